Context: an optimization exercise on an open-source flow, tuned for small area, a short achievable clock period and few clock cycles per item. The choices shown serve that exercise and are no tape-out recipe.
Where RTL was checked, it was by simulation tests only, not by an equivalence proof against the original.
The runs stand in the order in which they began. Some may have run side by side, so a run need not build on the results above it, and the first need not be the original design.
Not every run is shown, and edits may drop behaviour that the tests do not exercise.
Only the layout flow was run in run 1; the RTL was not checked for function there.

[flow/design.v]
module sha256_core (
    input  wire         clk,
    input  wire         rst,         
    input  wire         in_valid,
    output wire         in_ready,
    input  wire [255:0] in_state,    
    input  wire [511:0] in_block,    
    output wire         out_valid,
    input  wire         out_ready,
    output wire [255:0] out_digest   
);
  localparam [1:0] S_IDLE = 2'd0,
                   S_RUN  = 2'd1,
                   S_DONE = 2'd2;
  reg  [1:0]   state_q;
  reg  [5:0]   round_q;
  reg  [255:0] hin_q;               
  reg  [31:0]  a_q, b_q, c_q, d_q, e_q, f_q, g_q, h_q;
  reg  [31:0]  w_q [0:15];          
  function [31:0] rotr;
    input [31:0] x;
    input integer n;
    rotr = (x >> n) | (x << (32 - n));
  endfunction
  function [31:0] big_sigma0;   input [31:0] x; big_sigma0 = rotr(x, 2) ^ rotr(x, 13) ^ rotr(x, 22); endfunction
  function [31:0] big_sigma1;   input [31:0] x; big_sigma1 = rotr(x, 6) ^ rotr(x, 11) ^ rotr(x, 25); endfunction
  function [31:0] small_sigma0; input [31:0] x; small_sigma0 = rotr(x, 7) ^ rotr(x, 18) ^ (x >> 3); endfunction
  function [31:0] small_sigma1; input [31:0] x; small_sigma1 = rotr(x, 17) ^ rotr(x, 19) ^ (x >> 10); endfunction
  function [31:0] ch;
    input [31:0] x, y, z;
    ch = (x & y) ^ (~x & z);
  endfunction
  function [31:0] maj;
    input [31:0] x, y, z;
    maj = (x & y) ^ (x & z) ^ (y & z);
  endfunction
  localparam [2047:0] K_TABLE = {
      256'hc67178f2bef9a3f7a4506ceb90befffa8cc7020884c8781478a5636f748f82ee,
      256'h682e6ff35b9cca4f4ed8aa4a391c0cb334b0bcb52748774c1e376c0819a4c116,
      256'h106aa070f40e3585d6990624d192e819c76c51a3c24b8b70a81a664ba2bfe8a1,
      256'h92722c8581c2c92e766a0abb650a735453380d134d2c6dfc2e1b213827b70a85,
      256'h1429296706ca6351d5a79147c6e00bf3bf597fc7b00327c8a831c66d983e5152,
      256'h76f988da5cb0a9dc4a7484aa2de92c6f240ca1cc0fc19dc6efbe4786e49b69c1,
      256'hc19bf1749bdc06a780deb1fe72be5d74550c7dc3243185be12835b01d807aa98,
      256'hab1c5ed5923f82a459f111f13956c25be9b5dba5b5c0fbcf71374491428a2f98
    };
  wire [31:0] t1 = h_q + big_sigma1(e_q) + ch(e_q, f_q, g_q) + K_TABLE[32*round_q +: 32] + w_q[0];
  wire [31:0] t2 = big_sigma0(a_q) + maj(a_q, b_q, c_q);
  wire [31:0] w_new = small_sigma1(w_q[14]) + w_q[9] + small_sigma0(w_q[1]) + w_q[0];
  assign out_digest = {hin_q[255:224] + a_q, hin_q[223:192] + b_q,
                       hin_q[191:160] + c_q, hin_q[159:128] + d_q,
                       hin_q[127:96]  + e_q, hin_q[95:64]   + f_q,
                       hin_q[63:32]   + g_q, hin_q[31:0]    + h_q};
  assign in_ready  = (state_q == S_IDLE);
  assign out_valid = (state_q == S_DONE);
  integer i;
  always @(posedge clk) begin
    if (rst) begin
      state_q <= S_IDLE;
    end else begin
      case (state_q)
        S_IDLE: begin
          if (in_valid) begin
            state_q <= S_RUN;
            round_q <= 6'd0;
            hin_q   <= in_state;
            {a_q, b_q, c_q, d_q, e_q, f_q, g_q, h_q} <= in_state;
            for (i = 0; i < 16; i = i + 1)
              w_q[i] <= in_block[511 - 32*i -: 32];
          end
        end
        S_RUN: begin
          h_q <= g_q;
          g_q <= f_q;
          f_q <= e_q;
          e_q <= d_q + t1;
          d_q <= c_q;
          c_q <= b_q;
          b_q <= a_q;
          a_q <= t1 + t2;
          for (i = 0; i < 15; i = i + 1)
            w_q[i] <= w_q[i+1];
          w_q[15] <= w_new;
          round_q <= round_q + 6'd1;
          if (round_q == 6'd63) state_q <= S_DONE;
        end
        S_DONE: begin
          if (out_ready) state_q <= S_IDLE;
        end
        default: state_q <= S_IDLE;
      endcase
    end
  end
endmodule
[flow/run.sh]
#!/bin/bash
# synth_recipe.tcl (not shown) runs the flow's synth.tcl, then flattens the netlist and writes it again
# the make line also repeats each setting of config.mk as NAME=value (left out here)
make -C /OpenROAD-flow-scripts/flow DESIGN_CONFIG=/design/flow/config.mk WORK_HOME=/design/flow/orfs CLKGATE_MAP_FILE= SYNTH_SCRIPT=/design/flow/synth_recipe.tcl finish
[flow/config.mk]
export PLATFORM = sky130hd
export DESIGN_NAME = sha256_core
export DESIGN_NICKNAME = sha256_core
export VERILOG_FILES = /design/flow/design.v
export SDC_FILE = /design/flow/constraint.sdc
export NUM_CORES = 4
export LEC_CHECK = 0
export CAP_MARGIN = 20
export CORE_MARGIN = 2
export CORE_UTILIZATION = 40
export SLEW_MARGIN = 20
[flow/constraint.sdc]
create_clock -name core_clock -period 10.0 [get_ports {clk}]
set_input_delay 2.0000 -clock core_clock [delete_from_list [all_inputs] [get_ports {clk}]]
set_output_delay 2.0000 -clock core_clock [all_outputs]
set_load 0.01 [all_outputs]
==> results.cfg, run 1 <==
[timing]
period_share_pct = 88.8
maxSlewHeadroom_pct = 14.7
timing.final.max_slew_violations = 0
rsz0062_at_grt = false
skew_ns = 0.0879
finalSetupViolations = 0
tightestPinTransition_ns = 1.28
min_period_ns = 8.88
setup_tns_ns = 0
fmax_mhz = 113
setup_ws_ns = 1.12
hold_viol_final = 0

[worst_setup_path]
r2r_start = round_q[1]
worst_ep_arrival_time_ns = 9.41
path_max_fanout = 14
path_common_cell = nor2_1
endpoint_kind = flip-flop
required_ns = 10.53
cp-start-kind = flip-flop
r2r_slack_ns = 1.12
r2r_end = a_q[31]
crit_type = flip-flop to flip-flop
cp_slowest_cell = nor2_1
max_stage_delay_ns = 0.69
rr_worst_depth = 33

[clock_tree]
cts_max_path_buffers = 3
cts.sinks = 1032
clock_latency_ns = 0.80
ctsHtreeMaxLevel = 3
cts_root_buf = clkbuf_16
clk_transition_reported_paths_ns = 0.07
cts-resized-gates = 0
cts_tree = done
cts_inserted_buffers = 117
hold_buffers = 0
postCtsSetupRepairBufs = 0

[logic_synthesis]
ys_types = 89
synthFlopType = edfxtp_1
syn_area_um2 = 69300
synth_edf_count = 1030
async_reset_ff_share_pct = 0
ys_seq_area_share_pct = 44.7
syn_area_per_cell_um2 = 9.50
synthCells = 7302
ys_warn_count = 2
synth-seq-cells = 1032

[place]
dp.cells = 10400
dpl_worst_slack_ns = 1.26
port_buffers = 1029
routabilityCongestion = 0.967
dp.final_hpwl_um = 237000

[finish]
regArea_um2 = 31000
fill_cells = 16200
layout.cells.non_filler = 10600
drive_gt1_share_pct = 3.50
final_nets = 9551
fin_util_pct = 50.0
multi_input_comb_area_um2 = 35900
area_growth_pct = 23.8

[worst_hold_path]
worstHoldStart = w_q[3][1]
hold_depth = 2
hp-class = flip-flop to flip-flop
hold_path_end = w_q[2][1]

[global_route]
grtUsageTotal_pct = 32.6
grt-ovfl-total = 0
first_global_vias = 57100
antenna_found_initial = 74
grt_pass1_wl_um = 411000
grt_max_degree = 203

[floorplan]
row_count = 152
die_h_um = 420
start_util_pct = 40.3
die_w_um = 420
core_um2 = 172000
io_pins = 1030
dieArea_um2 = 177000

[outcome]
status = complete, no violations

[routing]
vias = 59000
drt-wirelength-per-cell_um = 27.8
ant_nets = 0
drc = 0
drt-pass1-iter-count = 6
via_per_inst = 5.55
wirelength_um = 296000
drt-initial-drc-count = 5975

[job]
maxCapViolations = 0
-- final cells by class --
type                    count  area share, %
flip-flops and latches   1032           36.1
multi-input cells        5607           41.9
repair buffers           1075           12.6
diodes                     48          0.140
well taps                2310           3.37
inverters                 348           1.52
clock buffers             134           3.48
clock inverters            81          0.983
-- worst max-delay path: cells and delay by family (launching register included) --
family | cells | cell delay (ns)
flip-flops | 1 | 0.45
adder cells (fa/ha/maj) | 5 | 1.85
AND/OR/NAND/NOR | 8 | 2.38
multiplexers | 1 | 0.38
AO/OA/AOI/OAI | 14 | 2.84
XOR/XNOR | 1 | 0.26
buffers and inverters | 4 | 0.44
-- metrics by stage --
step | hold slack (ns) | area, µm²
after floorplan | 0.484 | 69400
after global routing | 0.517 | 85900
after global placement | 0.489 | 81900
after detailed placement | 0.491 | 81900
after CTS | 0.496 | 85700
final | 0.488 | 85900
-- metal layers --
metal	global-route usage, %	routed length [µm]
met5	0	199
met4	16.1	15000
met3	4.96	20300
met2	54.0	142000
met1	41.6	118000
-- worst max path at each step --
stage	start	slack [ns]	cells past startpoint	to
after floorplan	in_valid	-10.82	2	a_q[0]
after global placement	round_q[1]	1.39	33	a_q[31]
after detailed placement	round_q[1]	1.26	33	a_q[31]
after CTS	round_q[1]	1.22	33	a_q[31]
after global routing	round_q[1]	0.45	33	a_q[31]
final	round_q[1]	1.12	33	a_q[31]
-- synth_stat cells, types with 11 or more instances --
cell type,number,area (µm²)
a211oi_1,71,533
a21oi_1,317,1590
o21ai_1,74,370
a21o_1,194,1460
xor2_1,136,1190
o31ai_1,30,225
ha_1,403,5040
o21a_1,83,623
xnor2_1,400,3500
o311ai_1,17,149
a221oi_1,20,175
nor2b_1,66,413
o311ai_0,11,96.3
o21ai_0,236,1180
o21bai_1,37,278
mux2_2,23,259
o211ai_1,35,263
edfxtp_1,1030,30900
nor2_1,269,1010
nor3_1,126,631
nand3b_1,13,97.6
nand2_1,2286,8580
and3_1,40,250
buf_1,18,67.6
a2111oi_0,16,140
fa_1,195,3900
and2_1,22,138
a211o_1,22,193
nand2b_1,56,350
clkbuf_1,296,1110
mux2i_1,24,240
nand4_1,29,181
a31oi_1,41,257
or2_2,12,75.1
nor4_1,13,81.3
or3_1,34,213
inv_1,347,1300
nand3_1,62,310
-- flip-flops by register name, indices dropped and copies added, names as in the netlist --
signal   cells
h_q         32
g_q         32
a_q         32
state_q      2
e_q         32
c_q         32
hin_q      256
b_q         32
round_q      6
f_q         32
w_q        512
d_q         32
-- cell usage in the layout (no fill, tap or decap), drive strengths merged, types with 41 or more instances in the layout --
cell type,synthesis,final
nand2,2286,2286
edfxtp,1030,1030
clkdlybuf4s50,0,1029
ha,403,403
xnor2,400,400
inv,348,351
a21oi,318,318
o21ai,310,310
nor2,269,269
fa,195,195
a21o,194,194
xor2,136,136
clkbuf,296,134
nor3,126,126
o21a,83,83
a211oi,72,72
nor2b,67,67
nand3,62,62
clkinv,0,60
nand2b,56,56
diode,0,48
buf,19,46
a31oi,41,41
and3,41,41
-- logic make-up (layout without fill, tap and decap cells) --
| logic type | after synthesis | count (layout) | share of synthesized area, % |
|---|---|---|---|
| compound gates | 1347 | 1347 | 12.8 |
| simple gates | 3067 | 3067 | 18.2 |
| buf+inv | 663 | 1638 | 3.59 |
| other cells | 0 | 48 | 0 |
| xor+xnor | 536 | 536 | 6.77 |
| fa+ha+maj | 601 | 601 | 12.9 |
| mux | 56 | 56 | 0.996 |
| flops | 1032 | 1032 | 44.7 |
Power of run 1 is not shown: default switching activity piles up to over one toggle a cycle in this logic, so the estimate is an artifact.
==> inputs of run 2 (changes only) <==
==> flow/design.v (replaced) <==
module sha256_core (
    input  wire         clk,
    input  wire         rst,         
    input  wire         in_valid,
    output wire         in_ready,
    input  wire [255:0] in_state,    
    input  wire [511:0] in_block,    
    output wire         out_valid,
    input  wire         out_ready,
    output wire [255:0] out_digest   
);
  reg          busy_q;              
  reg          ov_q;                
  reg  [5:0]   t_q;                 
  reg  [31:0]  a_q, b_q, c_q, d_q, e_q, f_q, g_q, h_q;
  reg  [31:0]  ha_q;                
  reg  [31:0]  k_q;                 
  reg  [31:0]  w_q [0:15];          
  function [31:0] rotr;
    input [31:0] x;
    input integer n;
    rotr = (x >> n) | (x << (32 - n));
  endfunction
  function [31:0] big_sigma0;   input [31:0] x; big_sigma0 = rotr(x, 2) ^ rotr(x, 13) ^ rotr(x, 22); endfunction
  function [31:0] big_sigma1;   input [31:0] x; big_sigma1 = rotr(x, 6) ^ rotr(x, 11) ^ rotr(x, 25); endfunction
  function [31:0] small_sigma0; input [31:0] x; small_sigma0 = rotr(x, 7) ^ rotr(x, 18) ^ (x >> 3); endfunction
  function [31:0] small_sigma1; input [31:0] x; small_sigma1 = rotr(x, 17) ^ rotr(x, 19) ^ (x >> 10); endfunction
  function [31:0] ch;
    input [31:0] x, y, z;
    ch = (x & y) ^ (~x & z);
  endfunction
  function [31:0] maj;
    input [31:0] x, y, z;
    maj = (x & y) ^ (x & z) ^ (y & z);
  endfunction
  function [31:0] csa_s;
    input [31:0] x, y, z;
    csa_s = x ^ y ^ z;
  endfunction
  function [31:0] csa_c;
    input [31:0] x, y, z;
    csa_c = ((x & y) | (x & z) | (y & z)) << 1;
  endfunction
  localparam [2047:0] K_TABLE = {
      256'hc67178f2bef9a3f7a4506ceb90befffa8cc7020884c8781478a5636f748f82ee,
      256'h682e6ff35b9cca4f4ed8aa4a391c0cb334b0bcb52748774c1e376c0819a4c116,
      256'h106aa070f40e3585d6990624d192e819c76c51a3c24b8b70a81a664ba2bfe8a1,
      256'h92722c8581c2c92e766a0abb650a735453380d134d2c6dfc2e1b213827b70a85,
      256'h1429296706ca6351d5a79147c6e00bf3bf597fc7b00327c8a831c66d983e5152,
      256'h76f988da5cb0a9dc4a7484aa2de92c6f240ca1cc0fc19dc6efbe4786e49b69c1,
      256'hc19bf1749bdc06a780deb1fe72be5d74550c7dc3243185be12835b01d807aa98,
      256'hab1c5ed5923f82a459f111f13956c25be9b5dba5b5c0fbcf71374491428a2f98
    };
  wire [31:0] H0 = in_state[255:224], H1 = in_state[223:192],
              H2 = in_state[191:160], H3 = in_state[159:128],
              H4 = in_state[127:96],  H5 = in_state[95:64],
              H6 = in_state[63:32],   H7 = in_state[31:0];
  wire load = in_valid & ~busy_q & (~ov_q | out_ready);
  wire r62  = busy_q & (t_q == 6'd62);
  wire r63  = busy_q & (t_q == 6'd63);
  assign in_ready  = r63;
  assign out_valid = ov_q;
  assign out_digest = {a_q, b_q, c_q, d_q, e_q, f_q, g_q, h_q};
  wire [5:0]  t_next = busy_q ? t_q + 6'd1 : 6'd0;
  wire [31:0] kt = k_q;
  wire [31:0] wt = w_q[15];
  wire [31:0] s1 = big_sigma1(e_q);
  wire [31:0] cf = ch(e_q, f_q, g_q);
  wire [31:0] s0 = big_sigma0(a_q);
  wire [31:0] mj = maj(a_q, b_q, c_q);
  wire [31:0] a1s = csa_s(ha_q, wt, kt),   a1c = csa_c(ha_q, wt, kt);
  wire [31:0] a2s = csa_s(s1, cf, s0),     a2c = csa_c(s1, cf, s0);
  wire [31:0] a3s = csa_s(a1s, a1c, mj),   a3c = csa_c(a1s, a1c, mj);
  wire [31:0] a4s = csa_s(a2s, a2c, a3s),  a4c = csa_c(a2s, a2c, a3s);
  wire [31:0] a5s = csa_s(a4s, a4c, a3c),  a5c = csa_c(a4s, a4c, a3c);
  wire [31:0] a_new = a5s + a5c;
  wire [31:0] e1s = csa_s(d_q, h_q, wt),   e1c = csa_c(d_q, h_q, wt);
  wire [31:0] e2s = csa_s(e1s, e1c, kt),   e2c = csa_c(e1s, e1c, kt);
  wire [31:0] e3s = csa_s(s1, cf, e2s),    e3c = csa_c(s1, cf, e2s);
  wire [31:0] e4s = csa_s(e3s, e3c, e2c),  e4c = csa_c(e3s, e3c, e2c);
  wire [31:0] e_new = e4s + e4c;
  wire [31:0] b_new  = a_q + (H1 & {32{r63}});
  wire [31:0] c_new  = b_q + (H2 & {32{r63}});
  wire [31:0] d_new  = c_q + (r62 ? H4 : (H3 & {32{r63}}));
  wire [31:0] f_new  = e_q + (H5 & {32{r63}});
  wire [31:0] g_new  = f_q + (H6 & {32{r63}});
  wire [31:0] gh_new = g_q + (r62 ? H0 : (H7 & {32{r63}}));
  wire [31:0] m0 = small_sigma1(w_q[14]);
  wire [31:0] m1 = small_sigma0(w_q[1]);
  wire [31:0] w1s = csa_s(m0, m1, w_q[9]), w1c = csa_c(m0, m1, w_q[9]);
  wire [31:0] w2s = csa_s(w1s, w1c, w_q[0]), w2c = csa_c(w1s, w1c, w_q[0]);
  wire [31:0] w_sched = w2s + w2c;
  wire [3:0]  widx   = busy_q ? (t_q[3:0] + 4'd1) : 4'd0;
  wire [31:0] w_port = in_block[511 - 32*widx -: 32];
  wire        from_port = ~busy_q | (t_q < 6'd15);
  wire [31:0] w_next = from_port ? w_port : w_sched;
  integer i;
  always @(posedge clk) begin
    for (i = 0; i < 15; i = i + 1)
      w_q[i] <= w_q[i+1];
    w_q[15] <= w_next;
    k_q     <= K_TABLE[32*t_next +: 32];
    if (busy_q | ~ov_q | out_ready) begin
      a_q  <= busy_q ? a_new : H0;
      b_q  <= busy_q ? b_new : H1;
      c_q  <= busy_q ? c_new : H2;
      d_q  <= busy_q ? d_new : H3;
      e_q  <= busy_q ? e_new : H4;
      f_q  <= busy_q ? f_new : H5;
      g_q  <= busy_q ? g_new : H6;
      h_q  <= busy_q ? (r62 ? g_q : gh_new) : H7;
      ha_q <= busy_q ? gh_new : H7;
    end
    if (rst) begin
      busy_q <= 1'b0;
      ov_q   <= 1'b0;
      t_q    <= 6'd0;
    end else begin
      if (out_ready) ov_q <= 1'b0;
      if (load) begin
        busy_q <= 1'b1;
        t_q    <= 6'd0;
      end else if (busy_q) begin
        t_q <= t_q + 6'd1;
        if (r63) begin
          busy_q <= 1'b0;
          ov_q   <= in_valid;
        end
      end
    end
  end
endmodule
--- a/flow/config.mk
+++ b/flow/config.mk
@@ -8,4 +8,5 @@
 export CAP_MARGIN = 20
 export CORE_MARGIN = 2
 export CORE_UTILIZATION = 40
+export SETUP_SLACK_MARGIN = 5
 export SLEW_MARGIN = 20
==> run 2 against run 1 <==
  * Setup slack improved by 3.2 ns
  * Clock-buffer cell count fell by 6
  * Worst hold slack got worse by 0.20 ns
  * Sequential cell count fell by 192
  * Highest routed layer unchanged
==> results.cfg, run 2 <==
[worst_setup_path]
path_buf_inv = 2
path_cells = xnor2_1 -> fa_1 -> inv_1 -> fa_1 -> inv_1 -> fa_1 -> ha_1 -> a21oi_1 -> nor2b_1 -> o21ai_0 -> o21ai_2 -> a221oi_4 -> a21oi_4 -> o21a_2 -> a31o_1 -> a21oi_2 -> xnor2_1 -> mux2_2
crit_family = adder cells
endpoint_kind = flip-flop
path_common_cell = fa_1
required_ns = 10.46
r2r_end = a_q[27]
crit_type = flip-flop to flip-flop
r2r_start = a_q[31]
r2r_slack_ns = 4.29
cp_slowest_cell = edfxtp_1
max_stage_delay_ns = 0.92
worst_ep_arrival_time_ns = 6.17
rr_worst_depth = 18
path_max_fanout = 6
cp-start-kind = flip-flop

[timing]
finalSetupViolations = 0
fmax_mhz = 175
tightestPinTransition_ns = 1.26
rsz0062_at_grt = true
setup_ws_ns = 4.29
period_share_pct = 57.1
setup_tns_ns = 0
skew_ns = 0.0529
maxSlewHeadroom_pct = 15.3
timing.final.max_slew_violations = 0
min_period_ns = 5.71
hold_viol_final = 0

[finish]
area_growth_pct = 32.8
final_cell_mix = clkdlybuf4s50_1, dfxtp_1, inv_1
drive_gt1_share_pct = 15.1
layout_commonest_cell = clkdlybuf4s50_1
final_nets = 7924
largest-register = w_q
largest_reg_flops = 512
regArea_um2 = 19700
fill_cells = 12600
multi_input_comb_area_um2 = 35600
layout.cells.non_filler = 8486

[floorplan]
start_util_pct = 40.4
die_w_um = 379
dieArea_um2 = 144000
row_count = 137
io_pins = 1030
die_h_um = 379
core_um2 = 140000

[routing]
met3_wirelength_um = 28800
drt-pass1-iter-count = 6
wl_met2_um = 122000
top_layer = met5
drt-met1-wl_um = 117000
ant_nets = 0
drt-initial-drc-count = 5805
wirelength_um = 283000
drc = 0
vias = 49500
via_per_inst = 5.83
drt-wirelength-per-cell_um = 33.4

[logic_synthesis]
synth_commonest_cells = dfxtp_1, inv_1, xnor2_1
ys_seq_area_share_pct = 34.9
ys_types = 97
synth_edf_count = 288
syn_area_um2 = 56400
syn_area_per_cell_um2 = 10.4
yosys.area.top_type = dfxtp_1
ys_warn_count = 2
yosysMostFrequentCell = dfxtp_1
synthCells = 5397
yosys-top-cells-area = dfxtp_1, edfxtp_1, fa_1
synthFlopType = dfxtp_1
synth-seq-cells = 840
yosysTopAreaCellShare_pct = 19.6
async_reset_ff_share_pct = 0

[clock_tree]
cts_tree = done
clock_latency_ns = 0.74
ctsHtreeMaxLevel = 3
cts_max_path_buffers = 3
clk_transition_reported_paths_ns = 0.06
cts_root_buf = clkbuf_16
cts.sinks = 840
cts_inserted_buffers = 89
hold_buffers = 0

[place]
dpl_worst_slack_ns = 3.58
port_buffers = 1029
dp.final_hpwl_um = 227000
routabilityCongestion = 1.03
dp.cells = 8113

[global_route]
first_global_vias = 47400
antenna_found_initial = 61
grtUsageTotal_pct = 38.3
grt-ovfl-total = 0
grt_max_degree = 151
grt_pass1_wl_um = 380000

[worst_hold_path]
hold_path_end = w_q[10][22]
hold_depth = 0
worstHoldStart = w_q[11][22]
hp-class = flip-flop to flip-flop

[outcome]
status = complete, no violations

[job]
maxCapViolations = 0
==> run 2: changes by cell type after synthesis, sizes merged, moves of 93 or more <==
cell / previous run / this run
and3: 41 / 138
clkbuf: 296 / 203
dfxtp: 2 / 552
edfxtp: 1030 / 288
fa: 195 / 342
ha: 403 / 298
inv: 348 / 465
mux2: 24 / 202
mux4: 8 / 128
nand2: 2286 / 393
==> run 2: layout make-up <==
cell class / count / area share [%]
clock inverter: 39 / 0.528
multi-input combinational: 3850 / 47.5
sequential: 840 / 26.4
timing repair buffer: 1266 / 16.5
antenna: 22 / 0.0735
clock buffer: 128 / 3.47
tap: 1876 / 3.13
inverter: 465 / 2.35
==> run 2: routing by layer <==
layer  up-vias  GRT usage [%]
li1      21400              -
met1     24800           52.4
met2      2763           57.4
met3       548           9.64
met4        36           16.2
met5         -              0
==> run 2: kinds of logic after synthesis <==
| kind of cell | after synthesis | share of synthesized area (%) |
|---|---|---|
| compound gates | 1250 | 14.7 |
| xor+xnor | 509 | 7.91 |
| fa+ha+maj | 670 | 19.3 |
| buf+inv | 709 | 4.73 |
| flops | 840 | 34.9 |
| mux | 357 | 9.63 |
| simple gates | 1062 | 8.81 |
==> run 2: per-stage QoR <==
| stage | area (µm²) | hold WS (ns) | utilization (%) |
|---|---|---|---|
| after floorplan | 56600 | 0.310 | - |
| after global placement | 68800 | 0.310 | 49.3 |
| after detailed placement | 68800 | 0.312 | 49.3 |
| after CTS | 73700 | 0.289 | 52.7 |
| after global routing | 74900 | 0.304 | 53.6 |
| final | 74900 | 0.289 | 53.6 |
==> run 2: how the worst max path moves through the flow <==
stage | from | endpoint | depth (start not counted)
after floorplan | in_state[96] | d_q[30] | 14
final | a_q[31] | a_q[27] | 18
after global routing | w_q[15][2] | a_q[28] | 23
after detailed placement | in_state[171] | c_q[30] | 14
after global placement | in_state[192] | b_q[30] | 16
after CTS | w_q[15][2] | a_q[28] | 23
==> run 2: worst reg2reg max path, cell delays in order, from the launching register on <==
cell and delay (ns):
edfxtp_1 0.92, xnor2_1 0.34, fa_1 0.61, inv_1 0.08, fa_1 0.49, inv_1 0.05
fa_1 0.45, ha_1 0.37, a21oi_1 0.15, nor2b_1 0.05, o21ai_0 0.18, o21ai_2 0.14
a221oi_4 0.45, a21oi_4 0.13, o21a_2 0.27, a31o_1 0.24, a21oi_2 0.20, xnor2_1 0.08
mux2_2 0.26
==> run 2: what timing repair did <==
action | CTS | global route
endpoints found under the setup margin | 202 | 105
gates cloned | 3 | 1
pin swaps | 101 | 99
setup buffers | 120 | 60
gates resized for setup | 220 | 161
Testbench counts for the RTL of run 2, summed over its fixed seeds: cycles 62,408, blocks 960.
Power of run 2 is left out for the same reason.
==> inputs of run 3 (changes only) <==
--- a/flow/design.v
+++ b/flow/design.v
@@ -56,12 +56,14 @@
               H4 = in_state[127:96],  H5 = in_state[95:64],
               H6 = in_state[63:32],   H7 = in_state[31:0];
   wire load = in_valid & ~busy_q & (~ov_q | out_ready);
-  wire r62  = busy_q & (t_q == 6'd62);
-  wire r63  = busy_q & (t_q == 6'd63);
+  wire       busy_d = ~rst & (load | (busy_q & (t_q != 6'd63)));
+  wire [5:0] t_d    = busy_q ? t_q + 6'd1 : 6'd0;
+  reg        r62, r63;              
+  reg        fp_q;                  
+  reg  [3:0] widx_q;                
   assign in_ready  = r63;
   assign out_valid = ov_q;
   assign out_digest = {a_q, b_q, c_q, d_q, e_q, f_q, g_q, h_q};
-  wire [5:0]  t_next = busy_q ? t_q + 6'd1 : 6'd0;
   wire [31:0] kt = k_q;
   wire [31:0] wt = w_q[15];
   wire [31:0] s1 = big_sigma1(e_q);
@@ -73,33 +75,39 @@
   wire [31:0] a3s = csa_s(a1s, a1c, mj),   a3c = csa_c(a1s, a1c, mj);
   wire [31:0] a4s = csa_s(a2s, a2c, a3s),  a4c = csa_c(a2s, a2c, a3s);
   wire [31:0] a5s = csa_s(a4s, a4c, a3c),  a5c = csa_c(a4s, a4c, a3c);
-  wire [31:0] a_new = a5s + a5c;
+  wire [31:0] a_new;
+  sha256_add32 u_add_a (.x(a5s), .y(a5c), .s(a_new));
   wire [31:0] e1s = csa_s(d_q, h_q, wt),   e1c = csa_c(d_q, h_q, wt);
-  wire [31:0] e2s = csa_s(e1s, e1c, kt),   e2c = csa_c(e1s, e1c, kt);
-  wire [31:0] e3s = csa_s(s1, cf, e2s),    e3c = csa_c(s1, cf, e2s);
+  wire [31:0] e2s = csa_s(kt, cf, s1),     e2c = csa_c(kt, cf, s1);
+  wire [31:0] e3s = csa_s(e1s, e1c, e2s),  e3c = csa_c(e1s, e1c, e2s);
   wire [31:0] e4s = csa_s(e3s, e3c, e2c),  e4c = csa_c(e3s, e3c, e2c);
-  wire [31:0] e_new = e4s + e4c;
-  wire [31:0] b_new  = a_q + (H1 & {32{r63}});
-  wire [31:0] c_new  = b_q + (H2 & {32{r63}});
-  wire [31:0] d_new  = c_q + (r62 ? H4 : (H3 & {32{r63}}));
-  wire [31:0] f_new  = e_q + (H5 & {32{r63}});
-  wire [31:0] g_new  = f_q + (H6 & {32{r63}});
-  wire [31:0] gh_new = g_q + (r62 ? H0 : (H7 & {32{r63}}));
+  wire [31:0] e_new;
+  sha256_add32 u_add_e (.x(e4s), .y(e4c), .s(e_new));
+  wire [31:0] b_new, c_new, d_new, f_new, g_new, gh_new;
+  sha256_add32s u_add_b (.x(a_q), .y(H1 & {32{r63}}), .s(b_new));
+  sha256_add32s u_add_c (.x(b_q), .y(H2 & {32{r63}}), .s(c_new));
+  sha256_add32s u_add_d (.x(c_q), .y(r62 ? H4 : (H3 & {32{r63}})), .s(d_new));
+  sha256_add32s u_add_f (.x(e_q), .y(H5 & {32{r63}}), .s(f_new));
+  sha256_add32s u_add_g (.x(f_q), .y(H6 & {32{r63}}), .s(g_new));
+  sha256_add32s u_add_h (.x(g_q), .y(r62 ? H0 : (H7 & {32{r63}})), .s(gh_new));
   wire [31:0] m0 = small_sigma1(w_q[14]);
   wire [31:0] m1 = small_sigma0(w_q[1]);
   wire [31:0] w1s = csa_s(m0, m1, w_q[9]), w1c = csa_c(m0, m1, w_q[9]);
   wire [31:0] w2s = csa_s(w1s, w1c, w_q[0]), w2c = csa_c(w1s, w1c, w_q[0]);
-  wire [31:0] w_sched = w2s + w2c;
-  wire [3:0]  widx   = busy_q ? (t_q[3:0] + 4'd1) : 4'd0;
-  wire [31:0] w_port = in_block[511 - 32*widx -: 32];
-  wire        from_port = ~busy_q | (t_q < 6'd15);
-  wire [31:0] w_next = from_port ? w_port : w_sched;
+  wire [31:0] w_sched;
+  sha256_add32s u_add_w (.x(w2s), .y(w2c), .s(w_sched));
+  wire [31:0] w_port = in_block[511 - 32*widx_q -: 32];
+  wire [31:0] w_next = fp_q ? w_port : w_sched;
   integer i;
   always @(posedge clk) begin
     for (i = 0; i < 15; i = i + 1)
       w_q[i] <= w_q[i+1];
     w_q[15] <= w_next;
-    k_q     <= K_TABLE[32*t_next +: 32];
+    r62     <= busy_d & (t_d == 6'd62);
+    r63     <= busy_d & (t_d == 6'd63);
+    fp_q    <= ~busy_d | (t_d < 6'd15);
+    widx_q  <= busy_d ? t_d[3:0] + 4'd1 : 4'd0;
+    k_q     <= K_TABLE[32*t_d +: 32];
     if (busy_q | ~ov_q | out_ready) begin
       a_q  <= busy_q ? a_new : H0;
       b_q  <= busy_q ? b_new : H1;
@@ -130,3 +138,66 @@
     end
   end
 endmodule
+module sha256_add32 (
+    input  wire [31:0] x,
+    input  wire [31:0] y,
+    output wire [31:0] s
+);
+  wire [31:0] g0 = x & y;
+  wire [31:0] p0 = x ^ y;
+  wire [31:0] g1, p1, g2, p2, g3, p3, g4, p4, g5, p5;
+  sha256_pfx #(.D(1))  u_l1 (.gi(g0), .pi(p0), .go(g1), .po(p1));
+  sha256_pfx #(.D(2))  u_l2 (.gi(g1), .pi(p1), .go(g2), .po(p2));
+  sha256_pfx #(.D(4))  u_l3 (.gi(g2), .pi(p2), .go(g3), .po(p3));
+  sha256_pfx #(.D(8))  u_l4 (.gi(g3), .pi(p3), .go(g4), .po(p4));
+  sha256_pfx #(.D(16)) u_l5 (.gi(g4), .pi(p4), .go(g5), .po(p5));
+  assign s = p0 ^ {g5[30:0], 1'b0};
+endmodule
+module sha256_pfx #(
+    parameter D = 1
+) (
+    input  wire [31:0] gi,
+    input  wire [31:0] pi,
+    output wire [31:0] go,
+    output wire [31:0] po
+);
+  assign go = gi | (pi & (gi << D));
+  assign po = pi & ((pi << D) | ((32'd1 << D) - 32'd1));
+endmodule
+module sha256_add32s (
+    input  wire [31:0] x,
+    input  wire [31:0] y,
+    output wire [31:0] s
+);
+  wire [31:0] g0 = x & y;
+  wire [31:0] p0 = x ^ y;
+  wire [31:0] g1, p1, g2, p2, g3, p3, g4, p4, g5, p5;
+  sha256_skl #(.K(0)) u_l1 (.gi(g0), .pi(p0), .go(g1), .po(p1));
+  sha256_skl #(.K(1)) u_l2 (.gi(g1), .pi(p1), .go(g2), .po(p2));
+  sha256_skl #(.K(2)) u_l3 (.gi(g2), .pi(p2), .go(g3), .po(p3));
+  sha256_skl #(.K(3)) u_l4 (.gi(g3), .pi(p3), .go(g4), .po(p4));
+  sha256_skl #(.K(4)) u_l5 (.gi(g4), .pi(p4), .go(g5), .po(p5));
+  assign s = p0 ^ {g5[30:0], 1'b0};
+endmodule
+module sha256_skl #(
+    parameter K = 0
+) (
+    input  wire [31:0] gi,
+    input  wire [31:0] pi,
+    output wire [31:0] go,
+    output wire [31:0] po
+);
+  genvar i;
+  generate
+    for (i = 0; i < 32; i = i + 1) begin : bit_
+      if ((i >> K) & 1) begin : comb
+        localparam integer J = ((i >> K) << K) - 1;
+        assign go[i] = gi[i] | (pi[i] & gi[J]);
+        assign po[i] = pi[i] & pi[J];
+      end else begin : pass
+        assign go[i] = gi[i];
+        assign po[i] = pi[i];
+      end
+    end
+  endgenerate
+endmodule
==> flow/flow/run.sh (new file) <==
#!/bin/bash
set -euo pipefail
export BUFFER_PORTS_ARGS="-buffer_cell sky130_fd_sc_hd__buf_1"
bash standard.sh > standard.log 2>&1
==> flow/standard.sh (new file) <==
#!/bin/bash
# synth_recipe.tcl (not shown) runs the flow's synth.tcl, then flattens the netlist and writes it again
# the make line also repeats each setting of config.mk as NAME=value (left out here)
make -C /OpenROAD-flow-scripts/flow DESIGN_CONFIG=/design/flow/config.mk WORK_HOME=/design/flow/orfs CLKGATE_MAP_FILE= SYNTH_SCRIPT=/design/flow/synth_recipe.tcl "${@:-finish}"
--- a/flow/config.mk
+++ b/flow/config.mk
@@ -10,3 +10,4 @@
 export CORE_UTILIZATION = 40
 export SETUP_SLACK_MARGIN = 5
 export SLEW_MARGIN = 20
+export SYNTH_HIERARCHICAL = 1
removed: flow/run.sh
==> run 3 against run 2 <==
  * Critical path depth fell by 5
  * Register-to-register slack improved by 0.62 ns
  * Area after synthesis rose by 19%
  * Largest cell class unchanged
==> results.cfg, run 3 <==
[routing]
drt-pass1-iter-count = 8
wirelength_um = 304000
drt-wirelength-per-cell_um = 34.9
ant_nets = 0
drt-initial-drc-count = 5201
drc = 0
vias = 49600
via_per_inst = 5.69

[floorplan]
start_util_pct = 40.1
core_um2 = 166000
row_count = 150
die_w_um = 413
die_h_um = 413
io_pins = 1030
dieArea_um2 = 170000

[finish]
largest_reg_flops = 512
final_nets = 7782
area_growth_pct = 3.65
layout.cells.non_filler = 8713
drive_gt1_share_pct = 11.3
fin_util_pct = 41.6
final_cell_mix = buf_1, a21o_1, and2_1
layout_commonest_cell = buf_1
largest-register = w_q

[clock_tree]
clk_transition_reported_paths_ns = 0.07
cts_inserted_buffers = 93
clock_latency_ns = 0.75
cts.sinks = 847
cts_max_path_buffers = 3
ctsHtreeMaxLevel = 3
hold_buffers = 0
cts_tree = done
cts_root_buf = clkbuf_16

[worst_setup_path]
cp-start-kind = flip-flop
worst_ep_arrival_time_ns = 5.57
path_max_fanout = 4
endpoint_kind = flip-flop
rr_worst_depth = 13
crit_type = flip-flop to flip-flop
r2r_start = c_q[23]
r2r_slack_ns = 4.91
r2r_end = a_q[29]
required_ns = 10.48

[place]
routabilityCongestion = 1.03
port_buffers = 1029
dp.final_hpwl_um = 251000
dp.cells = 8464

[timing]
skew_ns = 0.0344
hold_viol_final = 0
tightestPinTransition_ns = 1.35
rsz0062_at_grt = true
finalSetupViolations = 0
maxSlewHeadroom_pct = 9.06
setup_tns_ns = 0
fmax_mhz = 197
min_period_ns = 5.09
period_share_pct = 50.9
timing.final.max_slew_violations = 0

[global_route]
antenna_found_initial = 113
grt-ovfl-total = 0
first_global_vias = 47800
grt_max_degree = 144
grt_pass1_wl_um = 401000
grtUsageTotal_pct = 34.4

[logic_synthesis]
syn_area_per_cell_um2 = 10.5
synthCells = 6343
syn_area_um2 = 66800
ys_warn_count = 8

[outcome]
status = complete, no violations

[job]
maxCapViolations = 0

[worst_hold_path]
hp-class = flip-flop to flip-flop
worstHoldStart = w_q[13][10]
hold_depth = 0
hold_path_end = w_q[12][10]
-- run 3: changes by cell type in the layout (fill, tap and decap cells not counted), moves of 244 or more --
cell and delta:
buf_1 +1029, clkdlybuf4s50_1 -1001, and2_1 +625, a21o_1 +620
nand2_1 -281, xor2_1 +267, inv_1 -244
-- run 3: worst max path at each step --
stage	start	end	slack, ns	cells past startpoint
after floorplan	out_ready	a_q[0]	5.40	2
after global placement	e_q[6]	e_q[25]	4.56	14
after detailed placement	e_q[6]	e_q[31]	4.59	14
after CTS	c_q[23]	a_q[29]	5.01	13
after global routing	c_q[23]	a_q[29]	4.96	13
final	c_q[23]	a_q[29]	4.91	13
-- run 3: area by class of cell --
type                    instances  area, µm²
diodes                         36       90.1
clock buffers                 123       2550
clock inverters                50        616
fillers                     16300      97200
inverters                     206        773
multi-input cells            4100      37800
flip-flops and latches        847      19900
well taps                    2204       2760
repair buffers               1147       4840
-- run 3: worst max-delay path, stage by stage, from the launching register on --
cell and delay (ns):
edfxtp_1 0.47, o21ai_0 0.96, fa_1 0.59, fa_1 0.56
inv_1 0.05, fa_1 0.44, ha_1 0.36, and2_1 0.22
a21o_1 0.20, a21o_1 0.22, a21o_1 0.16, a21o_1 0.20
xor2_1 0.15, mux2_2 0.26
-- run 3: per-stage QoR --
stage	hold WS [ns]	worst slack (ns)	area, µm²
finish	0.318	4.91	69300
global route	0.324	4.96	69200
CTS	0.313	5.01	68900
detailed placement	0.312	4.59	65600
global placement	0.310	4.56	65600
floorplan	0.310	5.40	66900
-- run 3: what timing repair did --
item / 4_1_cts / 5_1_grt
gates cloned: 1 / 0
endpoints found under the setup margin: 46 / 31
setup buffers: 14 / 25
gates resized for setup: 9 / 16
-- run 3: layer usage --
layer / up-vias / global-route usage [%] / routed length, µm
met1: 25000 / 43.5 / 121000
met4: 50 / 17.0 / 18200
met3: 665 / 12.5 / 33300
li1: 21100 / - / -
met2: 2803 / 51.6 / 131000
met5: - / 0 / 326
Testbench counts for the RTL of run 3, summed over its fixed seeds: cycles 62,408, blocks 960.
Power of run 3 is left out for the same reason.
==> inputs of run 4 (changes only) <==
--- a/flow/design.v
+++ b/flow/design.v
@@ -83,19 +83,21 @@
   wire [31:0] e4s = csa_s(e3s, e3c, e2c),  e4c = csa_c(e3s, e3c, e2c);
   wire [31:0] e_new;
   sha256_add32 u_add_e (.x(e4s), .y(e4c), .s(e_new));
+  wire [31:0] hb = {32{busy_q}};
+  wire [31:0] hl = {32{r63 | ~busy_q}};
   wire [31:0] b_new, c_new, d_new, f_new, g_new, gh_new;
-  sha256_add32s u_add_b (.x(a_q), .y(H1 & {32{r63}}), .s(b_new));
-  sha256_add32s u_add_c (.x(b_q), .y(H2 & {32{r63}}), .s(c_new));
-  sha256_add32s u_add_d (.x(c_q), .y(r62 ? H4 : (H3 & {32{r63}})), .s(d_new));
-  sha256_add32s u_add_f (.x(e_q), .y(H5 & {32{r63}}), .s(f_new));
-  sha256_add32s u_add_g (.x(f_q), .y(H6 & {32{r63}}), .s(g_new));
-  sha256_add32s u_add_h (.x(g_q), .y(r62 ? H0 : (H7 & {32{r63}})), .s(gh_new));
+  sha256_add32b u_add_b (.x(a_q & hb), .y(H1 & hl), .s(b_new));
+  sha256_add32b u_add_c (.x(b_q & hb), .y(H2 & hl), .s(c_new));
+  sha256_add32b u_add_d (.x(c_q & hb), .y(r62 ? H4 : (H3 & hl)), .s(d_new));
+  sha256_add32b u_add_f (.x(e_q & hb), .y(H5 & hl), .s(f_new));
+  sha256_add32b u_add_g (.x(f_q & hb), .y(H6 & hl), .s(g_new));
+  sha256_add32b u_add_h (.x(g_q & hb), .y(r62 ? H0 : (H7 & hl)), .s(gh_new));
   wire [31:0] m0 = small_sigma1(w_q[14]);
   wire [31:0] m1 = small_sigma0(w_q[1]);
   wire [31:0] w1s = csa_s(m0, m1, w_q[9]), w1c = csa_c(m0, m1, w_q[9]);
   wire [31:0] w2s = csa_s(w1s, w1c, w_q[0]), w2c = csa_c(w1s, w1c, w_q[0]);
   wire [31:0] w_sched;
-  sha256_add32s u_add_w (.x(w2s), .y(w2c), .s(w_sched));
+  sha256_add32b u_add_w (.x(w2s), .y(w2c), .s(w_sched));
   wire [31:0] w_port = in_block[511 - 32*widx_q -: 32];
   wire [31:0] w_next = fp_q ? w_port : w_sched;
   integer i;
@@ -110,14 +112,14 @@
     k_q     <= K_TABLE[32*t_d +: 32];
     if (busy_q | ~ov_q | out_ready) begin
       a_q  <= busy_q ? a_new : H0;
-      b_q  <= busy_q ? b_new : H1;
-      c_q  <= busy_q ? c_new : H2;
-      d_q  <= busy_q ? d_new : H3;
+      b_q  <= b_new;
+      c_q  <= c_new;
+      d_q  <= d_new;
       e_q  <= busy_q ? e_new : H4;
-      f_q  <= busy_q ? f_new : H5;
-      g_q  <= busy_q ? g_new : H6;
-      h_q  <= busy_q ? (r62 ? g_q : gh_new) : H7;
-      ha_q <= busy_q ? gh_new : H7;
+      f_q  <= f_new;
+      g_q  <= g_new;
+      h_q  <= r62 ? g_q : gh_new;
+      ha_q <= gh_new;
     end
     if (rst) begin
       busy_q <= 1'b0;
@@ -164,7 +166,7 @@
   assign go = gi | (pi & (gi << D));
   assign po = pi & ((pi << D) | ((32'd1 << D) - 32'd1));
 endmodule
-module sha256_add32s (
+module sha256_add32b (
     input  wire [31:0] x,
     input  wire [31:0] y,
     output wire [31:0] s
@@ -172,15 +174,21 @@
   wire [31:0] g0 = x & y;
   wire [31:0] p0 = x ^ y;
   wire [31:0] g1, p1, g2, p2, g3, p3, g4, p4, g5, p5;
-  sha256_skl #(.K(0)) u_l1 (.gi(g0), .pi(p0), .go(g1), .po(p1));
-  sha256_skl #(.K(1)) u_l2 (.gi(g1), .pi(p1), .go(g2), .po(p2));
-  sha256_skl #(.K(2)) u_l3 (.gi(g2), .pi(p2), .go(g3), .po(p3));
-  sha256_skl #(.K(3)) u_l4 (.gi(g3), .pi(p3), .go(g4), .po(p4));
-  sha256_skl #(.K(4)) u_l5 (.gi(g4), .pi(p4), .go(g5), .po(p5));
-  assign s = p0 ^ {g5[30:0], 1'b0};
-endmodule
-module sha256_skl #(
-    parameter K = 0
+  wire [31:0] g6, p6, g7, p7, g8, p8, g9, p9;
+  sha256_bk #(.D(1),  .S(1))  u_u1 (.gi(g0), .pi(p0), .go(g1), .po(p1));
+  sha256_bk #(.D(2),  .S(3))  u_u2 (.gi(g1), .pi(p1), .go(g2), .po(p2));
+  sha256_bk #(.D(4),  .S(7))  u_u3 (.gi(g2), .pi(p2), .go(g3), .po(p3));
+  sha256_bk #(.D(8),  .S(15)) u_u4 (.gi(g3), .pi(p3), .go(g4), .po(p4));
+  sha256_bk #(.D(16), .S(31)) u_u5 (.gi(g4), .pi(p4), .go(g5), .po(p5));
+  sha256_bk #(.D(8),  .S(23)) u_d4 (.gi(g5), .pi(p5), .go(g6), .po(p6));
+  sha256_bk #(.D(4),  .S(11)) u_d3 (.gi(g6), .pi(p6), .go(g7), .po(p7));
+  sha256_bk #(.D(2),  .S(5))  u_d2 (.gi(g7), .pi(p7), .go(g8), .po(p8));
+  sha256_bk #(.D(1),  .S(2))  u_d1 (.gi(g8), .pi(p8), .go(g9), .po(p9));
+  assign s = p0 ^ {g9[30:0], 1'b0};
+endmodule
+module sha256_bk #(
+    parameter D = 1,
+    parameter S = 1
 ) (
     input  wire [31:0] gi,
     input  wire [31:0] pi,
@@ -190,10 +198,9 @@
   genvar i;
   generate
     for (i = 0; i < 32; i = i + 1) begin : bit_
-      if ((i >> K) & 1) begin : comb
-        localparam integer J = ((i >> K) << K) - 1;
-        assign go[i] = gi[i] | (pi[i] & gi[J]);
-        assign po[i] = pi[i] & pi[J];
+      if (i >= S && ((i - S) % (2 * D)) == 0) begin : comb
+        assign go[i] = gi[i] | (pi[i] & gi[i-D]);
+        assign po[i] = pi[i] & pi[i-D];
       end else begin : pass
         assign go[i] = gi[i];
         assign po[i] = pi[i];
==> flow/flow/run.sh (replaced) <==
#!/bin/bash
set -euo pipefail
export BUFFER_PORTS_ARGS="-buffer_cell sky130_fd_sc_hd__buf_1"
export SETUP_SLACK_MARGIN=5.5
bash standard.sh > standard.log 2>&1
--- a/flow/config.mk
+++ b/flow/config.mk
@@ -7,7 +7,6 @@
 export LEC_CHECK = 0
 export CAP_MARGIN = 20
 export CORE_MARGIN = 2
-export CORE_UTILIZATION = 40
-export SETUP_SLACK_MARGIN = 5
+export CORE_UTILIZATION = 55
 export SLEW_MARGIN = 20
 export SYNTH_HIERARCHICAL = 1
==> run 4 against run 3 <==
  * Critical endpoint is now a_q[28]
  * Fmax up 9.0%
  * Design area up 0.66%
  * Global-route usage up 0.51 points
  * Wire length down 14%
  * Worst hold slack worse by 0.0063 ns
  * Area after synthesis up 17%
  * Via count down 5.9%
  * Cell count down 4.1%
  * Highest routed layer unchanged
  * Register-to-register slack better by 0.42 ns
  * Non-clock buffer count up 141
  * Sequential cell count unchanged
==> results.cfg, run 4 <==
[outcome]
status = complete, no violations

[timing]
hold_viol_final = 0
rsz0062_at_grt = true
timing.final.max_slew_violations = 0
finalSetupViolations = 0
maxSlewHeadroom_pct = 23.0
tightestPinTransition_ns = 1.15
skew_ns = 0.0449
setup_tns_ns = 0
period_share_pct = 46.7
fmax_mhz = 214
holdWs_ns = 0.312
min_period_ns = 4.67

[clock_tree]
cts.sinks = 847
hold_buffers = 0
cts_root_buf = clkbuf_16
clk_transition_reported_paths_ns = 0.06
cts_max_path_buffers = 3
clock_latency_ns = 0.72
ctsHtreeMaxLevel = 3
cts_tree = done
cts_inserted_buffers = 92

[finish]
largest-register = w_q
regArea_um2 = 20000
layout_commonest_cell = buf_1
multi_input_comb_area_um2 = 37000
largest_reg_flops = 512
final_nets = 7755
area_growth_pct = -10.6
fill_cells = 13200
final_cell_mix = buf_1, and2_1, a21o_1
drive_gt1_share_pct = 16.3

[place]
dp.final_hpwl_um = 212000
port_buffers = 1029
routabilityCongestion = 1.03

[floorplan]
start_util_pct = 55.3
die_w_um = 381
io_pins = 1030
die_h_um = 381
dieArea_um2 = 145000
core_um2 = 141000
row_count = 138

[worst_setup_path]
cp_slowest_cell = fa_2
max_stage_delay_ns = 0.66
endpoint_kind = flip-flop
crit_type = flip-flop to flip-flop
path_cells = fa_2 -> inv_2 -> fa_1 -> fa_1 -> inv_1 -> fa_2 -> ha_4 -> a21o_1 -> a21o_1 -> a21o_1 -> a21o_1 -> a21o_1 -> xor2_1 -> mux2_4
path_max_fanout = 4
cp-start-kind = flip-flop
required_ns = 10.43
worst_ep_arrival_time_ns = 5.09
path_common_cell = a21o_1

[global_route]
antenna_found_initial = 38
first_global_vias = 46200
grt-ovfl-total = 0
grt_pass1_wl_um = 356000
grtUsageTotal_pct = 34.9
grt_max_degree = 130

[logic_synthesis]
syn_area_per_cell_um2 = 9.59
synthCells = 8137
syn_area_um2 = 78000
ys_warn_count = 8

[routing]
drt-pass1-iter-count = 6
ant_nets = 0
wirelength_um = 263000
drc = 0
via_per_inst = 5.59
drt-initial-drc-count = 4176
vias = 46700
drt-wirelength-per-cell_um = 31.5

[job]
maxCapViolations = 0

[worst_hold_path]
hp-class = flip-flop to flip-flop
## run 4: worst max-delay path: cells and delay by family (launching register included)
family | cells | cell delay (ns)
AOI/OAI and AO/OA | 5 | 0.94
xor gates and xnor gates | 1 | 0.14
DFF | 1 | 0.50
buffers and inverters | 2 | 0.10
adders and majority gates | 5 | 2.45
muxes | 1 | 0.26
## run 4: metal layers
layer | global-route usage [%] | vias up | wire, µm
met5 | 0 | - | 163
met4 | 22.0 | 26 | 20700
met3 | 7.49 | 647 | 21100
met2 | 57.1 | 2457 | 121000
met1 | 41.8 | 23100 | 99700
li1 | - | 20500 | -
## run 4: final timing paths
check                   from         end  slack [ns]  cells after the start
setup / recovery    ha_q[15]     a_q[28]        5.33                     14
hold / removal    w_q[4][16]  w_q[3][16]        0.31                      0
setup reg to reg    ha_q[15]     a_q[28]        5.33                     14
hold reg to reg   w_q[4][16]  w_q[3][16]        0.31                      0
## run 4: what timing repair did
item / 4_1_cts / 5_1_grt
gates resized for setup: 245 / 237
setup buffers: 155 / 48
gates cloned: 1 / 1
setup endpoints to repair: 157 / 101
pin swaps: 46 / 88
## run 4: stage by stage
stage / area, µm² / instances / setup slack [ns] / util [%]
6_report: 69700 / 8354 / 5.33 / 49.4
5_1_grt: 69700 / 8336 / 5.29 / 49.3
4_1_cts: 68100 / 8286 / 5.35 / 48.2
3_5_place_dp: 62100 / 7959 / 4.58 / 43.9
3_3_place_gp: 62100 / 7959 / 4.62 / 43.9
2_1_floorplan: 78100 / 8141 / 5.43 / -
## run 4: area by class of cell
cell class	count	area share [%]
sequential	847	28.7
antenna	19	0.0682
multi-input combinational	3932	53.0
clock inverter	60	1.27
clock buffer	111	3.51
inverter	207	1.11
tap	1890	3.39
timing repair buffer	1288	8.94
Testbench counts for the RTL of run 4, summed over its fixed seeds: cycles 62,408, blocks 960.
Power of run 4 is left out for the same reason.
==> inputs of run 5 (changes only) <==
--- a/flow/design.v
+++ b/flow/design.v
@@ -75,14 +75,17 @@
   wire [31:0] a3s = csa_s(a1s, a1c, mj),   a3c = csa_c(a1s, a1c, mj);
   wire [31:0] a4s = csa_s(a2s, a2c, a3s),  a4c = csa_c(a2s, a2c, a3s);
   wire [31:0] a5s = csa_s(a4s, a4c, a3c),  a5c = csa_c(a4s, a4c, a3c);
-  wire [31:0] a_new;
-  sha256_add32 u_add_a (.x(a5s), .y(a5c), .s(a_new));
+  wire        hold  = ov_q & ~out_ready;
+  wire [31:0] a_alt = hold ? a_q : H0;
+  wire [31:0] e_alt = hold ? e_q : H4;
+  wire [31:0] a_next;
+  sha256_add32 u_add_a (.x(a5s), .y(a5c), .sel(busy_q), .alt(a_alt), .s(a_next));
   wire [31:0] e1s = csa_s(d_q, h_q, wt),   e1c = csa_c(d_q, h_q, wt);
   wire [31:0] e2s = csa_s(kt, cf, s1),     e2c = csa_c(kt, cf, s1);
   wire [31:0] e3s = csa_s(e1s, e1c, e2s),  e3c = csa_c(e1s, e1c, e2s);
   wire [31:0] e4s = csa_s(e3s, e3c, e2c),  e4c = csa_c(e3s, e3c, e2c);
-  wire [31:0] e_new;
-  sha256_add32 u_add_e (.x(e4s), .y(e4c), .s(e_new));
+  wire [31:0] e_next;
+  sha256_add32 u_add_e (.x(e4s), .y(e4c), .sel(busy_q), .alt(e_alt), .s(e_next));
   wire [31:0] hb = {32{busy_q}};
   wire [31:0] hl = {32{r63 | ~busy_q}};
   wire [31:0] b_new, c_new, d_new, f_new, g_new, gh_new;
@@ -110,12 +113,12 @@
     fp_q    <= ~busy_d | (t_d < 6'd15);
     widx_q  <= busy_d ? t_d[3:0] + 4'd1 : 4'd0;
     k_q     <= K_TABLE[32*t_d +: 32];
+    a_q <= a_next;
+    e_q <= e_next;
     if (busy_q | ~ov_q | out_ready) begin
-      a_q  <= busy_q ? a_new : H0;
       b_q  <= b_new;
       c_q  <= c_new;
       d_q  <= d_new;
-      e_q  <= busy_q ? e_new : H4;
       f_q  <= f_new;
       g_q  <= g_new;
       h_q  <= r62 ? g_q : gh_new;
@@ -143,6 +146,8 @@
 module sha256_add32 (
     input  wire [31:0] x,
     input  wire [31:0] y,
+    input  wire        sel,
+    input  wire [31:0] alt,
     output wire [31:0] s
 );
   wire [31:0] g0 = x & y;
@@ -153,7 +158,8 @@
   sha256_pfx #(.D(4))  u_l3 (.gi(g2), .pi(p2), .go(g3), .po(p3));
   sha256_pfx #(.D(8))  u_l4 (.gi(g3), .pi(p3), .go(g4), .po(p4));
   sha256_pfx #(.D(16)) u_l5 (.gi(g4), .pi(p4), .go(g5), .po(p5));
-  assign s = p0 ^ {g5[30:0], 1'b0};
+  wire [31:0] pm = sel ? p0 : alt;
+  assign s = pm ^ ({g5[30:0], 1'b0} & {32{sel}});
 endmodule
 module sha256_pfx #(
     parameter D = 1
--- a/flow/config.mk
+++ b/flow/config.mk
@@ -8,5 +8,7 @@
 export CAP_MARGIN = 20
 export CORE_MARGIN = 2
 export CORE_UTILIZATION = 55
+export CTS_CLUSTER_DIAMETER = 80
+export CTS_CLUSTER_SIZE = 20
 export SLEW_MARGIN = 20
 export SYNTH_HIERARCHICAL = 1
==> run 5 against run 4 <==
  * Still clean on timing, DRC and antenna
  * Non-clock buffer count decreased by 174
  * Critical path depth unchanged
  * Die area increased by 0.35%
  * Register-to-register slack better by 0.21 ns
  * Area after synthesis up 0.35%
  * Design area is 5.7% lower
  * Critical path type is now input pin to flip-flop
==> results.cfg, run 5 <==
[floorplan]
io_pins = 1030
die_w_um = 381
die_h_um = 381
row_count = 138
dieArea_um2 = 145000
start_util_pct = 55.4
core_um2 = 141000

[routing]
via_per_inst = 5.63
ant_nets = 0
drt-pass1-iter-count = 6
drc = 0
drt-initial-drc-count = 3978
wirelength_um = 267000
drt-wirelength-per-cell_um = 32.8
vias = 45900

[timing]
min_period_ns = 4.53
period_share_pct = 45.3
rsz0062_at_grt = true
setup_ws_ns = 5.47
setup_tns_ns = 0
skew_ns = 0.0419
hold_viol_final = 0
maxSlewHeadroom_pct = 19.7
finalSetupViolations = 0
tightestPinTransition_ns = 1.20
fmax_mhz = 221
timing.final.max_slew_violations = 0

[worst_setup_path]
path_common_cell = a21o_1
max_stage_delay_ns = 0.34
endpoint_kind = flip-flop
cp_slowest_cell = a21o_2
path_cells = buf_1 -> nand2_1 -> o21ai_1 -> ha_1 -> and2_1 -> and2_2 -> a21o_1 -> a21o_2 -> a21o_1 -> a21o_1 -> a21o_1 -> a21o_1 -> xor2_1 -> mux2_2
worst_ep_arrival_time_ns = 4.99
crit_type = input pin to flip-flop
required_ns = 10.46
path_max_fanout = 5
cp-start-kind = input pin

[clock_tree]
cts_max_path_buffers = 3
cts_inserted_buffers = 60
hold_buffers = 0
clk_transition_reported_paths_ns = 0.09
cts_tree = done
ctsHtreeMaxLevel = 2
clock_latency_ns = 0.72
cts_root_buf = clkbuf_16
cts.sinks = 847

[outcome]
status = complete, no violations

[place]
dp.final_hpwl_um = 219000
dpl_cell_area_um2 = 62100
routabilityCongestion = 1.03
port_buffers = 1029
dpl_worst_slack_ns = 4.31

[finish]
layout_commonest_cell = buf_1
drive_gt1_share_pct = 12.0
regArea_um2 = 19400
final_nets = 7579
design_area_um2 = 65800
largest_reg_flops = 512
fill_cells = 13500
final_cell_mix = buf_1, and2_1, a21o_1
area_growth_pct = -16.0
largest-register = w_q
multi_input_comb_area_um2 = 36400

[global_route]
grt_pass1_wl_um = 364000
grt_use_met2_pct = 57.9
grt-ovfl-total = 0
grtUsageMet1_pct = 46.0
grtUsageTotal_pct = 35.8
antenna_found_initial = 54
top_usage_layer = met2
first_global_vias = 46000
grt_max_degree = 145
gr-usage-met3_pct = 6.12

[logic_synthesis]
syn_area_um2 = 78300
syn_area_per_cell_um2 = 9.58
ys_warn_count = 8
synthCells = 8172

[worst_hold_path]
hp-class = flip-flop to flip-flop

[job]
maxCapViolations = 0
==> run 5: area by class of cell <==
cell class | instances | share of cell area (%)
timing repair buffer | 1114 | 7.11
multi-input combinational | 3963 | 55.4
tap | 1890 | 3.60
antenna | 34 | 0.129
clock buffer | 67 | 2.39
sequential | 847 | 29.6
inverter | 206 | 1.18
clock inverter | 27 | 0.607
==> run 5: timing repair <==
action	in CTS	in global routing
resized for setup	189	144
pin swaps	0	27
setup buffers	2	18
setup endpoints to repair	180	55
gates cloned	3	0
==> run 5: metal layers <==
metal,vias to the layer above,wire length (µm)
met4,14,17400
li1,20100,-
met5,-,91
met1,23100,108000
met3,485,20100
met2,2174,122000
==> run 5: stage by stage <==
step / cells / hold slack, ns / util [%]
after detailed placement: 7997 / 0.312 / 43.9
after global routing: 8124 / 0.329 / 46.5
final: 8148 / 0.315 / 46.5
after floorplan: 8176 / 0.310 / -
after CTS: 8096 / 0.324 / 45.8
after global placement: 7996 / 0.310 / 43.9
==> run 5: path summary, 6_finish.rpt <==
check	startpoint	end	slack, ns	cells past startpoint
worst max-delay path	in_state[7]	h_q[31]	5.47	14
worst min-delay path	w_q[7][0]	w_q[6][0]	0.31	0
worst max register to register	e_q[1]	e_q[30]	5.54	13
worst min register to register	w_q[7][0]	w_q[6][0]	0.31	0
==> run 5: critical path: cells and delay by family <==
family | cells | cell delay (ns)
simple gates | 3 | 0.42
compound gates | 7 | 1.73
fa+ha+maj | 1 | 0.33
buf+inv | 1 | 0.09
xor+xnor | 1 | 0.15
mux | 1 | 0.26
Testbench counts for the RTL of run 5, summed over its fixed seeds: cycles 62,408, blocks 960.
Power of run 5 is left out for the same reason.
==> inputs of run 6 (changes only) <==
--- a/flow/config.mk
+++ b/flow/config.mk
@@ -7,7 +7,7 @@
 export LEC_CHECK = 0
 export CAP_MARGIN = 20
 export CORE_MARGIN = 2
-export CORE_UTILIZATION = 55
+export CORE_UTILIZATION = 75
 export CTS_CLUSTER_DIAMETER = 80
 export CTS_CLUSTER_SIZE = 20
 export SLEW_MARGIN = 20
==> run 6 against run 5 <==
  * Still clean on timing, DRC and antenna
  * Global-route usage increased by 13 points
  * Sequential share of layout area increased by 0.55 points
  * Non-clock buffer count fell by 17
  * Critical endpoint is now d_q[31]
==> results.cfg, run 6 <==
[worst_setup_path]
cp-start-kind = input pin
required_ns = 10.47
crit_type = input pin to flip-flop
worst_ep_arrival_time_ns = 5.02
path_max_fanout = 5
path_common_cell = a21o_1
path_buf_inv = 1
path_cells = buf_1 -> nand2_1 -> o21ai_0 -> ha_1 -> and2_1 -> and2_1 -> a21o_1 -> a21o_1 -> a21o_1 -> a21o_1 -> a21o_1 -> a21o_1 -> xor2_1
endpoint_kind = flip-flop
max_stage_delay_ns = 0.42
crit_family = compound AO/OA/AOI/OAI gates
cp_slowest_cell = buf_1

[clock_tree]
cts_root_buf = clkbuf_16
hold_buffers = 0
clk_transition_reported_paths_ns = 0.10
cts_tree = done
ctsHtreeMaxLevel = 2
clock_latency_ns = 0.71
cts_inserted_buffers = 56
cts.sinks = 847
cts_max_path_buffers = 3

[worst_hold_path]
hp-class = flip-flop to flip-flop

[timing]
setup_tns_ns = 0
tightestPinTransition_ns = 1.27
finalSetupViolations = 0
rsz0062_at_grt = true
timing.final.max_slew_violations = 0
fmax_mhz = 220
min_period_ns = 4.55
hold_viol_final = 0
maxSlewHeadroom_pct = 15.1
period_share_pct = 45.5
skew_ns = 0.0416

[global_route]
grtUsageTotal_pct = 48.9
antenna_found_initial = 86
first_global_vias = 47200
grt_pass1_wl_um = 362000
grt_max_degree = 145
grt-ovfl-total = 0

[logic_synthesis]
ys_warn_count = 8
syn_area_per_cell_um2 = 9.58
syn_area_um2 = 78300
synthCells = 8172

[floorplan]
start_util_pct = 75.7
core_um2 = 103000
dieArea_um2 = 107000
io_pins = 1030
die_h_um = 327
die_w_um = 327
row_count = 118

[place]
routabilityCongestion = 1.08
dp.final_hpwl_um = 217000
dp.cells = 7483
port_buffers = 1029
dpl_cell_area_um2 = 61400

[finish]
area_growth_pct = -17.9
layout.cells.non_filler = 7635
drive_gt1_share_pct = 10.9
largest-register = w_q
largest_reg_flops = 512
fin_util_pct = 62.1
final_cell_mix = buf_1, and2_1, a21o_1
final_nets = 7558
layout_commonest_cell = buf_1
design_area_um2 = 64300

[outcome]
status = complete, no violations

[routing]
via_per_inst = 6.33
drc = 0
drt-wirelength-per-cell_um = 35.0
drt-pass1-iter-count = 6
wirelength_um = 268000
vias = 48400
drt-initial-drc-count = 6399
ant_nets = 0

[job]
maxCapViolations = 0
==> run 6: layout make-up <==
type	count	area, µm²
antenna	54	135
clock buffer	66	1480
clock inverter	22	352
fill	8644	39200
inverter	206	773
multi-input combinational	3963	36000
sequential	847	19400
tap	1380	1730
timing repair buffer	1097	4510
==> run 6: path summary, 6_finish.rpt <==
check	from	to	slack (ns)	cells after the start
setup / recovery	in_state[111]	d_q[31]	5.45	13
hold / removal	w_q[5][5]	w_q[4][5]	0.31	0
setup reg to reg	r63	h_q[31]	5.47	15
hold reg to reg	w_q[5][5]	w_q[4][5]	0.31	0
==> run 6: routing by layer <==
layer / GRT usage, % / vias to the layer above / wire [µm]
li1: - / 20000 / -
met1: 56.7 / 23600 / 92000
met2: 72.8 / 3692 / 113000
met3: 18.5 / 961 / 35300
met4: 38.2 / 24 / 26500
met5: 0 / - / 192
==> run 6: what timing repair did <==
action	4_1_cts	5_1_grt
resized for setup	110	126
setup buffers	0	6
gates cloned	3	0
endpoints found under the setup margin	101	63
pin swaps	0	1
==> run 6: through the flow <==
stage	setup WS, ns	hold slack [ns]
6_report	5.45	0.313
2_1_floorplan	5.51	0.310
3_5_place_dp	4.79	0.312
3_3_place_gp	4.82	0.310
5_1_grt	5.40	0.312
4_1_cts	5.48	0.314
Power of run 6 is left out for the same reason.
==> inputs of run 7 (changes only) <==
--- a/flow/config.mk
+++ b/flow/config.mk
@@ -7,7 +7,7 @@
 export LEC_CHECK = 0
 export CAP_MARGIN = 20
 export CORE_MARGIN = 2
-export CORE_UTILIZATION = 75
+export CORE_UTILIZATION = 65
 export CTS_CLUSTER_DIAMETER = 80
 export CTS_CLUSTER_SIZE = 20
 export SLEW_MARGIN = 20
==> run 7 against run 6 <==
  * Still clean on timing, DRC and antenna
  * Worst hold slack improved by 0.0027 ns
  * Clock skew is 0.012 ns higher
  * Design area increased by 0.59%
  * Via count decreased by 2.1%
  * Area after synthesis did not move
  * Critical path type is now flip-flop to flip-flop
==> results.cfg, run 7 <==
[outcome]
status = complete, no violations

[global_route]
grt_pass1_wl_um = 361000
first_global_vias = 45100
grt-ovfl-total = 0
grtUsageTotal_pct = 42.9
grt_max_degree = 160
antenna_found_initial = 92

[timing]
rsz0062_at_grt = true
holdWs_ns = 0.316
finalSetupViolations = 0
fmax_mhz = 224
skew_ns = 0.0533
timing.final.max_slew_violations = 0
setup_tns_ns = 0
maxSlewHeadroom_pct = 25.9
tightestPinTransition_ns = 1.11
hold_viol_final = 0
min_period_ns = 4.46
period_share_pct = 44.6
setup_ws_ns = 5.54

[clock_tree]
cts_inserted_buffers = 57
clk_transition_reported_paths_ns = 0.09
cts_max_path_buffers = 3
cts_root_buf = clkbuf_16
cts_tree = done
hold_buffers = 0
clock_latency_ns = 0.73
ctsHtreeMaxLevel = 2
cts.sinks = 847

[place]
dp.final_hpwl_um = 219000
dpl_worst_slack_ns = 4.80
routabilityCongestion = 1.16
port_buffers = 1029

[worst_hold_path]
worstHoldStart = w_q[7][21]
hold_path_end = w_q[6][21]
hold_depth = 0
hp-class = flip-flop to flip-flop

[finish]
regArea_um2 = 19400
layout_commonest_cell = buf_1
final_cell_mix = buf_1, and2_1, a21o_1
multi_input_comb_area_um2 = 36000
largest-register = w_q
largest_reg_flops = 512
drive_gt1_share_pct = 10.9
fill_cells = 10900
final_nets = 7553
area_growth_pct = -17.4

[floorplan]
core_um2 = 120000
die_w_um = 351
row_count = 127
dieArea_um2 = 123000
start_util_pct = 65.5
io_pins = 1030
die_h_um = 351

[worst_setup_path]
cp-start-kind = flip-flop
r2r_end = a_q[23]
endpoint_kind = flip-flop
path_max_fanout = 4
r2r_slack_ns = 5.54
rr_worst_depth = 14
r2r_start = k_q[18]
crit_type = flip-flop to flip-flop
required_ns = 10.60
worst_ep_arrival_time_ns = 5.07

[routing]
wirelength_um = 272000
drt-wirelength-per-cell_um = 34.5
drt-initial-drc-count = 5502
ant_nets = 0
drc = 0
drt-pass1-iter-count = 6
via_per_inst = 6.02
vias = 47300

[job]
maxCapViolations = 0

[logic_synthesis]
synthCells = 8172
ys_warn_count = 8
syn_area_per_cell_um2 = 9.58
syn_area_um2 = 78300
## run 7: area by class of cell
cell class,count,share of cell area (%)
diodes,57,0.220
inverters,206,1.20
repair buffers,1092,6.93
multi-input cells,3962,55.7
well taps,1612,3.12
clock buffers,65,2.35
clock inverters,24,0.563
flip-flops and latches,847,29.9
## run 7: worst max-delay path by stage
stage / startpoint / endpoint / slack [ns] / depth (start not counted)
floorplan: in_state[4] / h_q[31] / 5.51 / 14
global placement: in_state[111] / d_q[31] / 4.83 / 13
detailed placement: in_state[111] / d_q[31] / 4.80 / 13
CTS: r63 / h_q[31] / 5.45 / 15
global route: r63 / h_q[31] / 5.45 / 15
finish: k_q[18] / a_q[23] / 5.54 / 14
## run 7: what timing repair did
action | in CTS | in global routing
gates cloned | 2 | 0
pin swaps | 5 | 4
gates resized for setup | 131 | 106
setup buffers | 1 | 3
endpoints found under the setup margin | 74 | 61
## run 7: layer usage
metal | share of wire (%) | global-route usage, % | vias to the layer above | wire (µm)
li1 | - | - | 20100 | -
met1 | 38 | 54.0 | 23500 | 104000
met2 | 44 | 65.9 | 3003 | 119000
met3 | 11 | 12.1 | 718 | 29000
met4 | 7.0 | 24.5 | 50 | 19100
met5 | 0.19 | 0 | - | 526
## run 7: critical path, stage by stage, from the launching register on
cell     delay, ns
dfxtp_1       0.54
fa_1          0.50
inv_1         0.12
fa_1          0.44
fa_1          0.56
inv_1         0.05
fa_1          0.47
ha_1          0.38
a21o_1        0.20
a21o_1        0.18
a21o_1        0.20
a21o_1        0.15
a21o_1        0.18
xnor2_1       0.29
a21oi_2       0.09
## run 7: per-stage QoR
| step | area [µm²] | util [%] | instances |
|---|---|---|---|
| 3_3_place_gp | 61700 | 51.6 | 7712 |
| 6_report | 64700 | 54.1 | 7865 |
| 2_1_floorplan | 78400 | - | 8176 |
| 5_1_grt | 64600 | 54.0 | 7822 |
| 4_1_cts | 64000 | 53.5 | 7804 |
| 3_5_place_dp | 61700 | 51.6 | 7712 |
Power of run 7 is left out for the same reason.
==> inputs of run 8 (changes only) <==
--- a/flow/design.v
+++ b/flow/design.v
@@ -70,20 +70,29 @@
   wire [31:0] cf = ch(e_q, f_q, g_q);
   wire [31:0] s0 = big_sigma0(a_q);
   wire [31:0] mj = maj(a_q, b_q, c_q);
-  wire [31:0] a1s = csa_s(ha_q, wt, kt),   a1c = csa_c(ha_q, wt, kt);
-  wire [31:0] a2s = csa_s(s1, cf, s0),     a2c = csa_c(s1, cf, s0);
-  wire [31:0] a3s = csa_s(a1s, a1c, mj),   a3c = csa_c(a1s, a1c, mj);
-  wire [31:0] a4s = csa_s(a2s, a2c, a3s),  a4c = csa_c(a2s, a2c, a3s);
-  wire [31:0] a5s = csa_s(a4s, a4c, a3c),  a5c = csa_c(a4s, a4c, a3c);
+  wire [31:0] a1s, a1c;
+  sha256_csa u_a1s (.x(ha_q), .y(wt), .z(kt), .s(a1s), .c(a1c));
+  wire [31:0] a2s, a2c;
+  sha256_csa u_a2s (.x(s1), .y(cf), .z(s0), .s(a2s), .c(a2c));
+  wire [31:0] a3s, a3c;
+  sha256_csa u_a3s (.x(a1s), .y(a1c), .z(mj), .s(a3s), .c(a3c));
+  wire [31:0] a4s, a4c;
+  sha256_csa u_a4s (.x(a2s), .y(a2c), .z(a3s), .s(a4s), .c(a4c));
+  wire [31:0] a5s, a5c;
+  sha256_csa u_a5s (.x(a4s), .y(a4c), .z(a3c), .s(a5s), .c(a5c));
   wire        hold  = ov_q & ~out_ready;
   wire [31:0] a_alt = hold ? a_q : H0;
   wire [31:0] e_alt = hold ? e_q : H4;
   wire [31:0] a_next;
   sha256_add32 u_add_a (.x(a5s), .y(a5c), .sel(busy_q), .alt(a_alt), .s(a_next));
-  wire [31:0] e1s = csa_s(d_q, h_q, wt),   e1c = csa_c(d_q, h_q, wt);
-  wire [31:0] e2s = csa_s(kt, cf, s1),     e2c = csa_c(kt, cf, s1);
-  wire [31:0] e3s = csa_s(e1s, e1c, e2s),  e3c = csa_c(e1s, e1c, e2s);
-  wire [31:0] e4s = csa_s(e3s, e3c, e2c),  e4c = csa_c(e3s, e3c, e2c);
+  wire [31:0] e1s, e1c;
+  sha256_csa u_e1s (.x(d_q), .y(h_q), .z(wt), .s(e1s), .c(e1c));
+  wire [31:0] e2s, e2c;
+  sha256_csa u_e2s (.x(kt), .y(cf), .z(s1), .s(e2s), .c(e2c));
+  wire [31:0] e3s, e3c;
+  sha256_csa u_e3s (.x(e1s), .y(e1c), .z(e2s), .s(e3s), .c(e3c));
+  wire [31:0] e4s, e4c;
+  sha256_csa u_e4s (.x(e3s), .y(e3c), .z(e2c), .s(e4s), .c(e4c));
   wire [31:0] e_next;
   sha256_add32 u_add_e (.x(e4s), .y(e4c), .sel(busy_q), .alt(e_alt), .s(e_next));
   wire [31:0] hb = {32{busy_q}};
@@ -97,8 +106,10 @@
   sha256_add32b u_add_h (.x(g_q & hb), .y(r62 ? H0 : (H7 & hl)), .s(gh_new));
   wire [31:0] m0 = small_sigma1(w_q[14]);
   wire [31:0] m1 = small_sigma0(w_q[1]);
-  wire [31:0] w1s = csa_s(m0, m1, w_q[9]), w1c = csa_c(m0, m1, w_q[9]);
-  wire [31:0] w2s = csa_s(w1s, w1c, w_q[0]), w2c = csa_c(w1s, w1c, w_q[0]);
+  wire [31:0] w1s, w1c;
+  sha256_csa u_w1s (.x(m0), .y(m1), .z(w_q[9]), .s(w1s), .c(w1c));
+  wire [31:0] w2s, w2c;
+  sha256_csa u_w2s (.x(w1s), .y(w1c), .z(w_q[0]), .s(w2s), .c(w2c));
   wire [31:0] w_sched;
   sha256_add32b u_add_w (.x(w2s), .y(w2c), .s(w_sched));
   wire [31:0] w_port = in_block[511 - 32*widx_q -: 32];
@@ -214,3 +225,13 @@
     end
   endgenerate
 endmodule
+module sha256_csa (
+    input  wire [31:0] x,
+    input  wire [31:0] y,
+    input  wire [31:0] z,
+    output wire [31:0] s,
+    output wire [31:0] c
+);
+  assign s = x ^ y ^ z;
+  assign c = ((x & y) | (x & z) | (y & z)) << 1;
+endmodule
==> run 8 against run 7 <==
  * Clock skew is 0.0049 ns lower
  * Setup slack lost 0.091 ns
  * Sequential share of layout area is 0.84 points higher
  * Register-to-register slack worse by 0.09 ns
  * Global-route usage up 1.0 points
  * Non-clock buffer count is 3 lower
==> results.cfg, run 8 <==
[worst_hold_path]
worstHoldStart = w_q[10][13]
hp-class = flip-flop to flip-flop

[finish]
layout_commonest_cell = buf_1
drive_gt1_share_pct = 11.4
fill_cells = 10700
largest-register = w_q
area_growth_pct = -18.3
largest_reg_flops = 512
final_cell_mix = buf_1, and2_1, a21o_1
final_nets = 7197

[floorplan]
io_pins = 1030
die_w_um = 348
dieArea_um2 = 121000
row_count = 126
start_util_pct = 65.4
die_h_um = 348
core_um2 = 118000

[clock_tree]
ctsHtreeMaxLevel = 2
cts_root_buf = clkbuf_16
hold_buffers = 0
cts.sinks = 847
cts_inserted_buffers = 59
cts_max_path_buffers = 3
clk_transition_reported_paths_ns = 0.09
clock_latency_ns = 0.74
cts_tree = done

[job]
maxCapViolations = 0

[timing]
min_period_ns = 4.55
finalSetupViolations = 0
setup_tns_ns = 0
hold_viol_final = 0
period_share_pct = 45.5
maxSlewHeadroom_pct = 24.4
rsz0062_at_grt = true
tightestPinTransition_ns = 1.13
timing.final.max_slew_violations = 0
fmax_mhz = 220
skew_ns = 0.0484

[routing]
drc = 0
drt-wirelength-per-cell_um = 36.6
drt-initial-drc-count = 5058
ant_nets = 0
vias = 44900
wirelength_um = 271000
via_per_inst = 6.08
drt-pass1-iter-count = 6

[logic_synthesis]
ys_warn_count = 9
synthCells = 7799
syn_area_per_cell_um2 = 9.88
syn_area_um2 = 77100

[worst_setup_path]
r2r_start = e_q[10]
worst_ep_arrival_time_ns = 5.14
required_ns = 10.59
endpoint_kind = flip-flop
path_max_fanout = 7
crit_start = e_q[10]
cp-start-kind = flip-flop
crit_type = flip-flop to flip-flop

[global_route]
grt_pass1_wl_um = 363000
first_global_vias = 43700
antenna_found_initial = 94
grt_max_degree = 80
grtUsageTotal_pct = 43.9
grt-ovfl-total = 0

[outcome]
status = complete, no violations

[place]
dp.final_hpwl_um = 220000
port_buffers = 1029
routabilityCongestion = 1.07
## run 8: layout make-up
class                      instances  area (µm²)  share of cell area (%)
multi-input combinational       3771       35100                    55.8
sequential                       847       19400                    30.8
timing repair buffer            1089        4460                    7.09
tap                             1536        1920                    3.05
clock buffer                      66        1520                    2.42
clock inverter                    29         358                   0.568
antenna                           45         113                   0.179
inverter                          11        41.3                  0.0656
## run 8: worst max-delay path, cell delays in order (launching register included)
cell	delay, ns
dfxtp_4	0.53
mux2_2	0.50
fa_1	0.48
fa_1	0.63
fa_1	0.43
ha_1	0.38
a21o_1	0.22
a21o_1	0.20
a21o_1	0.18
a21o_1	0.22
xnor2_1	0.47
a21oi_1	0.14
## run 8: worst paths after layout
kind / end / slack, ns / depth (start not counted)
worst min register to register: w_q[9][13] / 0.32 / 0
worst max-delay path: a_q[12] / 5.45 / 11
worst max register to register: a_q[12] / 5.45 / 11
worst min-delay path: w_q[9][13] / 0.32 / 0
## run 8: through the flow
step,instances,hold WS [ns],worst slack (ns),utilization [%],cell area [µm²]
final,7394,0.320,5.45,53.4,62900
after global routing,7368,0.329,5.46,53.4,62900
after global placement,7232,0.310,4.57,51.1,60200
after CTS,7338,0.324,5.50,53.0,62400
after floorplan,7799,0.310,5.51,-,77100
after detailed placement,7232,0.312,4.57,51.1,60200
## run 8: routing by layer
metal / GRT usage, % / routed length [µm] / vias to the layer above
met5: 0 / 253 / -
met4: 32.1 / 24400 / 40
met3: 12.7 / 27400 / 787
met2: 66.3 / 118000 / 2731
met1: 53.5 / 101000 / 22400
li1: - / - / 18900
## run 8: timing repair
action                     in CTS  in global routing
pin swaps                       1                  4
setup endpoints to repair     167                 42
resized for setup              91                 82
cloned                          3                  1
setup buffers                   8                 10
Testbench counts for the RTL of run 8, summed over its fixed seeds: cycles 62,408, blocks 960.
Power of run 8 is left out for the same reason.
==> inputs of run 9 (changes only) <==
==> flow/flow/run.sh (replaced) <==
#!/bin/bash
set -euo pipefail
export BUFFER_PORTS_ARGS="-buffer_cell sky130_fd_sc_hd__buf_1"
export SETUP_SLACK_MARGIN=6
bash standard.sh > standard.log 2>&1
==> run 9 against run 8 <==
  * Utilization up 5.3 points
  * Area after synthesis unchanged
  * Wire length up 5.0%
  * Setup slack better by 0.29 ns
  * Worst hold slack worse by 0.039 ns
  * Die area unchanged
  * Global-route usage up 1.4 points
  * Sequential cell count unchanged
  * Design area up 9.8%
  * Register-to-register slack better by 0.29 ns
  * Critical path type unchanged
  * Highest routed layer unchanged
==> results.cfg, run 9 <==
[clock_tree]
cts_max_path_buffers = 3
cts_inserted_buffers = 59
clk_transition_reported_paths_ns = 0.08
hold_buffers = 0
cts_root_buf = clkbuf_16
cts.sinks = 847
ctsHtreeMaxLevel = 2
clock_latency_ns = 0.74
cts_tree = done

[global_route]
grt_pass1_wl_um = 374000
antenna_found_initial = 86
grt-ovfl-total = 0
grt_max_degree = 87
first_global_vias = 45600
grtUsageTotal_pct = 45.3

[finish]
area_growth_pct = -10.3
final_cell_mix = buf_1, a21o_1, and2_1
layout_commonest_cell = buf_1
fill_cells = 9961
multi_input_comb_area_um2 = 39000
drive_gt1_share_pct = 23.7
final_nets = 7445
regArea_um2 = 19500
largest-register = w_q
largest_reg_flops = 512

[floorplan]
row_count = 126
die_h_um = 348
core_um2 = 118000
io_pins = 1030
start_util_pct = 65.4
die_w_um = 348
dieArea_um2 = 121000

[worst_setup_path]
crit_type = flip-flop to flip-flop
cp_slowest_cell = fa_2
worst_ep_arrival_time_ns = 4.91
path_buf_inv = 1
endpoint_kind = flip-flop
max_stage_delay_ns = 0.59
rr_worst_depth = 13
required_ns = 10.65
r2r_end = a_q[31]
cp.depth = 13
path_max_fanout = 4
path_common_cell = and2_1
r2r_slack_ns = 5.74
r2r_start = e_q[9]
cp-start-kind = flip-flop
path_cells = buf_12 -> mux2_4 -> fa_2 -> fa_1 -> fa_1 -> ha_4 -> and2_1 -> and2_1 -> and2_1 -> a21o_1 -> a21o_1 -> xnor2_1 -> a21oi_1
crit_family = adder cells

[routing]
ant_nets = 0
drt-initial-drc-count = 5099
vias = 46800
via_per_inst = 6.14
drt-wirelength-per-cell_um = 37.2
drt-pass1-iter-count = 8
drc = 0
wirelength_um = 284000

[job]
maxCapViolations = 0

[worst_hold_path]
hold_path_end = w_q[10][26]
hp-class = flip-flop to flip-flop
hold_depth = 0
worstHoldStart = w_q[11][26]

[logic_synthesis]
ys_warn_count = 9
synthCells = 7799
syn_area_um2 = 77100
syn_area_per_cell_um2 = 9.88

[timing]
hold_viol_final = 0
finalSetupViolations = 0
tightestPinTransition_ns = 1.06
period_share_pct = 42.6
min_period_ns = 4.26
maxSlewHeadroom_pct = 29.4
fmax_mhz = 235
skew_ns = 0.0619
timing.final.max_slew_violations = 0
setup_tns_ns = 0
rsz0062_at_grt = true

[place]
routabilityCongestion = 1.05
port_buffers = 1029
dp.final_hpwl_um = 226000

[outcome]
status = complete, no violations
-- run 9: what timing repair did --
action                     4_1_cts  5_1_grt
setup endpoints to repair      356      118
setup buffers                  175       72
gates cloned                     4        3
pin swaps                      155      184
gates resized for setup        484      257
-- run 9: worst max-delay path by stage --
stage                start       to  slack [ns]
6_report            e_q[9]  a_q[31]        5.74
5_1_grt        in_state[1]  h_q[31]        5.72
4_1_cts            a_q[11]  a_q[31]        5.81
3_5_place_dp   in_state[0]  h_q[31]        4.27
3_3_place_gp   in_state[0]  h_q[31]        4.26
2_1_floorplan  in_state[1]  h_q[31]        5.54
-- run 9: layout make-up --
class	instances	share of cell area (%)
timing repair buffer	1333	9.65
sequential	847	28.2
tap	1536	2.78
clock buffer	69	2.23
antenna	36	0.130
inverter	11	0.0651
clock inverter	26	0.548
multi-input combinational	3775	56.3
-- run 9: metrics by stage --
stage	setup slack, ns	hold WS, ns	std cells	area (µm²)	util [%]
after floorplan	5.54	0.310	7799	78800	-
after global placement	4.26	0.310	7248	61600	52.3
after detailed placement	4.27	0.312	7248	61600	52.3
after CTS	5.81	0.266	7522	67300	57.1
after global routing	5.72	0.288	7611	69100	58.7
final	5.74	0.281	7633	69100	58.7
-- run 9: layer usage --
metal	vias to the layer above	track usage [%]	routed length, µm	part of all wire [%]
met3	909	13.2	30300	11
met4	54	37.7	29300	10
met5	-	0	374	0.13
met2	3040	67.9	122000	43
met1	23400	53.9	102000	36
li1	19400	-	-	-
Power of run 9 is left out for the same reason.

## afterwards: timing with drivers on the ports
How much do the figures lean on ideal ports? The routed layouts below were timed once more, with nothing changed but the port constraints. Step 1 (the two cells are an assumption about what drives the block):
set clk [get_ports {clk}]
set_driving_cell -lib_cell sky130_fd_sc_hd__clkbuf_16 $clk
set_driving_cell -lib_cell sky130_fd_sc_hd__buf_2 [delete_from_list [all_inputs] $clk]
Step 2 times the ports against the registers' clock, not the clock port: input delays grow and output delays shrink by t, the midpoint of the rising clock arrivals with the driver on. Slacks: ideal / step 1 / step 2; pairs: ideal / step 1.
run | t, ns | setup WS [ns] | hold slack, ns | worst register clock-pin slew, ns | cell pins on the clock port's net
run 1 | 0.850 | 1.116 / 1.116 / 1.116 | 0.488 / 0.488 / 0.488 | 0.07 / 0.07 | 1
run 2 | 0.795 | 4.289 / 4.289 / 4.194 | 0.289 / 0.289 / 0.289 | 0.07 / 0.07 | 1
run 3 | 0.805 | 4.913 / 4.913 / 4.695 | 0.318 / 0.318 / 0.318 | 0.07 / 0.07 | 1
run 4 | 0.754 | 5.334 / 5.334 / 4.810 | 0.312 / 0.312 / 0.312 | 0.08 / 0.08 | 1
run 5 | 0.787 | 5.467 / 5.504 / 4.717 | 0.315 / 0.315 / 0.315 | 0.10 / 0.10 | 1
run 6 | 0.776 | 5.450 / 5.462 / 4.687 | 0.313 / 0.313 / 0.313 | 0.10 / 0.10 | 1
run 7 | 0.799 | 5.537 / 5.537 / 4.814 | 0.316 / 0.316 / 0.316 | 0.09 / 0.09 | 1
run 8 | 0.802 | 5.446 / 5.446 / 4.792 | 0.320 / 0.320 / 0.320 | 0.09 / 0.09 | 1
run 9 | 0.798 | 5.739 / 5.739 / 5.004 | 0.281 / 0.281 / 0.281 | 0.09 / 0.09 | 1
After both steps setup and hold are still met in every run listed. For run 6, which loses most, drivers alone change the setup slack by +0.012 ns; drivers and shift together by -0.763 ns.
